Context: an optimization exercise on an open-source flow, tuned for small area, a short achievable clock period and few clock cycles per item. The choices shown serve that exercise and are no tape-out recipe. At most, simulation tests tie the RTL to the original design; equivalence was not proved. Order is by start time. A run may have started before the one above it ended, and the first run may already hold edits. The series may have gaps, and a smaller design here may also do less where the tests do not look. Only the layout flow was run in run 2; the RTL was not checked for function there. Power figures rest on the tool's default switching activity, not on a simulated workload.

### flow/config.mk
export PLATFORM = sky130hd
export DESIGN_NAME = tk_sha512
export DESIGN_NICKNAME = tk_sha512
export VERILOG_FILES = /design/flow/design.v
export SDC_FILE = /design/flow/constraint.sdc
export NUM_CORES = 4
export LEC_CHECK = 0
export CAP_MARGIN = 20
export CORE_MARGIN = 2
export CORE_UTILIZATION = 40
export PLACE_DENSITY = 0.6
export SLEW_MARGIN = 20
export SYNTH_MEMORY_MAX_BITS = 16384
### flow/constraint.sdc
create_clock -name core_clock -period 10.0 [get_ports {clk}]
set_input_delay 2.0000 -clock core_clock [delete_from_list [all_inputs] [get_ports {clk}]]
set_output_delay 2.0000 -clock core_clock [all_outputs]
set_load 0.01 [all_outputs]
### flow/design.v
module tk_sha512_k (
    input  wire [6:0]  idx,
    output reg  [63:0] k
);
    always @(*) begin
        case (idx)
            7'd0: k = 64'h428a2f98d728ae22;
            7'd1: k = 64'h7137449123ef65cd;
            7'd2: k = 64'hb5c0fbcfec4d3b2f;
            7'd3: k = 64'he9b5dba58189dbbc;
            7'd4: k = 64'h3956c25bf348b538;
            7'd5: k = 64'h59f111f1b605d019;
            7'd6: k = 64'h923f82a4af194f9b;
            7'd7: k = 64'hab1c5ed5da6d8118;
            7'd8: k = 64'hd807aa98a3030242;
            7'd9: k = 64'h12835b0145706fbe;
            7'd10: k = 64'h243185be4ee4b28c;
            7'd11: k = 64'h550c7dc3d5ffb4e2;
            7'd12: k = 64'h72be5d74f27b896f;
            7'd13: k = 64'h80deb1fe3b1696b1;
            7'd14: k = 64'h9bdc06a725c71235;
            7'd15: k = 64'hc19bf174cf692694;
            7'd16: k = 64'he49b69c19ef14ad2;
            7'd17: k = 64'hefbe4786384f25e3;
            7'd18: k = 64'h0fc19dc68b8cd5b5;
            7'd19: k = 64'h240ca1cc77ac9c65;
            7'd20: k = 64'h2de92c6f592b0275;
            7'd21: k = 64'h4a7484aa6ea6e483;
            7'd22: k = 64'h5cb0a9dcbd41fbd4;
            7'd23: k = 64'h76f988da831153b5;
            7'd24: k = 64'h983e5152ee66dfab;
            7'd25: k = 64'ha831c66d2db43210;
            7'd26: k = 64'hb00327c898fb213f;
            7'd27: k = 64'hbf597fc7beef0ee4;
            7'd28: k = 64'hc6e00bf33da88fc2;
            7'd29: k = 64'hd5a79147930aa725;
            7'd30: k = 64'h06ca6351e003826f;
            7'd31: k = 64'h142929670a0e6e70;
            7'd32: k = 64'h27b70a8546d22ffc;
            7'd33: k = 64'h2e1b21385c26c926;
            7'd34: k = 64'h4d2c6dfc5ac42aed;
            7'd35: k = 64'h53380d139d95b3df;
            7'd36: k = 64'h650a73548baf63de;
            7'd37: k = 64'h766a0abb3c77b2a8;
            7'd38: k = 64'h81c2c92e47edaee6;
            7'd39: k = 64'h92722c851482353b;
            7'd40: k = 64'ha2bfe8a14cf10364;
            7'd41: k = 64'ha81a664bbc423001;
            7'd42: k = 64'hc24b8b70d0f89791;
            7'd43: k = 64'hc76c51a30654be30;
            7'd44: k = 64'hd192e819d6ef5218;
            7'd45: k = 64'hd69906245565a910;
            7'd46: k = 64'hf40e35855771202a;
            7'd47: k = 64'h106aa07032bbd1b8;
            7'd48: k = 64'h19a4c116b8d2d0c8;
            7'd49: k = 64'h1e376c085141ab53;
            7'd50: k = 64'h2748774cdf8eeb99;
            7'd51: k = 64'h34b0bcb5e19b48a8;
            7'd52: k = 64'h391c0cb3c5c95a63;
            7'd53: k = 64'h4ed8aa4ae3418acb;
            7'd54: k = 64'h5b9cca4f7763e373;
            7'd55: k = 64'h682e6ff3d6b2b8a3;
            7'd56: k = 64'h748f82ee5defb2fc;
            7'd57: k = 64'h78a5636f43172f60;
            7'd58: k = 64'h84c87814a1f0ab72;
            7'd59: k = 64'h8cc702081a6439ec;
            7'd60: k = 64'h90befffa23631e28;
            7'd61: k = 64'ha4506cebde82bde9;
            7'd62: k = 64'hbef9a3f7b2c67915;
            7'd63: k = 64'hc67178f2e372532b;
            7'd64: k = 64'hca273eceea26619c;
            7'd65: k = 64'hd186b8c721c0c207;
            7'd66: k = 64'heada7dd6cde0eb1e;
            7'd67: k = 64'hf57d4f7fee6ed178;
            7'd68: k = 64'h06f067aa72176fba;
            7'd69: k = 64'h0a637dc5a2c898a6;
            7'd70: k = 64'h113f9804bef90dae;
            7'd71: k = 64'h1b710b35131c471b;
            7'd72: k = 64'h28db77f523047d84;
            7'd73: k = 64'h32caab7b40c72493;
            7'd74: k = 64'h3c9ebe0a15c9bebc;
            7'd75: k = 64'h431d67c49c100d4c;
            7'd76: k = 64'h4cc5d4becb3e42b6;
            7'd77: k = 64'h597f299cfc657e2a;
            7'd78: k = 64'h5fcb6fab3ad6faec;
            7'd79: k = 64'h6c44198c4a475817;
            default: k = 64'h0;
        endcase
    end
endmodule
module tk_sha512 (
    input  wire         clk,
    input  wire         rst,         
    input  wire         in_valid,
    output wire         in_ready,
    input  wire [63:0]  in_data,
    input  wire         in_first,
    output reg          out_valid,
    output wire [511:0] digest
);
    localparam [1:0] S_LOAD  = 2'd0,
                     S_ROUND = 2'd1,
                     S_FINAL = 2'd2;
    localparam [63:0] IV0 = 64'h6a09e667f3bcc908,
                      IV1 = 64'hbb67ae8584caa73b,
                      IV2 = 64'h3c6ef372fe94f82b,
                      IV3 = 64'ha54ff53a5f1d36f1,
                      IV4 = 64'h510e527fade682d1,
                      IV5 = 64'h9b05688c2b3e6c1f,
                      IV6 = 64'h1f83d9abfb41bd6b,
                      IV7 = 64'h5be0cd19137e2179;
    reg [1:0]  state;
    reg [6:0]  cnt;           
    reg [63:0] h0, h1, h2, h3, h4, h5, h6, h7;
    reg [63:0] a, b, c, d, e, f, g, h;
    reg [1023:0] wv;
    wire [63:0] w0  = wv[63:0];
    wire [63:0] w1  = wv[127:64];
    wire [63:0] w9  = wv[639:576];
    wire [63:0] w14 = wv[959:896];
    assign in_ready = (state == S_LOAD);
    assign digest   = {h0, h1, h2, h3, h4, h5, h6, h7};
    wire accept = in_valid && in_ready;
    wire [63:0] k_t;
    tk_sha512_k u_k (.idx(cnt), .k(k_t));
    wire [63:0] bsig0 = {a[27:0], a[63:28]} ^ {a[33:0], a[63:34]} ^ {a[38:0], a[63:39]};
    wire [63:0] bsig1 = {e[13:0], e[63:14]} ^ {e[17:0], e[63:18]} ^ {e[40:0], e[63:41]};
    wire [63:0] ch    = (e & f) ^ (~e & g);
    wire [63:0] maj   = (a & b) ^ (a & c) ^ (b & c);
    wire [63:0] t1    = h + bsig1 + ch + k_t + w0;
    wire [63:0] t2    = bsig0 + maj;
    wire [63:0] ssig0 = {w1[0], w1[63:1]} ^ {w1[7:0], w1[63:8]} ^ (w1 >> 7);
    wire [63:0] ssig1 = {w14[18:0], w14[63:19]} ^ {w14[60:0], w14[63:61]} ^ (w14 >> 6);
    wire [63:0] w_new = ssig1 + w9 + ssig0 + w0;
    always @(posedge clk) begin
        if (rst) begin
            state     <= S_LOAD;
            cnt       <= 7'd0;
            out_valid <= 1'b0;
        end else begin
            out_valid <= 1'b0;
            case (state)
                S_LOAD: begin
                    if (accept) begin
                        wv <= {in_data, wv[1023:64]};
                        if (cnt == 7'd0 && in_first) begin
                            h0 <= IV0; h1 <= IV1; h2 <= IV2; h3 <= IV3;
                            h4 <= IV4; h5 <= IV5; h6 <= IV6; h7 <= IV7;
                        end
                        if (cnt == 7'd15) begin
                            a <= h0; b <= h1; c <= h2; d <= h3;
                            e <= h4; f <= h5; g <= h6; h <= h7;
                            cnt   <= 7'd0;
                            state <= S_ROUND;
                        end else begin
                            cnt <= cnt + 7'd1;
                        end
                    end
                end
                S_ROUND: begin
                    h <= g;
                    g <= f;
                    f <= e;
                    e <= d + t1;
                    d <= c;
                    c <= b;
                    b <= a;
                    a <= t1 + t2;
                    wv <= {w_new, wv[1023:64]};
                    if (cnt == 7'd79) begin
                        cnt   <= 7'd0;
                        state <= S_FINAL;
                    end else begin
                        cnt <= cnt + 7'd1;
                    end
                end
                default: begin    
                    h0 <= h0 + a; h1 <= h1 + b; h2 <= h2 + c; h3 <= h3 + d;
                    h4 <= h4 + e; h5 <= h5 + f; h6 <= h6 + g; h7 <= h7 + h;
                    out_valid <= 1'b1;
                    state     <= S_LOAD;
                end
            endcase
        end
    end
endmodule
### flow/run.sh
#!/bin/bash
# synth_recipe.tcl (not shown) runs the flow's synth.tcl, then flattens the netlist and writes it again
# the make line also repeats each setting of config.mk as NAME=value (left out here)
make -C /OpenROAD-flow-scripts/flow DESIGN_CONFIG=/design/flow/config.mk WORK_HOME=/design/flow/orfs CLKGATE_MAP_FILE= SYNTH_SCRIPT=/design/flow/synth_recipe.tcl finish
==> run summary, run 1 <==
* Status: timing/DRC/antenna clean
* Post-DP HPWL at 445,000 µm
* Nets at 15.0k
* Setup crit start: wv[1]
* Chip Height at ~590 µm
* CTS clk-pin slew, worst paths at approximately 60 ps
* Reg2Reg Setup Slack at between 600 and 700 ps
* Unique masters post-synth at between 100 and 150
* Worst setup SP type: flop
* Data required, critical path at between 10,000 and 15,000 ps
* Post-synth top area share at 0.451
* Worst path slowest cell: xnor2_1
* Max-slew headroom at 0.116
* Clock Path Buffers at 4
* TritonCTS clock tree: built
* Top cell type by total area after synthesis: edfxtp_1
* Core ar. at between 300,000 and 400,000 µm²
* Final period util at 0.932
* Slew Viols, Final at 0
* DR vias at ~110k
* Primary FF master, synth: edfxtp_1
* Peak Freq at 0.107 GHz
* Part of the Yosys area used for sequential elements at 0.462
* Clock buffer count from CTS at 239
* Initial antenna violation count at 36
* Hold-fix buffers, CTS at 0
* Synth Instances at 13.4k
* Post-synth EDFFs at approximately 2.0k
* Total grt overflow at 0
* RSZ-0062 raised after global routing: false
* Worst Hold Launch: wv[437]
* Worst EP arrival at 10,040 ps
* WL final at 575,000 µm
* CTS H-tree depth at 4
* Tot Pwr at approximately 31,000 µW
* Residual DRC at 0
* Synth warn at 2
* Global-route wire length before repair at 795,000 µm
* GRT Resource Usage Total at 0.323
* CP max stage delay at between 800 and 900 ps
* Pin count of the biggest net entering global routing at between 200 and 250
* PnR worst setup slack at 682 ps
* Seq cells post-synth at 2,122
* Worst hold path type: flop to flop
* Root Driver: clkbuf_16
* Async S/R FF share, synth at 0
* Io pins at about 580
* Die area at roughly 350,000 µm²
* Critical path class: flop to flop
* Cell Area, Synth at 136,000 µm²
* Skew final at just over 80 ps
* R2r startpoint: wv[1]
* Starting Density at 0.401
* Max FFs per register at just over 1k
* Max-Cap Viols at 0
* PD cells at approximately 200 nW/µm²
* Most common cell in the netlist: nand2_1
* Routed vias/inst at around 6
* Crit end category: flop
* Share of layout cells above drive strength 1 at 0.0549
* DR pass1 iterations at 12
* IO buf count at ~580
* Routed wire length per instance at about 31 µm
* Setup TNS at 0 ps
* Clk sinks at roughly 2.1k
* Number of gates resized after CTS at 0
* Peak VDD IR at 0.161 mV
* Syn_area_per_cell at between 10 and 15 µm²
* Top post-synthesis cells by count: nand2_1 (2,183), edfxtp_1 (2,048), a21oi_1 (944), inv_1 (898), ha_1 (777)
* Post-DRT Antenna Nets at 0
* Crit Path Max Fanout at 7
* GP Congestion at ~1.1
* Lkg Pwr at about 0.06 µW
* Crit path top cell by count: fa_1
* Post-CTS setup buffers at 0
* Area growth, synth to finish at 13.9%
* Fillers at around 32k
* Die Wd at around 600 µm
* Setup violations, final at 0
* Clk Latency, worst-skew pair at 990 ps
* Vias in the first global route at just over 100k
* DP Worst Slack at 914 ps
* Top cells by area, synth: edfxtp_1 (45%), ha_1 (7.1%), nand2_1 (6.0%)
* Row count at 214
* Final Hold Vio Count at 0
* Initial DRC count at between 10k and 15k
* Reg with most FFs: wv
* Syn Nets at 14.6k
* Slew @ Worst Pin at roughly 1300 ps
* Post-layout min period at slightly above 9000 ps
==> worst max-delay path, delay by kind of cell, from the launching register on <==
| kind | cells | cell delay [ps] |
|---|---|---|
| AO/OA/AOI/OAI | 14 | 3660 |
| flip-flops | 1 | 350 |
| AND/OR/NAND/NOR | 6 | 850 |
| buffers and inverters | 2 | 520 |
| adder cells (fa/ha/maj) | 6 | 2760 |
| XOR/XNOR | 1 | 880 |
==> stage by stage <==
stage | utilization | hold WS [ps] | std cells | cell area, µm²
final | 0.457 | 373 | 18500 | 155000
after global placement | 0.433 | 400 | 18000 | 147000
after detailed placement | 0.433 | 405 | 18000 | 147000
after global routing | 0.457 | 384 | 18500 | 155000
after floorplan | - | 400 | 13400 | 136000
after CTS | 0.457 | 366 | 18500 | 155000
==> report_power, final <==
group / total (µW) / internal [µW] / switching, µW / leakage, µW
Combinational: 11800 / 4080 / 7720 / 0.0375
Clock: 9140 / 5160 / 3980 / 0.00384
Sequential: 10100 / 9930 / 172 / 0.0186
==> layer usage <==
metal	global-route usage	routed length, µm	share of wire
met1	0.452	241000	0.42
met2	0.460	237000	0.41
met3	0.0709	58200	0.10
met4	0.185	38900	0.068
met5	0	117	0.00020
==> placed cells by master (no fill, tap or decap), types with 44 or more instances in the layout <==
cell and n:
a31oi_1 133, nor2_1 700, xnor2_1 742, nor3_1 151
o22ai_1 50, fa_1 391, a21oi_1 944, buf_4 202
o21ai_0 728, o211ai_1 63, o21ai_1 52, dfxtp_1 74
maj3_1 44, ha_1 771, edfxtp_1 2048, o21bai_1 145
a21o_1 502, and3_1 83, o21a_1 94, nand2b_1 100
mux2i_1 53, nand2_1 2181, nor2b_1 103, clkdlybuf4s50_1 581
nand4_1 159, clkbuf_16 241, inv_1 896, a211oi_1 82
xor2_1 456, o31ai_1 63, and2_1 65, nand3_1 182
==> final cells by class <==
type / instances / area (µm²) / area share
Multi-Input combinational cell: 9668 / 67400 / 0.435
Sequential cell: 2122 / 63000 / 0.406
Tap cell: 4536 / 5680 / 0.0366
Timing Repair Buffer: 801 / 7690 / 0.0496
Inverter: 903 / 3400 / 0.0219
Clock inverter: 161 / 1730 / 0.0112
Antenna cell: 13 / 32.5 / 0.000210
Clock buffer: 285 / 6250 / 0.0402
==> cell families after synthesis <==
| family | after synthesis | share of synthesized area |
|---|---|---|
| simple gates | 3882 | 0.123 |
| compound gates | 3301 | 0.156 |
| flops | 2122 | 0.462 |
| buf+inv | 1579 | 0.0439 |
| fa+ha+maj | 1212 | 0.132 |
| xor+xnor | 1199 | 0.0771 |
| mux | 74 | 0.00563 |
==> final timing paths <==
check,to,depth (start not counted)
max,a[60],29
min,wv[373],0
max reg2reg,a[60],29
min reg2reg,wv[373],0
Testbench counts, summed over its fixed seeds: cycles 37,256, blocks 384.
==> run 2, diff against run 1 <==
--- a/flow/design.v
+++ b/flow/design.v
@@ -99,7 +99,4 @@
     output wire [511:0] digest
 );
-    localparam [1:0] S_LOAD  = 2'd0,
-                     S_ROUND = 2'd1,
-                     S_FINAL = 2'd2;
     localparam [63:0] IV0 = 64'h6a09e667f3bcc908,
                       IV1 = 64'hbb67ae8584caa73b,
@@ -110,76 +107,160 @@
                       IV6 = 64'h1f83d9abfb41bd6b,
                       IV7 = 64'h5be0cd19137e2179;
-    reg [1:0]  state;
-    reg [6:0]  cnt;           
-    reg [63:0] h0, h1, h2, h3, h4, h5, h6, h7;
+    reg        run;           
+    reg        fin;           
+    reg        hw0;           
+    reg        first_n;       
+    reg        first_c;       
+    reg [6:0]  t;             
+    reg [6:0]  tk;            
+    reg [6:0]  tn;            
+    reg [63:0] kc;            
+    reg [63:0] r0, r1, r2, r3, q0, q1, q2, q3;
     reg [63:0] a, b, c, d, e, f, g, h;
+    reg [63:0] p;
     reg [1023:0] wv;
+    assign digest = {r3, r2, r1, r0, q3, q2, q1, q0};
+    wire t_le13 = (t <= 7'd13);
+    wire t_79   = (t == 7'd79);
+    wire idle   = !run && !fin;
+    wire pre    = (fin || idle) && hw0;       
+    assign in_ready = (run && (t_le13 || t_79)) || fin || idle;
+    wire accept = in_valid && in_ready;
+    wire take_w0 = accept && !pre && !(run && t_le13);   
+    wire start  = accept && pre;              
+    wire adv    = run && (!t_le13 || in_valid);
+    wire sched  = run && (t >= 7'd14) && (t <= 7'd77);
+    wire ring   = (run && (t >= 7'd77)) || fin;
+    wire ld_iv  = pre && first_n;
+    function [63:0] hc_add(input [63:0] x, input [63:0] y);
+        reg [63:0] gg, pp, g2, p2;
+        integer i, l;
+        begin
+            gg = x & y;
+            pp = x ^ y;
+            for (l = 0; l < 6; l = l + 1) begin
+                g2 = gg; p2 = pp;
+                for (i = 1; i < 64; i = i + 2)
+                    if (i >= (1 << l)) begin
+                        g2[i] = gg[i] | (pp[i] & gg[i - (1 << l)]);
+                        p2[i] = pp[i] & pp[i - (1 << l)];
+                    end
+                gg = g2; pp = p2;
+            end
+            for (i = 2; i < 64; i = i + 2)
+                gg[i] = gg[i] | (pp[i] & gg[i - 1]);
+            hc_add = (x ^ y) ^ {gg[62:0], 1'b0};
+        end
+    endfunction
+    function [63:0] maj3(input [63:0] x, input [63:0] y, input [63:0] z);
+        maj3 = (x & y) | (x & z) | (y & z);
+    endfunction
+    wire [63:0] bsig0 = {a[27:0], a[63:28]} ^ {a[33:0], a[63:34]} ^ {a[38:0], a[63:39]};
+    wire [63:0] bsig1 = {e[13:0], e[63:14]} ^ {e[17:0], e[63:18]} ^ {e[40:0], e[63:41]};
+    wire [63:0] ch    = (e & f) ^ (~e & g);
+    wire [63:0] mj    = maj3(a, b, c);
+    wire [63:0] s1 = p ^ bsig1 ^ ch;
+    wire [63:0] c1 = {maj3(p, bsig1, ch), 1'b0};
+    wire [63:0] s2 = s1 ^ c1 ^ d;
+    wire [63:0] c2 = {maj3(s1, c1, d), 1'b0};
+    wire [63:0] e_new = hc_add(s2, c2);
+    wire [63:0] s3 = s1 ^ c1 ^ bsig0;
+    wire [63:0] c3 = {maj3(s1, c1, bsig0), 1'b0};
+    wire [63:0] s4 = s3 ^ c3 ^ mj;
+    wire [63:0] c4 = {maj3(s3, c3, mj), 1'b0};
+    wire [63:0] a_new = hc_add(s4, c4);
     wire [63:0] w0  = wv[63:0];
     wire [63:0] w1  = wv[127:64];
     wire [63:0] w9  = wv[639:576];
     wire [63:0] w14 = wv[959:896];
-    assign in_ready = (state == S_LOAD);
-    assign digest   = {h0, h1, h2, h3, h4, h5, h6, h7};
-    wire accept = in_valid && in_ready;
-    wire [63:0] k_t;
-    tk_sha512_k u_k (.idx(cnt), .k(k_t));
-    wire [63:0] bsig0 = {a[27:0], a[63:28]} ^ {a[33:0], a[63:34]} ^ {a[38:0], a[63:39]};
-    wire [63:0] bsig1 = {e[13:0], e[63:14]} ^ {e[17:0], e[63:18]} ^ {e[40:0], e[63:41]};
-    wire [63:0] ch    = (e & f) ^ (~e & g);
-    wire [63:0] maj   = (a & b) ^ (a & c) ^ (b & c);
-    wire [63:0] t1    = h + bsig1 + ch + k_t + w0;
-    wire [63:0] t2    = bsig0 + maj;
+    wire [63:0] w15 = wv[1023:960];
     wire [63:0] ssig0 = {w1[0], w1[63:1]} ^ {w1[7:0], w1[63:8]} ^ (w1 >> 7);
     wire [63:0] ssig1 = {w14[18:0], w14[63:19]} ^ {w14[60:0], w14[63:61]} ^ (w14 >> 6);
-    wire [63:0] w_new = ssig1 + w9 + ssig0 + w0;
+    wire [63:0] s5 = ssig1 ^ w9 ^ ssig0;
+    wire [63:0] c5 = {maj3(ssig1, w9, ssig0), 1'b0};
+    wire [63:0] s6 = s5 ^ c5 ^ w0;
+    wire [63:0] c6 = {maj3(s5, c5, w0), 1'b0};
+    wire [63:0] w_new = hc_add(s6, c6);
+    wire [63:0] k_n;
+    tk_sha512_k u_k (.idx(tn), .k(k_n));
+    wire [63:0] k_t = kc;
+    wire [63:0] hn = run ? g : (first_n ? IV7 : (fin ? q1 : h));
+    wire [63:0] s7 = hn ^ k_t ^ w15;
+    wire [63:0] c7 = {maj3(hn, k_t, w15), 1'b0};
+    wire [63:0] p_new = hc_add(s7, c7);
+    reg [63:0] iva, ive;
+    always @(*) begin
+        case ({fin, t[1:0]})
+            3'b001:  begin iva = IV3; ive = IV7; end    
+            3'b010:  begin iva = IV2; ive = IV6; end    
+            3'b011:  begin iva = IV1; ive = IV5; end    
+            default: begin iva = IV0; ive = IV4; end    
+        endcase
+    end
+    wire [63:0] ra = hc_add(first_c ? iva : r0, a);
+    wire [63:0] re = hc_add(first_c ? ive : q0, e);
     always @(posedge clk) begin
         if (rst) begin
-            state     <= S_LOAD;
-            cnt       <= 7'd0;
+            run       <= 1'b0;
+            fin       <= 1'b0;
+            hw0       <= 1'b0;
             out_valid <= 1'b0;
         end else begin
-            out_valid <= 1'b0;
-            case (state)
-                S_LOAD: begin
-                    if (accept) begin
-                        wv <= {in_data, wv[1023:64]};
-                        if (cnt == 7'd0 && in_first) begin
-                            h0 <= IV0; h1 <= IV1; h2 <= IV2; h3 <= IV3;
-                            h4 <= IV4; h5 <= IV5; h6 <= IV6; h7 <= IV7;
-                        end
-                        if (cnt == 7'd15) begin
-                            a <= h0; b <= h1; c <= h2; d <= h3;
-                            e <= h4; f <= h5; g <= h6; h <= h7;
-                            cnt   <= 7'd0;
-                            state <= S_ROUND;
-                        end else begin
-                            cnt <= cnt + 7'd1;
-                        end
-                    end
+            out_valid <= fin;
+            if (run) begin
+                if (adv) begin
+                    t  <= t + 7'd1;
+                    tk <= tk + 7'd1;
+                    tn <= tn + 7'd1;
+                    kc <= k_n;
                 end
-                S_ROUND: begin
-                    h <= g;
-                    g <= f;
-                    f <= e;
-                    e <= d + t1;
-                    d <= c;
-                    c <= b;
-                    b <= a;
-                    a <= t1 + t2;
-                    wv <= {w_new, wv[1023:64]};
-                    if (cnt == 7'd79) begin
-                        cnt   <= 7'd0;
-                        state <= S_FINAL;
-                    end else begin
-                        cnt <= cnt + 7'd1;
-                    end
+                if (t_79) begin
+                    tk  <= 7'd0;
+                    tn  <= 7'd1;
+                    kc  <= 64'h428a2f98d728ae22;
+                    run <= 1'b0;
+                    fin <= 1'b1;
                 end
-                default: begin    
-                    h0 <= h0 + a; h1 <= h1 + b; h2 <= h2 + c; h3 <= h3 + d;
-                    h4 <= h4 + e; h5 <= h5 + f; h6 <= h6 + g; h7 <= h7 + h;
-                    out_valid <= 1'b1;
-                    state     <= S_LOAD;
-                end
-            endcase
+            end else begin
+                fin <= 1'b0;
+            end
+            if (take_w0) begin
+                hw0     <= 1'b1;
+                first_n <= in_first;
+            end
+            if (!run) begin
+                tk <= 7'd0;
+                tn <= 7'd1;
+                kc <= 64'h428a2f98d728ae22;
+            end
+            if (start) begin
+                tn      <= 7'd2;
+                kc      <= 64'h7137449123ef65cd;
+                hw0     <= 1'b0;
+                run     <= 1'b1;
+                t       <= 7'd0;
+                tk      <= 7'd1;
+                first_c <= first_n;
+            end
+        end
+    end
+    always @(posedge clk) begin
+        if (accept || sched)
+            wv <= {(in_ready ? in_data : w_new), wv[1023:64]};
+        if (adv || pre)
+            p <= p_new;
+        if (ring) begin
+            r0 <= r1; r1 <= r2; r2 <= r3; r3 <= ra;
+            q0 <= q1; q1 <= q2; q2 <= q3; q3 <= re;
+        end
+        if (ld_iv) begin
+            a <= IV0; b <= IV1; c <= IV2; d <= IV3;
+            e <= IV4; f <= IV5; g <= IV6; h <= IV7;
+        end else if (fin) begin
+            a <= ra; b <= r3; c <= r2; d <= r1;
+            e <= re; f <= q3; g <= q2; h <= q1;
+        end else if (adv) begin
+            h <= g; g <= f; f <= e; e <= e_new;
+            d <= c; c <= b; b <= a; a <= a_new;
         end
     end
--- a/flow/config.mk
+++ b/flow/config.mk
@@ -6,8 +6,10 @@
 export NUM_CORES = 4
 export LEC_CHECK = 0
+export ABC_CLOCK_PERIOD_IN_PS = 4000
 export CAP_MARGIN = 20
 export CORE_MARGIN = 2
 export CORE_UTILIZATION = 40
 export PLACE_DENSITY = 0.6
+export SETUP_SLACK_MARGIN = 5
 export SLEW_MARGIN = 20
 export SYNTH_MEMORY_MAX_BITS = 16384
==> run summary, run 2 <==
* Routed wire length per instance at 33.7 µm (+8.3%)
* Slew Viols, Final at 0 (unchanged)
* Root Driver: clkbuf_16
* GRT Resource Usage Total at 0.344 (+0.0204)
* Crit end category: flop
* Slew @ Worst Pin at 1340 ps (+15.0 ps)
* Clock Path Buffers at 4 (unchanged)
* Post-synth top area share at 0.434 (-0.0173)
* Hold-fix buffers, CTS at 0 (unchanged)
* Chip Height at 543 µm (-7.6%)
* Synth Instances at 10.4k (-22%)
* Nets at 12.4k (-17%)
* Routed vias/inst at 5.79 (-1.2%)
* FF-to-FF End: a[35]
* Crit path top cell by count: buf_6
* Most common cell after layout, fill and taps aside: edfxtp_1
* Setup TNS at 0 ps (unchanged)
* Most common cell in the netlist: edfxtp_1
* Final Hold Vio Count at 0 (unchanged)
* Max FFs per register at 1,024 (unchanged)
* RSZ-0062 raised after global routing: true
* Clock buffer count from CTS at 237 (-0.84%)
* Syn Nets at 11.5k (-21%)
* Async S/R FF share, synth at 0 (unchanged)
* Total grt overflow at 0 (unchanged)
* Status: timing/DRC/antenna clean
* Post-synth EDFFs at 1,680 (-18%)
* Critical path class: flop to flop
* Die Wd at 543 µm (-7.6%)
* Pin count of the biggest net entering global routing at 209 (+2.5%)
* Residual DRC at 0 (unchanged)
* Vias in the first global route at 87.1k (-14%)
* Top cells by area, synth: edfxtp_1 (43%), fa_1 (10%), dfxtp_1 (8.9%)
* Worst EP arrival at 6820 ps (-3220 ps)
* Core ar. at 289,000 µm² (-15%)
* Worst hold path type: flop to flop
* CTS H-tree depth at 4 (unchanged)
* Post-layout min period at 6090 ps (-3230 ps)
* CTS clk-pin slew, worst paths at 60 ps (about the same)
* Global-route wire length before repair at 703,000 µm (-12%)
* Top cell type by total area after synthesis: edfxtp_1
* Crit Path Max Fanout at 4 (-3)
* Syn_area_per_cell at 11.1 µm² (+9.2%)
* Worst Hold Launch: wv[704]
* Row count at 197 (-7.9%)
* Reg with most FFs: wv
* CP max stage delay at 550 ps (-330 ps)
* TritonCTS clock tree: built
* DR pass1 iterations at 6 (-6)
* Setup violations, final at 0 (unchanged)
* FF-to-FF path depth at 28 (-3.4%)
* Commonest non-fill, non-tap cells in the layout: edfxtp_1 (1,680), nand2_1 (1,361), inv_1 (845)
* Max-slew headroom at 0.108 (-0.00728)
* Max-Cap Viols at 0 (unchanged)
* Initial antenna violation count at 42 (+17%)
* Skew final at 101 ps (+19.3 ps)
* Initial DRC count at 11.4k (-21%)
* Starting Density at 0.403 (+0.00139)
* Clk sinks at 2,196 (+3.5%)
* Top post-synthesis cells by count: edfxtp_1 (1,680), nand2_1 (1,399), inv_1 (888), a21oi_1 (743), nor2_1 (740)
* DR vias at 89.1k (-18%)
* Io pins at 582 (unchanged)
* Peak Freq at 0.164 GHz (+53%)
* Unique masters post-synth at 88 (-26%)
* Worst hold stages at 0 (unchanged)
* Cell Area, Synth at 116,000 µm² (-15%)
* Hold path endpoint: wv[640]
* Seq cells post-synth at 2,196 (+3.5%)
* Data required, critical path at 10,740 ps (+20 ps)
* Reg2Reg Setup Slack at 3910 ps (+3230 ps)
* Die area at 295,000 µm² (-15%)
* Share of layout cells above drive strength 1 at 0.162 (+0.107)
* Post-DP HPWL at 384,000 µm (-14%)
* R2r startpoint: e[56]
* Worst path slowest cell: fa_2
* WL final at 518,000 µm (-9.9%)
* Worst setup SP type: flop
* Clk Latency, worst-skew pair at 960 ps (-30 ps)
* GP Congestion at 1.01 (-4.0%)
* Post-DRT Antenna Nets at 0 (unchanged)
* Synth warn at 2 (unchanged)
* Final period util at 0.609 (-0.323)
* Area growth, synth to finish at 23.9%
* Primary FF master, synth: edfxtp_1
* IO buf count at 581 (unchanged)
* Part of the Yosys area used for sequential elements at 0.523 (+0.0607)
## run 2: cell types whose count changed in the layout (fill, tap and decap cells not counted), moves of 265 or more
cell and change:
nand2_1 -820, ha_1 -415, edfxtp_1 -368, dfxtp_1 +367
xor2_1 -340, a21o_1 -327, xnor2_1 -304, a21oi_1 -265
## run 2: critical path: cells and delay by family (launching register included)
| kind | cells | cell delay [ps] |
|---|---|---|
| AO/OA/AOI/OAI | 8 | 1500 |
| XOR/XNOR | 3 | 660 |
| buffers and inverters | 7 | 740 |
| AND/OR/NAND/NOR | 5 | 460 |
| adder cells (fa/ha/maj) | 5 | 2110 |
| flip-flops | 1 | 420 |
## run 2: how the worst max path moves through the flow
stage	start	to	cells after the start
after floorplan	t[0]	wv[0]	6
after global placement	t[1]	e[63]	25
after detailed placement	e[57]	a[63]	25
after CTS	e[56]	a[63]	26
after global routing	e[56]	a[34]	28
final	e[56]	a[35]	28
## run 2: metrics by stage
step                      area [µm²]   util  instances  hold slack [ps]  worst slack (ps)
after detailed placement      126000  0.438      14500              405              2580
after CTS                     141000  0.489      15200              363              3980
after global routing          144000  0.499      15400              371              3740
after floorplan               116000      -      10400              400             -8000
final                         144000  0.499      15400              378              3910
after global placement        126000  0.438      14500              401              2550
## run 2: cell type report
type | instances | area, µm²
clock inverters | 153 | 1890
well taps | 3880 | 4850
repair buffers | 1169 | 11500
fillers | 25400 | 145000
multi-input cells | 6784 | 55000
repair inverters | 2 | 17.5
diodes | 11 | 27.5
inverters | 895 | 3400
clock buffers | 287 | 6300
flip-flops and latches | 2196 | 61000
## run 2: what timing repair did
| item | 4_1_cts | 5_1_grt |
|---|---|---|
| gates resized for setup | 899 | 367 |
| gates cloned | 13 | 3 |
| setup endpoints to repair | 470 | 196 |
| setup buffers | 295 | 121 |
| pin swaps | 289 | 223 |
## run 2: kinds of logic after synthesis
family          count (synthesis)  share of synthesized area
simple gates                 2673                     0.0951
compound gates               2202                      0.116
flops                        2196                      0.523
buf+inv                      1463                     0.0478
fa+ha+maj                    1054                      0.152
xor+xnor                      739                     0.0557
mux                           115                     0.0103
## run 2: routing by layer
| layer | track usage | vias up | routed length (µm) |
|---|---|---|---|
| met5 | 0 | - | 130 |
| met4 | 0.187 | 20 | 34100 |
| met3 | 0.0662 | 976 | 47200 |
| met2 | 0.510 | 4878 | 223000 |
| met1 | 0.473 | 45500 | 214000 |
| li1 | - | 37700 | - |
Power of run 2 is left out: the tool's default activity adds up to more than one toggle a clock period on the data nets, which glitch-free logic cannot reach.
==> run 3, diff against run 2 <==
--- a/flow/design.v
+++ b/flow/design.v
@@ -114,6 +114,4 @@
     reg [6:0]  t;             
     reg [6:0]  tk;            
-    reg [6:0]  tn;            
-    reg [63:0] kc;            
     reg [63:0] r0, r1, r2, r3, q0, q1, q2, q3;
     reg [63:0] a, b, c, d, e, f, g, h;
@@ -133,24 +131,4 @@
     wire ring   = (run && (t >= 7'd77)) || fin;
     wire ld_iv  = pre && first_n;
-    function [63:0] hc_add(input [63:0] x, input [63:0] y);
-        reg [63:0] gg, pp, g2, p2;
-        integer i, l;
-        begin
-            gg = x & y;
-            pp = x ^ y;
-            for (l = 0; l < 6; l = l + 1) begin
-                g2 = gg; p2 = pp;
-                for (i = 1; i < 64; i = i + 2)
-                    if (i >= (1 << l)) begin
-                        g2[i] = gg[i] | (pp[i] & gg[i - (1 << l)]);
-                        p2[i] = pp[i] & pp[i - (1 << l)];
-                    end
-                gg = g2; pp = p2;
-            end
-            for (i = 2; i < 64; i = i + 2)
-                gg[i] = gg[i] | (pp[i] & gg[i - 1]);
-            hc_add = (x ^ y) ^ {gg[62:0], 1'b0};
-        end
-    endfunction
     function [63:0] maj3(input [63:0] x, input [63:0] y, input [63:0] z);
         maj3 = (x & y) | (x & z) | (y & z);
@@ -164,10 +142,10 @@
     wire [63:0] s2 = s1 ^ c1 ^ d;
     wire [63:0] c2 = {maj3(s1, c1, d), 1'b0};
-    wire [63:0] e_new = hc_add(s2, c2);
+    wire [63:0] e_new = s2 + c2[63:0];
     wire [63:0] s3 = s1 ^ c1 ^ bsig0;
     wire [63:0] c3 = {maj3(s1, c1, bsig0), 1'b0};
     wire [63:0] s4 = s3 ^ c3 ^ mj;
     wire [63:0] c4 = {maj3(s3, c3, mj), 1'b0};
-    wire [63:0] a_new = hc_add(s4, c4);
+    wire [63:0] a_new = s4 + c4;
     wire [63:0] w0  = wv[63:0];
     wire [63:0] w1  = wv[127:64];
@@ -181,12 +159,11 @@
     wire [63:0] s6 = s5 ^ c5 ^ w0;
     wire [63:0] c6 = {maj3(s5, c5, w0), 1'b0};
-    wire [63:0] w_new = hc_add(s6, c6);
-    wire [63:0] k_n;
-    tk_sha512_k u_k (.idx(tn), .k(k_n));
-    wire [63:0] k_t = kc;
+    wire [63:0] w_new = s6 + c6;
+    wire [63:0] k_t;
+    tk_sha512_k u_k (.idx(tk), .k(k_t));
     wire [63:0] hn = run ? g : (first_n ? IV7 : (fin ? q1 : h));
     wire [63:0] s7 = hn ^ k_t ^ w15;
     wire [63:0] c7 = {maj3(hn, k_t, w15), 1'b0};
-    wire [63:0] p_new = hc_add(s7, c7);
+    wire [63:0] p_new = s7 + c7;
     reg [63:0] iva, ive;
     always @(*) begin
@@ -198,6 +175,6 @@
         endcase
     end
-    wire [63:0] ra = hc_add(first_c ? iva : r0, a);
-    wire [63:0] re = hc_add(first_c ? ive : q0, e);
+    wire [63:0] ra = (first_c ? iva : r0) + a;
+    wire [63:0] re = (first_c ? ive : q0) + e;
     always @(posedge clk) begin
         if (rst) begin
@@ -212,11 +189,7 @@
                     t  <= t + 7'd1;
                     tk <= tk + 7'd1;
-                    tn <= tn + 7'd1;
-                    kc <= k_n;
                 end
                 if (t_79) begin
                     tk  <= 7'd0;
-                    tn  <= 7'd1;
-                    kc  <= 64'h428a2f98d728ae22;
                     run <= 1'b0;
                     fin <= 1'b1;
@@ -229,12 +202,7 @@
                 first_n <= in_first;
             end
-            if (!run) begin
+            if (!run)
                 tk <= 7'd0;
-                tn <= 7'd1;
-                kc <= 64'h428a2f98d728ae22;
-            end
             if (start) begin
-                tn      <= 7'd2;
-                kc      <= 64'h7137449123ef65cd;
                 hw0     <= 1'b0;
                 run     <= 1'b1;
--- a/flow/config.mk
+++ b/flow/config.mk
@@ -11,5 +11,4 @@
 export CORE_UTILIZATION = 40
 export PLACE_DENSITY = 0.6
-export SETUP_SLACK_MARGIN = 5
 export SLEW_MARGIN = 20
 export SYNTH_MEMORY_MAX_BITS = 16384
==> run summary, run 3 <==
* Status: timing/DRC/antenna clean
* FF-to-FF path depth at 25 (-11%)
* Post-synth EDFFs at 1,616 (-3.8%)
* Cell Area, Synth at 117,000 µm² (+1.1%)
* GP Congestion at 1.01 (-0.21%)
* Most common cell in the netlist: edfxtp_1
* Final period util at 0.764 (+0.156)
* Die area at 298,000 µm² (+1.0%)
* Post-DRT Antenna Nets at 0 (unchanged)
* Skew final at 80.9 ps (-20.0 ps)
* Final Hold Vio Count at 0 (unchanged)
* Dpl cell area at 128,000 µm² (+1.0%)
* Peak Freq at 0.131 GHz (-20%)
* Area growth, synth to finish at 15.5%
* Top cells by area, synth: edfxtp_1 (41%), dfxtp_1 (8.8%), fa_1 (7.5%)
* Chip Height at 546 µm (+0.52%)
* Reg with most FFs: wv
* RSZ-0062 raised after global routing: false
* Post-synth top area share at 0.413 (-0.0209)
* R2r startpoint: tk[1]
* Data required, critical path at 10,670 ps (-70 ps)
* WL final at 506,000 µm (-2.4%)
* Critical path class: flop to flop
* Starting Density at 0.403 (about the same)
* Synth warn at 2 (unchanged)
* Max FFs per register at 1,024 (unchanged)
* FF-to-FF End: p[63]
* Routed wire length per instance at 32.4 µm (-4.0%)
* Crit end category: flop
* Syn_area_per_cell at 10.5 µm² (-5.5%)
* Core ar. at 292,000 µm² (+1.0%)
* CTS clk-pin slew, worst paths at 80 ps (+20 ps)
* Vias in the first global route at 87.9k (+0.97%)
* Worst hold stages at 0 (unchanged)
* Crit Path Max Fanout at 19 (+15)
* Commonest non-fill, non-tap cells in the layout: edfxtp_1 (1,616), nand2_1 (1,460), a21oi_1 (975)
* Worst path slowest cell: nor2_2
* Post-layout min period at 7640 ps (+1560 ps)
* Pin count of the biggest net entering global routing at 168 (-20%)
* Primary FF master, synth: edfxtp_1
* Residual DRC at 0 (unchanged)
* Global-route wire length before repair at 696,000 µm (-0.98%)
* Reg2Reg Setup Slack at 2360 ps (-1560 ps)
* Adder-cell share of the synthesized area at 0.124 (-0.0284)
* Share of layout cells above drive strength 1 at 0.0656 (-0.0966)
* Root Driver: clkbuf_16
* Clock Path Buffers at 4 (unchanged)
* IO buf count at 581 (unchanged)
* Post-CTS setup buffers at 0 (-100%)
* Die Wd at 546 µm (+0.52%)
* TritonCTS clock tree: built
* Simple-Gate Fraction of Synth Area at 0.107 (+0.0118)
* Worst EP arrival at 8310 ps (+1490 ps)
* Worst Path Buf+Inv at 4 (-3)
* DR vias at 91.3k (+2.5%)
* Nets at 12.4k (+0.44%)
* Xor and xnor area share after synthesis at 0.0656 (+0.00993)
* Worst Hold Launch: wv[781]
* Largest delay share family, worst path: compound AO/OA/AOI/OAI gates
* Io pins at 582 (unchanged)
* Max-slew headroom at 0.183 (+0.0746)
* Unique masters post-synth at 108 (+23%)
* Async S/R FF share, synth at 0 (unchanged)
* Most common cell after layout, fill and taps aside: edfxtp_1
* Fin Hold WS at 374 ps (-4.51 ps)
* Worst setup SP type: flop
* DR pass1 iterations at 6 (unchanged)
* Crit path top cell by count: a21o_1
* CP max stage delay at 720 ps (+170 ps)
* Slew Viols, Final at 0 (unchanged)
* GRT Resource Usage Total at 0.330 (-0.0137)
* Routed vias/inst at 5.84 (+0.83%)
* Clock buffer count from CTS at 236 (-0.42%)
* Seq cells post-synth at 2,132 (-2.9%)
* Initial antenna violation count at 27 (-36%)
* Top cell type by total area after synthesis: edfxtp_1
* Worst hold path type: flop to flop
* Hold-fix buffers, CTS at 0 (unchanged)
* Clk sinks at 2,132 (-2.9%)
* Post-synthesis mux area share at 0.0105 (+0.000244)
* Part of the Yosys area used for sequential elements at 0.501 (-0.0218)
* Final instance area at 136,000 µm² (-5.8%)
* Setup violations, final at 0 (unchanged)
* Post-DP HPWL at 390,000 µm (+1.7%)
* Syn Nets at 12.1k (+4.8%)
* Compound-Gate Fraction of Synth Area at 0.148 (+0.0319)
* Clk Latency, worst-skew pair at 950 ps (about the same)
* Synth Instances at 11.2k (+7.0%)
* Number of gates resized after CTS at 0 (-100%)
* Initial DRC count at 10.9k (-4.1%)
* Max-Cap Viols at 0 (unchanged)
* Setup TNS at 0 ps (unchanged)
* Slew @ Worst Pin at 1210 ps (-125 ps)
* Top post-synthesis cells by count: edfxtp_1 (1,616), nand2_1 (1,462), a21oi_1 (976), nor2_1 (757), o21ai_0 (686)
* CTS H-tree depth at 4 (unchanged)
* Total grt overflow at 0 (unchanged)
* Combinational family with the most area after synthesis: compound AO/OA/AOI/OAI gates
* Hold path endpoint: wv[717]
* Row count at 198 (+0.51%)
-- run 3: cell types whose count changed in the layout (fill, tap and decap cells not counted), moves of 103 or more --
cell / change
a21oi_1: +296
buf_4: -231
fa_2: -103
inv_1: -166
o21ai_0: +198
xnor2_1: +230
xnor2_2: -131
-- run 3: area by class of cell --
class / count / area [µm²]
Timing Repair Buffer: 799 / 7650
Multi-Input combinational cell: 7659 / 53700
Fill cell: 26900 / 156000
Inverter: 685 / 2580
Clock buffer: 314 / 6500
Sequential cell: 2132 / 58900
Clock inverter: 131 / 1500
Antenna cell: 12 / 30.0
Tap cell: 3900 / 4880
-- run 3: worst max path at each step --
| stage | start | end | slack (ps) | depth (start not counted) |
|---|---|---|---|---|
| 3_5_place_dp | tk[1] | p[59] | 2520 | 25 |
| 3_3_place_gp | tk[1] | p[59] | 2520 | 24 |
| 5_1_grt | tk[1] | p[59] | 2120 | 24 |
| 4_1_cts | tk[1] | p[63] | 2470 | 25 |
| 6_report | tk[1] | p[63] | 2360 | 25 |
| 2_1_floorplan | in_valid | wv[0] | 680 | 1 |
-- run 3: routing by layer --
metal	global-route usage	wire (µm)	vias to the layer above
met5	0	80	-
met4	0.225	41000	14
met3	0.0511	37000	1110
met2	0.525	231000	4609
met1	0.414	197000	45600
li1	-	-	40000
-- run 3: metrics by stage --
stage | util | instances | setup WS, ps
finish | 0.465 | 15600 | 2360
global route | 0.465 | 15600 | 2120
CTS | 0.465 | 15600 | 2470
detailed placement | 0.438 | 15200 | 2520
global placement | 0.438 | 15200 | 2520
floorplan | - | 11200 | 677
-- run 3: cell families after synthesis --
family	after synthesis
buf+inv	1378
xor+xnor	880
compound gates	2805
simple gates	2955
flops	2132
mux	112
fa+ha+maj	907
Testbench counts for the RTL of run 3, summed over its fixed seeds: cycles 31,128, blocks 384.
Power of run 3 is left out for the same reason.
==> run 4, diff against run 3 <==
--- a/flow/design.v
+++ b/flow/design.v
@@ -114,6 +114,9 @@
     reg [6:0]  t;             
     reg [6:0]  tk;            
+    reg [6:0]  tn;            
+    reg [63:0] kc;            
     reg [63:0] r0, r1, r2, r3, q0, q1, q2, q3;
     reg [63:0] a, b, c, d, e, f, g, h;
+    reg [63:0] s1r, chr;
     reg [63:0] p;
     reg [1023:0] wv;
@@ -131,21 +134,59 @@
     wire ring   = (run && (t >= 7'd77)) || fin;
     wire ld_iv  = pre && first_n;
+    function [63:0] sk_add(input [63:0] x, input [63:0] y);
+        reg [63:0] gg, pp, g2, p2;
+        integer i, l;
+        begin
+            gg = x & y;
+            pp = x ^ y;
+            for (l = 0; l < 6; l = l + 1) begin
+                g2 = gg; p2 = pp;
+                for (i = 0; i < 64; i = i + 1)
+                    if (i & (1 << l)) begin
+                        g2[i] = gg[i] | (pp[i] & gg[((i >> l) << l) - 1]);
+                        p2[i] = pp[i] & pp[((i >> l) << l) - 1];
+                    end
+                gg = g2; pp = p2;
+            end
+            sk_add = (x ^ y) ^ {gg[62:0], 1'b0};
+        end
+    endfunction
     function [63:0] maj3(input [63:0] x, input [63:0] y, input [63:0] z);
         maj3 = (x & y) | (x & z) | (y & z);
     endfunction
+    function [63:0] bs1(input [63:0] x);
+        bs1 = {x[13:0], x[63:14]} ^ {x[17:0], x[63:18]} ^ {x[40:0], x[63:41]};
+    endfunction
+    function [63:0] chf(input [63:0] x, input [63:0] y, input [63:0] z);
+        chf = (x & y) ^ (~x & z);
+    endfunction
     wire [63:0] bsig0 = {a[27:0], a[63:28]} ^ {a[33:0], a[63:34]} ^ {a[38:0], a[63:39]};
-    wire [63:0] bsig1 = {e[13:0], e[63:14]} ^ {e[17:0], e[63:18]} ^ {e[40:0], e[63:41]};
-    wire [63:0] ch    = (e & f) ^ (~e & g);
     wire [63:0] mj    = maj3(a, b, c);
-    wire [63:0] s1 = p ^ bsig1 ^ ch;
-    wire [63:0] c1 = {maj3(p, bsig1, ch), 1'b0};
+    wire [63:0] s1 = p ^ s1r ^ chr;
+    wire [63:0] c1 = {maj3(p, s1r, chr), 1'b0};
     wire [63:0] s2 = s1 ^ c1 ^ d;
     wire [63:0] c2 = {maj3(s1, c1, d), 1'b0};
-    wire [63:0] e_new = s2 + c2[63:0];
+    wire [63:0] e_new = sk_add(s2, c2);
     wire [63:0] s3 = s1 ^ c1 ^ bsig0;
     wire [63:0] c3 = {maj3(s1, c1, bsig0), 1'b0};
     wire [63:0] s4 = s3 ^ c3 ^ mj;
     wire [63:0] c4 = {maj3(s3, c3, mj), 1'b0};
-    wire [63:0] a_new = s4 + c4;
+    wire [63:0] a_new = sk_add(s4, c4);
+    reg [63:0] a_d, b_d, c_d, d_d, e_d, f_d, g_d, h_d;
+    always @(*) begin
+        if (ld_iv) begin
+            a_d = IV0; b_d = IV1; c_d = IV2; d_d = IV3;
+            e_d = IV4; f_d = IV5; g_d = IV6; h_d = IV7;
+        end else if (fin) begin
+            a_d = ra; b_d = r3; c_d = r2; d_d = r1;
+            e_d = re; f_d = q3; g_d = q2; h_d = q1;
+        end else if (adv) begin
+            a_d = a_new; b_d = a; c_d = b; d_d = c;
+            e_d = e_new; f_d = e; g_d = f; h_d = g;
+        end else begin
+            a_d = a; b_d = b; c_d = c; d_d = d;
+            e_d = e; f_d = f; g_d = g; h_d = h;
+        end
+    end
     wire [63:0] w0  = wv[63:0];
     wire [63:0] w1  = wv[127:64];
@@ -159,11 +200,12 @@
     wire [63:0] s6 = s5 ^ c5 ^ w0;
     wire [63:0] c6 = {maj3(s5, c5, w0), 1'b0};
-    wire [63:0] w_new = s6 + c6;
-    wire [63:0] k_t;
-    tk_sha512_k u_k (.idx(tk), .k(k_t));
+    wire [63:0] w_new = sk_add(s6, c6);
+    wire [63:0] k_n;
+    tk_sha512_k u_k (.idx(tn), .k(k_n));
+    wire [63:0] k_t = kc;
     wire [63:0] hn = run ? g : (first_n ? IV7 : (fin ? q1 : h));
     wire [63:0] s7 = hn ^ k_t ^ w15;
     wire [63:0] c7 = {maj3(hn, k_t, w15), 1'b0};
-    wire [63:0] p_new = s7 + c7;
+    wire [63:0] p_new = sk_add(s7, c7);
     reg [63:0] iva, ive;
     always @(*) begin
@@ -175,6 +217,6 @@
         endcase
     end
-    wire [63:0] ra = (first_c ? iva : r0) + a;
-    wire [63:0] re = (first_c ? ive : q0) + e;
+    wire [63:0] ra = sk_add(first_c ? iva : r0, a);
+    wire [63:0] re = sk_add(first_c ? ive : q0, e);
     always @(posedge clk) begin
         if (rst) begin
@@ -189,7 +231,11 @@
                     t  <= t + 7'd1;
                     tk <= tk + 7'd1;
+                    tn <= tn + 7'd1;
+                    kc <= k_n;
                 end
                 if (t_79) begin
                     tk  <= 7'd0;
+                    tn  <= 7'd1;
+                    kc  <= 64'h428a2f98d728ae22;
                     run <= 1'b0;
                     fin <= 1'b1;
@@ -202,7 +248,12 @@
                 first_n <= in_first;
             end
-            if (!run)
+            if (!run) begin
                 tk <= 7'd0;
+                tn <= 7'd1;
+                kc <= 64'h428a2f98d728ae22;
+            end
             if (start) begin
+                tn      <= 7'd2;
+                kc      <= 64'h7137449123ef65cd;
                 hw0     <= 1'b0;
                 run     <= 1'b1;
@@ -222,14 +273,8 @@
             q0 <= q1; q1 <= q2; q2 <= q3; q3 <= re;
         end
-        if (ld_iv) begin
-            a <= IV0; b <= IV1; c <= IV2; d <= IV3;
-            e <= IV4; f <= IV5; g <= IV6; h <= IV7;
-        end else if (fin) begin
-            a <= ra; b <= r3; c <= r2; d <= r1;
-            e <= re; f <= q3; g <= q2; h <= q1;
-        end else if (adv) begin
-            h <= g; g <= f; f <= e; e <= e_new;
-            d <= c; c <= b; b <= a; a <= a_new;
-        end
+        a <= a_d; b <= b_d; c <= c_d; d <= d_d;
+        e <= e_d; f <= f_d; g <= g_d; h <= h_d;
+        s1r <= bs1(e_d);
+        chr <= chf(e_d, f_d, g_d);
     end
 endmodule
--- a/flow/config.mk
+++ b/flow/config.mk
@@ -6,9 +6,9 @@
 export NUM_CORES = 4
 export LEC_CHECK = 0
-export ABC_CLOCK_PERIOD_IN_PS = 4000
 export CAP_MARGIN = 20
 export CORE_MARGIN = 2
-export CORE_UTILIZATION = 40
-export PLACE_DENSITY = 0.6
+export CORE_UTILIZATION = 50
+export PLACE_DENSITY = 0.65
+export SETUP_SLACK_MARGIN = 5
 export SLEW_MARGIN = 20
 export SYNTH_MEMORY_MAX_BITS = 16384
==> run summary, run 4 <==
* Status: timing/DRC/antenna clean
* Clk sinks at 2,324 (+9.0%)
* Routed wire length per instance at 34.4 µm (+6.2%)
* Global-route wire length before repair at 645,000 µm (-7.4%)
* Crit Path Max Fanout at 6 (-13)
* RSZ-0062 raised after global routing: true
* Max-Cap Viols at 0 (unchanged)
* DR pass1 iterations at 7 (+1)
* Initial DRC count at 12.5k (+15%)
* Cell Area, Synth at 115,000 µm² (-1.7%)
* Initial antenna violation count at 44 (+63%)
* Total grt overflow at 0 (unchanged)
* Async S/R FF share, synth at 0 (unchanged)
* Post-synth EDFFs at 1,680 (+4.0%)
* Routed vias/inst at 6.23 (+6.7%)
* Part of the Yosys area used for sequential elements at 0.549 (+0.0475)
* Die area at 235,000 µm² (-21%)
* Critical path class: flop to flop
* Syn_area_per_cell at 11.5 µm² (+9.5%)
* Synth Instances at 10.0k (-10%)
* Skew final at 130 ps (+48.8 ps)
* PnR worst setup slack at 4830 ps (+2470 ps)
* Max FFs per register at 1,024 (unchanged)
* DR vias at 87.1k (-4.6%)
* Top cells by area, synth: edfxtp_1 (44%), dfxtp_1 (11%), fa_1 (8.2%)
* Share of layout cells above drive strength 1 at 0.127 (+0.0616)
* Slew Viols, Final at 0 (unchanged)
* Slew @ Worst Pin at 1270 ps (+55.1 ps)
* Syn Nets at 11.0k (-9.1%)
* CP max stage delay at 600 ps (-120 ps)
* Area growth, synth to finish at 20.1%
* GP Congestion at 1.02 (+0.73%)
* Residual DRC at 0 (unchanged)
* Clock Path Buffers at 3 (-1)
* Core ar. at 230,000 µm² (-21%)
* Synth warn at 2 (unchanged)
* Setup TNS at 0 ps (unchanged)
* Starting Density at 0.502 (+0.0994)
* Top cell type by total area after synthesis: edfxtp_1
* Clock buffer count from CTS at 235 (-0.42%)
* Most common cell in the netlist: edfxtp_1
* Clk Latency, worst-skew pair at 960 ps (about the same)
* TritonCTS clock tree: built
* Commonest non-fill, non-tap cells in the layout: edfxtp_1 (1,680), nand2_1 (1,201), nor2_1 (679)
* Post-DRT Antenna Nets at 0 (unchanged)
* Primary FF master, synth: edfxtp_1
* DP Worst Slack at 3130 ps (+614 ps)
* Crit end category: flop
* CTS clk-pin slew, worst paths at 70 ps (about the same)
* Chip Height at 485 µm (-11%)
* Max-slew headroom at 0.146 (-0.0371)
* Vias in the first global route at 81.7k (-7.1%)
* Io pins at 582 (unchanged)
* Most common cell after layout, fill and taps aside: edfxtp_1
* Post-DP HPWL at 353,000 µm (-9.7%)
* Final period util at 0.517 (-0.247)
* Post-synth top area share at 0.437 (+0.0238)
* Finished Core Util at 0.603 (+0.138)
* Peak Freq at 0.194 GHz (+48%)
* Worst path slowest cell: or4_4
* Post-layout min period at 5170 ps (-2470 ps)
* WL final at 480,000 µm (-5.1%)
* Data required, critical path at 10,810 ps (+140 ps)
* Top post-synthesis cells by count: edfxtp_1 (1,680), nand2_1 (1,213), a21oi_1 (744), nor2_1 (710), dfxtp_1 (644)
* Unique masters post-synth at 104 (-3.7%)
* Row count at 176 (-11%)
* Reg with most FFs: wv
* Nets at 11.7k (-6.0%)
* Pin count of the biggest net entering global routing at 207 (+23%)
* CTS H-tree depth at 4 (unchanged)
* Root Driver: clkbuf_16
* Die Wd at 485 µm (-11%)
* Fin Hold WS at 344 ps (-29.7 ps)
* Setup violations, final at 0 (unchanged)
* Worst hold path type: flop to flop
* GRT Resource Usage Total at 0.395 (+0.0647)
* IO buf count at 581 (unchanged)
* Worst EP arrival at 5980 ps (-2330 ps)
* Hold-fix buffers, CTS at 0 (unchanged)
* Seq cells post-synth at 2,324 (+9.0%)
* Worst setup SP type: flop
* Final Hold Vio Count at 0 (unchanged)
==> run 4: worst paths after layout <==
kind                start  endpoint  slack, ps  cells past startpoint
hold / removal    wv[318]   wv[254]        340                      0
setup reg to reg     t[1]     a[45]       4830                     25
setup / recovery     t[1]     a[45]       4830                     25
hold reg to reg   wv[318]   wv[254]        340                      0
==> run 4: logic make-up after synthesis <==
group           count (synthesis)  share of synthesized area
flops                        2324                      0.549
xor+xnor                      819                     0.0622
fa+ha+maj                     939                      0.131
buf+inv                      1093                     0.0356
mux                           103                    0.00984
simple gates                 2497                     0.0914
compound gates               2251                      0.121
==> run 4: worst max-delay path, delay by kind of cell, from the launching register on <==
kind                     cells  cell delay, ps
AO/OA/AOI/OAI               11            1890
XOR/XNOR                     1             150
adder cells (fa/ha/maj)      2             470
buffers and inverters        7             860
flip-flops                   1             410
AND/OR/NAND/NOR              4            1260
==> run 4: repair_timing <==
item                       in CTS  in global routing
gates resized for setup       322                369
gates cloned                   15                 10
setup buffers                  85                146
setup endpoints to repair     482                226
pin swaps                      74                209
==> run 4: stage by stage <==
stage,cells,instance area (µm²)
floorplan,10000,116000
global placement,13300,125000
detailed placement,13300,125000
CTS,13800,135000
global route,14000,139000
finish,14000,139000
==> run 4: cell type report <==
type	count	area, µm²
tap	3026	3790
multi-input combinational	6611	51100
sequential	2324	63400
inverter	569	2180
antenna	16	40.0
fill	18300	91200
timing repair inverter	4	37.5
clock buffer	299	6410
timing repair buffer	983	9840
clock inverter	147	1830
==> run 4: metal layers <==
| metal | up-vias | track usage | wire, µm | share of wire |
|---|---|---|---|---|
| li1 | 36700 | - | - | - |
| met1 | 43600 | 0.533 | 186000 | 0.39 |
| met2 | 5589 | 0.592 | 209000 | 0.43 |
| met3 | 1152 | 0.0888 | 51700 | 0.11 |
| met4 | 24 | 0.217 | 34000 | 0.071 |
| met5 | - | 0 | 158 | 0.00033 |
Testbench counts for the RTL of run 4, summed over its fixed seeds: cycles 31,128, blocks 384.
Power of run 4 is not shown: the default activity estimate is doubtful for this run.
==> run 5, diff against run 4 <==
--- a/flow/design.v
+++ b/flow/design.v
@@ -113,4 +113,7 @@
     reg        first_c;       
     reg [6:0]  t;             
+    reg        ivr;           
+    reg        ifr;           
+    reg [63:0] idr;           
     reg [6:0]  tk;            
     reg [6:0]  tn;            
@@ -126,9 +129,15 @@
     wire idle   = !run && !fin;
     wire pre    = (fin || idle) && hw0;       
-    assign in_ready = (run && (t_le13 || t_79)) || fin || idle;
-    wire accept = in_valid && in_ready;
+    wire cons   = (run && (t_le13 || t_79)) || fin || idle;    
+    wire accept = ivr;                                          
     wire take_w0 = accept && !pre && !(run && t_le13);   
     wire start  = accept && pre;              
-    wire adv    = run && (!t_le13 || in_valid);
+    wire adv    = run && (!t_le13 || ivr);
+    wire run_nx    = start || (run && !t_79);
+    wire fin_nx    = run && t_79;
+    wire step      = run && adv;
+    wire t_le13_nx = start || (step ? (t <= 7'd12) : t_le13);
+    wire t_79_nx   = !start && (step ? (t == 7'd78) : t_79);
+    assign in_ready = (run_nx && (t_le13_nx || t_79_nx)) || fin_nx || (!run_nx && !fin_nx);
     wire sched  = run && (t >= 7'd14) && (t <= 7'd77);
     wire ring   = (run && (t >= 7'd77)) || fin;
@@ -224,6 +233,8 @@
             fin       <= 1'b0;
             hw0       <= 1'b0;
+            ivr       <= 1'b0;
             out_valid <= 1'b0;
         end else begin
+            ivr       <= in_valid && in_ready;
             out_valid <= fin;
             if (run) begin
@@ -246,5 +257,5 @@
             if (take_w0) begin
                 hw0     <= 1'b1;
-                first_n <= in_first;
+                first_n <= ifr;
             end
             if (!run) begin
@@ -265,6 +276,8 @@
     end
     always @(posedge clk) begin
+        idr <= in_data;
+        ifr <= in_first;
         if (accept || sched)
-            wv <= {(in_ready ? in_data : w_new), wv[1023:64]};
+            wv <= {(cons ? idr : w_new), wv[1023:64]};
         if (adv || pre)
             p <= p_new;
--- a/flow/config.mk
+++ b/flow/config.mk
@@ -9,4 +9,6 @@
 export CORE_MARGIN = 2
 export CORE_UTILIZATION = 50
+export CTS_CLUSTER_DIAMETER = 100
+export CTS_CLUSTER_SIZE = 20
 export PLACE_DENSITY = 0.65
 export SETUP_SLACK_MARGIN = 5
==> run summary, run 5 <==
* Share of layout cells above drive strength 1 at 0.120 (-0.00677)
* Area growth, synth to finish at 17.3%
* Setup crit start: a[41]
* DR vias at 89.0k (+2.2%)
* Seq cells post-synth at 2,390 (+2.8%)
* DP Worst Slack at 2680 ps (-450 ps)
* Skew final at 59.2 ps (-70.6 ps)
* Top post-synthesis cells by count: edfxtp_1 (1,680), nand2_1 (1,246), a21oi_1 (806), nor2_1 (742), dfxtp_1 (710)
* GP Congestion at 1.02 (+0.14%)
* Nets at 12.0k (+2.5%)
* Worst Path Buf+Inv at 2 (-5)
* WL final at 488,000 µm (+1.5%)
* Critical path class: flop to flop
* Syn Nets at 11.3k (+3.0%)
* Row count at 178 (+1.1%)
* DR pass1 iterations at 6 (-1)
* Initial antenna violation count at 29 (-34%)
* Max-slew headroom at 0.181 (+0.0353)
* Slew @ Worst Pin at 1220 ps (-47.7 ps)
* R2r startpoint: a[41]
* Worst Hold Launch: wv[693]
* Clk Latency, worst-skew pair at 880 ps (-80 ps)
* Worst EP arrival at 6000 ps (+20 ps)
* Max-Cap Viols at 0 (unchanged)
* CP max stage delay at 570 ps (-30 ps)
* Root Driver: clkbuf_16
* Reg2Reg Setup Slack at 4760 ps (-70 ps)
* Commonest non-fill, non-tap cells in the layout: edfxtp_1 (1,680), nand2_1 (1,231), a21oi_1 (736)
* Total grt overflow at 0 (unchanged)
* Cell Area, Synth at 118,000 µm² (+2.2%)
* Clk sinks at 2,390 (+2.8%)
* Status: timing/DRC/antenna clean
* CP Cell Sequence: xnor2_1, xnor2_2, fa_1, fa_1, ha_2, or4_4, o2111ai_4, nor2_2, and3b_2, o21ai_4, a21boi_1, buf_4, a41oi_4, o211ai_1, buf_4, a21oi_2, xor2_1, nor2_1, a2111o_1
* Top cells by area, synth: edfxtp_1 (43%), dfxtp_1 (12%), fa_1 (8.0%)
* Crit Path Max Fanout at 5 (-1)
* Routed vias/inst at 6.23 (about the same)
* Io pins at 582 (unchanged)
* Routed wire length per instance at 34.1 µm (-0.68%)
* Setup violations, final at 0 (unchanged)
* Fillers at 19.2k (+4.7%)
* PnR worst setup slack at 4760 ps (-72.5 ps)
* Clock Path Buffers at 3 (unchanged)
* Synth warn at 2 (unchanged)
* Pin count of the biggest net entering global routing at 211 (+1.9%)
* Clock buffer count from CTS at 141 (-40%)
* Unique masters post-synth at 104 (unchanged)
* Die area at 240,000 µm² (+2.2%)
* IO buf count at 581 (unchanged)
* Setup TNS at 0 ps (unchanged)
* RSZ-0062 raised after global routing: true
* Worst setup SP type: flop
* Post-DP HPWL at 359,000 µm (+1.7%)
* Worst path slowest cell: or4_4
* Max FFs per register at 1,024 (unchanged)
* Crit end category: flop
* CTS clk-pin slew, worst paths at 100 ps (+30 ps)
* Dpl cell area at 127,000 µm² (+2.0%)
* Peak Freq at 0.191 GHz (-1.4%)
* Async S/R FF share, synth at 0 (unchanged)
* Core ar. at 235,000 µm² (+2.2%)
* Most common cell in the netlist: edfxtp_1
* CTS H-tree depth at 4 (unchanged)
* Most common cell after layout, fill and taps aside: edfxtp_1
* Starting Density at 0.502 (about the same)
* Global-route wire length before repair at 657,000 µm (+1.9%)
* Die Wd at 490 µm (+1.1%)
* Post-synth top area share at 0.427 (-0.00940)
* Vias in the first global route at 83.7k (+2.4%)
* Primary FF master, synth: edfxtp_1
* Initial DRC count at 12.8k (+2.4%)
* Final period util at 0.524 (+0.00725)
* TritonCTS clock tree: built
* Post-layout min period at 5240 ps (+72.5 ps)
* Worst hold path type: flop to flop
* Data required, critical path at 10,760 ps (-50 ps)
* Final Hold Vio Count at 0 (unchanged)
* Syn_area_per_cell at 11.4 µm² (-1.0%)
* Final instance area at 138,000 µm² (-0.12%)
* Slew Viols, Final at 0 (unchanged)
* Post-DRT Antenna Nets at 0 (unchanged)
* Fin Hold WS at 378 ps (+34.1 ps)
* Residual DRC at 0 (unchanged)
* GRT Resource Usage Total at 0.395 (+0.000652)
* Post-synth EDFFs at 1,680 (unchanged)
* Part of the Yosys area used for sequential elements at 0.548 (-0.000609)
* Top cell type by total area after synthesis: edfxtp_1
* Chip Height at 490 µm (+1.1%)
* Reg with most FFs: wv
* Largest delay share family, worst path: compound AO/OA/AOI/OAI gates
* Synth Instances at 10.4k (+3.3%)
-- run 5: final timing paths --
path	to	depth (start not counted)
worst max-delay path	a[57]	19
worst min-delay path	wv[629]	0
worst max register to register	a[57]	19
worst min register to register	wv[629]	0
-- run 5: cells by family after synthesis --
family | share of synthesized area
xor+xnor | 0.0580
fa+ha+maj | 0.129
flops | 0.548
buf+inv | 0.0356
mux | 0.0110
compound gates | 0.121
simple gates | 0.0978
-- run 5: metal layers --
layer / track usage / wire (µm) / up-vias
li1: - / - / 37600
met1: 0.531 / 188000 / 44800
met2: 0.593 / 213000 / 5463
met3: 0.0878 / 51600 / 1095
met4: 0.225 / 34600 / 16
met5: 0 / 92 / -
-- run 5: layout make-up --
cell class | count | area [µm²] | area share
repair buffers | 1062 | 10600 | 0.0762
well taps | 3150 | 3940 | 0.0285
repair inverters | 2 | 17.5 | 0.000126
clock buffers | 223 | 3860 | 0.0279
diodes | 18 | 45.0 | 0.000325
clock inverters | 24 | 434 | 0.00313
multi-input cells | 6855 | 52700 | 0.380
flip-flops and latches | 2390 | 64800 | 0.468
inverters | 564 | 2160 | 0.0156
-- run 5: what timing repair did --
item / in CTS / in global routing
setup buffers: 158 / 166
hold buffers: 0 / 0
gates resized for setup: 408 / 447
gates cloned: 14 / 3
endpoints found under the hold margin: 0 / 0
setup endpoints to repair: 449 / 239
pin swaps: 145 / 230
-- run 5: metrics by stage --
step           utilization  std cells
3_5_place_dp         0.541      13700
3_3_place_gp         0.541      13700
4_1_cts              0.574      14100
5_1_grt              0.589      14300
6_report             0.589      14300
2_1_floorplan            -      10400
Testbench counts for the RTL of run 5, summed over its fixed seeds: cycles 31,136, blocks 384.
Power of run 5 is not shown: the default activity estimate is doubtful for this run.
==> run 6, diff against run 5 <==
--- a/flow/config.mk
+++ b/flow/config.mk
@@ -12,5 +12,5 @@
 export CTS_CLUSTER_SIZE = 20
 export PLACE_DENSITY = 0.65
-export SETUP_SLACK_MARGIN = 5
+export SETUP_SLACK_MARGIN = 4.7
 export SLEW_MARGIN = 20
 export SYNTH_MEMORY_MAX_BITS = 16384
==> run summary, run 6 <==
* Syn Nets at 11.3k (unchanged)
* R2r startpoint: tn[1]
* Post-synth top area share at 0.427 (unchanged)
* Final period util at 0.534 (+0.0103)
* Post-synth EDFFs at 1,680 (unchanged)
* Critical path class: flop to flop
* Initial antenna violation count at 39 (+34%)
* GP Congestion at 1.04 (+1.8%)
* Worst hold stages at 0 (unchanged)
* CTS H-tree depth at 4 (unchanged)
* GRT Resource Usage Total at 0.386 (-0.00909)
* Routed wire length per instance at 33.6 µm (-1.7%)
* Initial DRC count at 12.2k (-5.2%)
* WL final at 475,000 µm (-2.7%)
* Die Wd at 490 µm (unchanged)
* Post-DP HPWL at 355,000 µm (-1.1%)
* Routed vias/inst at 6.21 (-0.35%)
* CP max stage delay at 1050 ps (+480 ps)
* Root Driver: clkbuf_16
* Seq cells post-synth at 2,390 (unchanged)
* Setup crit start: tn[1]
* Clock Path Buffers at 3 (unchanged)
* Placed Cells at 13.7k (-0.022%)
* Peak Freq at 0.187 GHz (-1.9%)
* Chip Height at 490 µm (unchanged)
* Unique masters post-synth at 104 (unchanged)
* Clock buffer count from CTS at 142 (+0.71%)
* Io pins at 582 (unchanged)
* Syn_area_per_cell at 11.4 µm² (unchanged)
* DR pass1 iterations at 8 (+2)
* Reg2Reg Setup Slack at 4660 ps (-100 ps)
* Metal2 WL at 209,000 µm (-2.1%)
* Cell Area, Synth at 118,000 µm² (unchanged)
* Final Hold Vio Count at 0 (unchanged)
* Die area at 240,000 µm² (unchanged)
* PnR worst setup slack at 4660 ps (-103 ps)
* Residual DRC at 0 (unchanged)
* FF-to-FF path depth at 12 (-7)
* Clk Latency, worst-skew pair at 880 ps (about the same)
* Post-DRT Antenna Nets at 1 (+1)
* Setup violations, final at 0 (unchanged)
* TritonCTS clock tree: built
* Share of layout cells above drive strength 1 at 0.0840 (-0.0364)
* Reg with most FFs: wv
* Synth Instances at 10.4k (unchanged)
* Worst hold path type: flop to flop
* Pin count of the biggest net entering global routing at 238 (+13%)
* Part of the Yosys area used for sequential elements at 0.548 (unchanged)
* Top cells by area, synth: edfxtp_1 (43%), dfxtp_1 (12%), fa_1 (8.0%)
* Max FFs per register at 1,024 (unchanged)
* RSZ-0062 raised after global routing: true
* Async S/R FF share, synth at 0 (unchanged)
* Fin cells at 14.1k (-1.0%)
* Highest metal used: met5
* Area growth, synth to finish at 14.6%
* Layout Check Fails: antenna rules
* Primary FF master, synth: edfxtp_1
* Setup TNS at 0 ps (unchanged)
* Met3 wire length at 46,800 µm (-9.4%)
* CP Cell Sequence: buf_4, inv_1, ha_1, buf_4, nor2b_1, buf_4, nand2_1, o21ai_0, o21ai_0, a211oi_1, o21ai_0, nand2_1
* Slew @ Worst Pin at 1320 ps (+95.9 ps)
* Synth warn at 2 (unchanged)
* WL met1 at 185,000 µm (-1.6%)
* Status: finished with violations
* Starting Density at 0.502 (unchanged)
* Top post-synthesis cells by count: edfxtp_1 (1,680), nand2_1 (1,246), a21oi_1 (806), nor2_1 (742), dfxtp_1 (710)
* Worst EP arrival at 6020 ps (+20 ps)
* Worst setup SP type: flop
* Finished Core Util at 0.576 (-0.0137)
* Post-layout min period at 5340 ps (+103 ps)
* DR vias at 87.8k (-1.4%)
* Max-slew headroom at 0.123 (-0.0585)
* Total grt overflow at 0 (unchanged)
* Worst path slowest cell: a211oi_1
* Nets at 11.8k (-1.4%)
* Commonest non-fill, non-tap cells in the layout: edfxtp_1 (1,680), nand2_1 (1,236), a21oi_1 (772)
* Row count at 178 (unchanged)
* Crit end category: flop
* Core ar. at 235,000 µm² (unchanged)
* IO buf count at 581 (unchanged)
* Worst Hold Launch: wv[884]
* Top cell type by total area after synthesis: edfxtp_1
* Most common cell after layout, fill and taps aside: edfxtp_1
* Skew final at 78.9 ps (+19.7 ps)
* Global-route wire length before repair at 643,000 µm (-2.1%)
* Vias in the first global route at 82.7k (-1.2%)
* Max-Cap Viols at 0 (unchanged)
* CTS clk-pin slew, worst paths at 90 ps (about the same)
* Data required, critical path at 10,670 ps (-90 ps)
* Slew Viols, Final at 0 (unchanged)
* DP Worst Slack at 2840 ps (+155 ps)
* Clk sinks at 2,390 (unchanged)
* Crit Path Max Fanout at 24 (+19)
* Most common cell in the netlist: edfxtp_1
-- run 6: cell types whose count changed in the layout (fill, tap and decap cells not counted), moves of 13 or more --
| cell | previous run | this run |
|---|---|---|
| buf_4 | 373 | 250 |
| o21ai_0 | 518 | 566 |
| xnor2_1 | 529 | 570 |
| xnor2_2 | 84 | 47 |
| a21oi_1 | 736 | 772 |
| buf_6 | 45 | 12 |
| o21ai_1 | 61 | 29 |
| a21oi_2 | 58 | 34 |
| ha_1 | 381 | 403 |
| clkbuf_1 | 81 | 94 |
| ha_4 | 25 | 12 |
-- run 6: stage by stage --
| step | instance area, µm² | hold slack [ps] |
|---|---|---|
| global placement | 127000 | 400 |
| finish | 135000 | 383 |
| global route | 135000 | 402 |
| floorplan | 118000 | 386 |
| detailed placement | 127000 | 405 |
| CTS | 133000 | 384 |
-- run 6: worst max-delay path, delay by kind of cell (launching register included) --
kind | cells | cell delay [ps]
AO/OA/AOI/OAI | 4 | 1930
buffers and inverters | 4 | 1580
AND/OR/NAND/NOR | 3 | 800
adder cells (fa/ha/maj) | 1 | 480
flip-flops | 1 | 340
-- run 6: cells by family after synthesis --
kind of cell,Yosys count,synth area share
buffers and inverters,1112,0.0356
adder cells (fa/ha/maj),940,0.129
flip-flops,2390,0.548
multiplexers,117,0.0110
AND/OR/NAND/NOR,2696,0.0978
XOR/XNOR,781,0.0580
AO/OA/AOI/OAI,2319,0.121
-- run 6: worst paths after layout --
| check | end |
|---|---|
| hold reg to reg | wv[820] |
| setup / recovery | kc[0] |
| setup reg to reg | kc[0] |
| hold / removal | wv[820] |
-- run 6: area by class of cell --
| class | count | area [µm²] |
|---|---|---|
| diodes | 25 | 62.6 |
| well taps | 3150 | 3940 |
| inverters | 564 | 2150 |
| clock buffers | 241 | 4010 |
| clock inverters | 23 | 500 |
| repair inverters | 1 | 11.3 |
| multi-input cells | 6854 | 51000 |
| flip-flops and latches | 2390 | 64800 |
| fillers | 19500 | 99700 |
| repair buffers | 892 | 8900 |
-- run 6: metal layers --
| metal | track usage | vias up |
|---|---|---|
| met3 | 0.0806 | 1042 |
| met4 | 0.225 | 12 |
| met2 | 0.582 | 5074 |
| met5 | 0 | - |
| met1 | 0.518 | 44300 |
| li1 | - | 37300 |
-- run 6: repair_timing --
action / CTS / global route
setup endpoints to repair: 410 / 200
hold buffers: 0 / 0
cloned: 4 / 6
pin swaps: 61 / 93
resized for setup: 235 / 187
setup buffers: 81 / 83
Power of run 6 is not shown: the default activity estimate is doubtful for this run.
==> run 7, diff against run 6 <==
--- a/flow/design.v
+++ b/flow/design.v
@@ -113,7 +113,4 @@
     reg        first_c;       
     reg [6:0]  t;             
-    reg        ivr;           
-    reg        ifr;           
-    reg [63:0] idr;           
     reg [6:0]  tk;            
     reg [6:0]  tn;            
@@ -129,15 +126,9 @@
     wire idle   = !run && !fin;
     wire pre    = (fin || idle) && hw0;       
-    wire cons   = (run && (t_le13 || t_79)) || fin || idle;    
-    wire accept = ivr;                                          
+    assign in_ready = (run && (t_le13 || t_79)) || fin || idle;
+    wire accept = in_valid && in_ready;
     wire take_w0 = accept && !pre && !(run && t_le13);   
     wire start  = accept && pre;              
-    wire adv    = run && (!t_le13 || ivr);
-    wire run_nx    = start || (run && !t_79);
-    wire fin_nx    = run && t_79;
-    wire step      = run && adv;
-    wire t_le13_nx = start || (step ? (t <= 7'd12) : t_le13);
-    wire t_79_nx   = !start && (step ? (t == 7'd78) : t_79);
-    assign in_ready = (run_nx && (t_le13_nx || t_79_nx)) || fin_nx || (!run_nx && !fin_nx);
+    wire adv    = run && (!t_le13 || in_valid);
     wire sched  = run && (t >= 7'd14) && (t <= 7'd77);
     wire ring   = (run && (t >= 7'd77)) || fin;
@@ -233,8 +224,6 @@
             fin       <= 1'b0;
             hw0       <= 1'b0;
-            ivr       <= 1'b0;
             out_valid <= 1'b0;
         end else begin
-            ivr       <= in_valid && in_ready;
             out_valid <= fin;
             if (run) begin
@@ -257,5 +246,5 @@
             if (take_w0) begin
                 hw0     <= 1'b1;
-                first_n <= ifr;
+                first_n <= in_first;
             end
             if (!run) begin
@@ -276,8 +265,6 @@
     end
     always @(posedge clk) begin
-        idr <= in_data;
-        ifr <= in_first;
         if (accept || sched)
-            wv <= {(cons ? idr : w_new), wv[1023:64]};
+            wv <= {(in_ready ? in_data : w_new), wv[1023:64]};
         if (adv || pre)
             p <= p_new;
--- a/flow/config.mk
+++ b/flow/config.mk
@@ -9,8 +9,7 @@
 export CORE_MARGIN = 2
 export CORE_UTILIZATION = 50
-export CTS_CLUSTER_DIAMETER = 100
-export CTS_CLUSTER_SIZE = 20
 export PLACE_DENSITY = 0.65
-export SETUP_SLACK_MARGIN = 4.7
+export SETUP_SLACK_MARGIN = 5
 export SLEW_MARGIN = 20
 export SYNTH_MEMORY_MAX_BITS = 16384
+export TNS_END_PERCENT = 20
==> run summary, run 7 <==
* Status: timing/DRC/antenna clean
* Slew @ Worst Pin at 1180 ps (-137 ps)
* Fillers at 18.4k (-5.4%)
* Crit end category: flop
* Area growth, synth to finish at 19.2%
* Most common cell in the netlist: edfxtp_1
* Slew Viols, Final at 0 (unchanged)
* Primary FF master, synth: edfxtp_1
* Seq cells post-synth at 2,324 (-2.8%)
* Commonest non-fill, non-tap cells in the layout: edfxtp_1 (1,680), nand2_1 (1,203), a21oi_1 (702)
* Data required, critical path at 10,810 ps (+140 ps)
* Area of the multi-input gates at 50,400 µm² (-1.1%)
* CTS clk-pin slew, worst paths at 60 ps (-30 ps)
* Hold-fix buffers, CTS at 0 (unchanged)
* Fin Hold WS at 359 ps (-24.3 ps)
* Reg with most FFs: wv
* Worst EP arrival at 6130 ps (+110 ps)
* CTS H-tree depth at 4 (unchanged)
* Skew final at 118 ps (+39.1 ps)
* Syn Nets at 11.0k (-2.9%)
* Top post-synthesis cells by count: edfxtp_1 (1,680), nand2_1 (1,213), a21oi_1 (744), nor2_1 (710), dfxtp_1 (644)
* Top cells by area, synth: edfxtp_1 (44%), dfxtp_1 (11%), fa_1 (8.2%)
* GRT Resource Usage Total at 0.395 (+0.00901)
* Peak Freq at 0.188 GHz (+0.55%)
* Post-DP HPWL at 355,000 µm (+0.16%)
* Core ar. at 230,000 µm² (-2.2%)
* Global-route wire length before repair at 647,000 µm (+0.71%)
* Row count at 176 (-1.1%)
* Final Hold Vio Count at 0 (unchanged)
* Post-DRT Antenna Nets at 0 (-1)
* Chip Height at 485 µm (-1.1%)
* Io pins at 582 (unchanged)
* Routed wire length per instance at 34.5 µm (+2.7%)
* Async S/R FF share, synth at 0 (unchanged)
* GP Congestion at 1.04 (about the same)
* Synth Instances at 10.0k (-3.2%)
* Setup TNS at 0 ps (unchanged)
* Starting Density at 0.502 (about the same)
* Share of layout cells above drive strength 1 at 0.112 (+0.0280)
* Pin count of the biggest net entering global routing at 196 (-18%)
* Setup violations, final at 0 (unchanged)
* Cell Area, Synth at 115,000 µm² (-2.2%)
* Total grt overflow at 0 (unchanged)
* Final period util at 0.531 (-0.00291)
* Die Wd at 485 µm (-1.1%)
* Initial DRC count at 12.5k (+3.0%)
* Max FFs per register at 1,024 (unchanged)
* DR pass1 iterations at 6 (-2)
* Clock buffer count from CTS at 236 (+66%)
* Clk sinks at 2,324 (-2.8%)
* Worst hold path type: flop to flop
* Clk Latency, worst-skew pair at 950 ps (+70 ps)
* Routed vias/inst at 6.23 (+0.28%)
* Post-synth EDFFs at 1,680 (unchanged)
* Post-synth top area share at 0.437 (+0.00940)
* Initial antenna violation count at 33 (-15%)
* Max-Cap Viols at 0 (unchanged)
* Nets at 11.7k (-1.2%)
* Worst setup SP type: input pin
* Max-slew headroom at 0.205 (+0.0828)
* Die area at 235,000 µm² (-2.1%)
* Top cell type by total area after synthesis: edfxtp_1
* Root Driver: clkbuf_16
* FF-to-FF path depth at 13 (+1)
* Critical path class: input pin to flop
* Residual DRC at 0 (unchanged)
* IO buf count at 581 (unchanged)
* RSZ-0062 raised after global routing: true
* Part of the Yosys area used for sequential elements at 0.549 (+0.000609)
* Synth warn at 2 (unchanged)
* WL final at 481,000 µm (+1.3%)
* Most common cell after layout, fill and taps aside: edfxtp_1
* Vias in the first global route at 82.3k (-0.40%)
* TritonCTS clock tree: built
* DR vias at 86.9k (-1.1%)
* Crit Path Max Fanout at 81 (+240%)
* Register Area at 63,400 µm² (-2.0%)
* Unique masters post-synth at 104 (unchanged)
* Post-layout min period at 5310 ps (-29.1 ps)
* Worst hold stages at 0 (unchanged)
* Clock Path Buffers at 3 (unchanged)
* Syn_area_per_cell at 11.5 µm² (+1.1%)
[run 7: cell count changes after synthesis, moves of 16 or more]
cell,previous run,this run
a21oi_1,806,744
a221oi_1,39,99
a31oi_1,65,81
and2_1,44,28
dfxtp_1,710,644
nand2_1,1246,1213
nand3_1,254,190
nor2_1,742,710
o21a_1,117,100
xnor2_1,617,639
xor2_1,163,179
[run 7: logic make-up after synthesis]
logic type,Yosys count,synth area share
mux,103,0.00984
simple gates,2497,0.0914
fa+ha+maj,939,0.131
compound gates,2251,0.121
buf+inv,1093,0.0356
xor+xnor,819,0.0622
flops,2324,0.549
[run 7: final timing paths]
kind,slack [ps],endpoint,start
max reg2reg,4780,kc[17],tn[0]
min reg2reg,360,wv[509],wv[573]
max,4690,s1r[23],in_valid
min,360,wv[509],wv[573]
[run 7: stage by stage]
stage	area [µm²]	utilization	std cells	setup WS (ps)
floorplan	115000	-	10000	677
global placement	125000	0.542	13300	2840
detailed placement	125000	0.542	13300	3150
CTS	135000	0.587	13800	4790
global route	138000	0.599	13900	4800
finish	138000	0.599	14000	4690
[run 7: layout make-up]
cell class	count	share of cell area
Sequential cell	2324	0.461
Multi-Input combinational cell	6611	0.366
Timing Repair Buffer	963	0.0709
Clock buffer	284	0.0447
Tap cell	3026	0.0275
Inverter	569	0.0158
Clock inverter	165	0.0142
Timing Repair inverter	4	0.000327
Antenna cell	5	0.0000909
[run 7: what timing repair did]
| item | CTS | global route |
|---|---|---|
| pin swaps | 51 | 147 |
| setup buffers | 84 | 127 |
| cloned | 8 | 17 |
| gates resized for setup | 251 | 271 |
| setup endpoints to repair | 390 | 214 |
[run 7: metal layers]
| metal | up-vias | GRT usage | wire length, µm |
|---|---|---|---|
| met5 | - | 0 | 92 |
| met4 | 14 | 0.222 | 32500 |
| met3 | 1061 | 0.0911 | 50400 |
| met2 | 5300 | 0.597 | 212000 |
| met1 | 43700 | 0.526 | 185000 |
| li1 | 36700 | - | - |
[run 7: worst max-delay path, cell delays in order]
cell and delay [ps]:
clkdlybuf4s50_1 700, o21ai_4 310, buf_4 470, nor2_4 40
buf_4 250, buf_12 250, a221o_1 460, a21oi_1 580
inv_1 330, xnor2_1 270, xnor2_1 140
Testbench counts for the RTL of run 7, summed over its fixed seeds: cycles 31,128, blocks 384.
Power of run 7 is not shown: the default activity estimate is doubtful for this run.

[what the ideal ports hide]
No port has a modelled driver above. Below, the same layouts with a new extraction and two added sets of constraints. Step 1 assumes that a clkbuf_16 drives the clock port and a buf_2 every other input. Step 2 also shifts input and output timing later by t, the mid clock arrival at the registers, as if the neighbouring blocks saw the same clock. a / b / c = no drivers / after step 1 / after step 2; a / b = the first two.
run	shift t [ns]	setup WS [ns]	latest minus earliest clock arrival (ns)	worst data-port slew with drivers (ns)
run 1	1.062	0.682 / 0.682 / 0.682	0.088 / 0.088	0.13
run 2	1.018	3.915 / 3.915 / 3.915	0.102 / 0.103	0.28
run 3	1.016	2.358 / 2.358 / 2.358	0.081 / 0.081	0.11
run 4	1.005	4.832 / 4.832 / 4.014	0.139 / 0.140	0.17
run 5	0.956	4.760 / 4.760 / 4.760	0.061 / 0.061	0.09
run 6	0.952	4.656 / 4.656 / 4.656	0.084 / 0.084	0.11
run 7	1.004	4.686 / 4.761 / 3.757	0.125 / 0.124	0.07
The setup slack of run 7, which loses most, moves by +0.075 ns with the drivers and by -0.929 ns with both steps.
